What follows belongs to an exercise in optimizing a design on an open flow for small area, a short achievable clock period and few clock cycles per item; a production flow would make more cautious choices.
The RTL was checked by simulation tests, not by an equivalence proof against the original design.
Order is by start time. A run may have started before the one above it ended, and the first run may already hold edits.
Some runs may be left out. An edit can pass the tests and still lose a function that they never use.

==> flow/config.mk <==
export PLATFORM = sky130hd
export DESIGN_NAME = cq32_block
export DESIGN_NICKNAME = cq32_block
export VERILOG_FILES = /design/flow/design.v
export SDC_FILE = /design/flow/constraint.sdc
export NUM_CORES = 4
export LEC_CHECK = 0
export CAP_MARGIN = 20
export CORE_MARGIN = 2
export CORE_UTILIZATION = 40
export PLACE_DENSITY = 0.6
export SLEW_MARGIN = 20
==> flow/constraint.sdc <==
create_clock -name core_clock -period 28.0 [get_ports {clk}]
set_input_delay 5.6000 -clock core_clock [delete_from_list [all_inputs] [get_ports {clk}]]
set_output_delay 5.6000 -clock core_clock [all_outputs]
set_load 0.01 [all_outputs]
==> flow/design.v <==
module cq32_block (
    input  wire        clk,
    input  wire        rst,         
    input  wire        coef_we,
    input  wire [2:0]  coef_addr,
    input  wire [37:0] coef_data,   
    input  wire        clr,         
    input  wire        in_valid,
    output wire        in_ready,
    input  wire [1:0]  in_mode,     
    input  wire [31:0] in_x,
    output reg         out_valid,
    output reg  [31:0] out_y,
    output reg         out_acc_sat,
    output reg  [1:0]  out_sat
);
    localparam MODE_PI = 2'd0, MODE_PID = 2'd1, MODE_BQ = 2'd2, MODE_SAT = 2'd3;
    localparam OP_SIG = 2'd0, OP_Y = 2'd1, OP_S1 = 2'd2, OP_ONE = 2'd3;
    localparam I_ZERO = 3'd0, I_S0 = 3'd1, I_S1 = 3'd2, I_R = 3'd3, I_Q = 3'd4;
    localparam F_NONE = 4'd0, F_Y = 4'd1, F_YLIM = 4'd2, F_S0LIM = 4'd3,
               F_S0SAT = 4'd4, F_S1SAT = 4'd5, F_QLD = 4'd6, F_LLD = 4'd7,
               F_HLD = 4'd8;
    reg signed [31:0] cval [0:7];
    reg        [5:0]  cshf [0:7];
    reg signed [47:0] s0, s1;
    reg signed [31:0] s2;           
    reg        cw_v, clr_r;
    reg [2:0]  cw_a;
    reg [37:0] cw_d;
    always @(posedge clk) begin
        cw_v  <= coef_we && !rst;
        clr_r <= clr && !rst;
        cw_a  <= coef_addr;
        cw_d  <= coef_data;
        if (cw_v) begin
            cval[cw_a] <= cw_d[31:0];
            cshf[cw_a] <= cw_d[37:32];
        end
    end
    reg signed [79:0] q;
    reg signed [47:0] hreg;
    reg               l_gt_h;
    reg               lim_v;
    reg [1:0]         lim_m;
    reg        av;         
    reg        st;         
    reg [2:0]  e;          
    reg [1:0]  am;
    reg signed [31:0] ax;
    reg [1:0]  lastm;      
    reg        mv, xv, fv;
    reg [3:0]  m_sel;      
    reg [2:0]  m_init;
    reg [3:0]  m_f;
    reg        m_first, m_last;
    reg [5:0]  m_k;
    reg signed [32:0] m_sig;
    reg [15:0] b_neg, b_one, b_two;      
    reg [2:0]  x_init;
    reg [5:0]  x_k;
    reg [3:0]  x_f;
    reg        x_first, x_last;
    reg [3:0]  f_f;
    reg        f_first, f_last;
    wire need_fill  = (am != MODE_BQ) && !(lim_v && lim_m == am);
    wire pipe_empty = !mv && !xv && !fv;
    wire can_start  = need_fill ? pipe_empty : (pipe_empty || lastm == am);
    wire issue      = av && (st || can_start);
    wire [2:0] e_cur = st ? e : (need_fill ? 3'd0 : 3'd2);
    reg [1:0] d_op;
    reg       d_dx;       
    reg       d_neg;      
    reg [2:0] d_coef;
    reg       d_one;      
    reg [2:0] d_init;
    reg [3:0] d_f;
    reg       d_first, d_last;
    always @* begin
        d_op = OP_SIG; d_dx = 1'b0; d_neg = 1'b0; d_coef = 3'd0; d_one = 1'b0;
        d_init = I_ZERO; d_f = F_NONE; d_first = 1'b0; d_last = 1'b0;
        if (e_cur == 3'd0) begin
            d_op = OP_ONE; d_f = F_LLD;
            d_coef = (am == MODE_PI) ? 3'd4 : (am == MODE_PID) ? 3'd6 : 3'd1;
        end else if (e_cur == 3'd1) begin
            d_op = OP_ONE; d_f = F_HLD;
            d_coef = (am == MODE_PI) ? 3'd3 : (am == MODE_PID) ? 3'd5 : 3'd0;
        end else begin
            case (am)
            MODE_PI: case (e_cur)
                3'd2:    begin d_coef = 3'd1; d_init = I_S0; d_f = F_S0LIM; d_first = 1'b1; end
                default: begin d_coef = 3'd0; d_init = I_S0; d_f = F_Y; d_last = 1'b1; end
            endcase
            MODE_PID: case (e_cur)
                3'd2:    begin d_dx = 1'b1;   d_coef = 3'd2; d_init = I_ZERO; d_first = 1'b1; end
                3'd3:    begin d_op = OP_S1;  d_coef = 3'd3; d_init = I_R;  d_f = F_S1SAT; end
                3'd4:    begin                d_coef = 3'd1; d_init = I_S0; d_f = F_S0LIM; end
                3'd5:    begin                d_coef = 3'd0; d_init = I_S0; end
                default: begin d_op = OP_S1;  d_coef = 3'd7; d_init = I_R;  d_f = F_Y; d_last = 1'b1; end
            endcase
            MODE_BQ: case (e_cur)
                3'd2:    begin                d_coef = 3'd0; d_init = I_S0; d_f = F_Y; d_first = 1'b1; end
                3'd3:    begin                d_coef = 3'd2; d_init = I_ZERO; d_f = F_QLD; end
                3'd4:    begin                d_coef = 3'd1; d_init = I_S1; end
                3'd5:    begin d_op = OP_Y; d_neg = 1'b1; d_coef = 3'd3; d_init = I_R; d_f = F_S0SAT; end
                default: begin d_op = OP_Y; d_neg = 1'b1; d_coef = 3'd4; d_init = I_Q; d_f = F_S1SAT; d_last = 1'b1; end
            endcase
            default: begin d_one = 1'b1; d_f = F_YLIM; d_first = 1'b1; d_last = 1'b1; end
            endcase
        end
    end
    wire issue_last = issue && d_last;
    reg  in_ready_r;
    assign in_ready = in_ready_r;
    wire acc_in   = in_valid && in_ready_r;
    wire av_na    = av && !issue_last;
    wire st_na    = issue ? !d_last : st;
    wire [2:0] e_na = issue ? e_cur + 3'd1 : e;
    wire pe_n     = !issue && !mv && !xv;
    wire [1:0] lastm_n = issue ? am : lastm;
    wire lim_v_n  = cw_v ? 1'b0 : (issue && am == MODE_BQ) ? 1'b0 :
                    (issue && e_cur == 3'd0) ? 1'b1 : lim_v;
    wire [1:0] lim_m_n = (issue && e_cur == 3'd0) ? am : lim_m;
    wire sat_go_n = lim_v_n && lim_m_n == MODE_SAT && (pe_n || lastm_n == MODE_SAT);
    wire [2:0] last_e = (am == MODE_PI) ? 3'd3 : (am == MODE_SAT) ? 3'd2 : 3'd6;
    wire rdy_noacc = !av_na ? 1'b1 : st_na ? (e_na == last_e) : (am == MODE_SAT && sat_go_n);
    wire rdy_acc   = sat_go_n;    
    wire signed [31:0] cvv = d_one ? 32'sd1 : cval[d_coef];
    wire        [5:0]  ckk = d_one ? 6'd0   : cshf[d_coef];
    wire        [32:0] cb  = {cvv, 1'b0};
    reg  [15:0] dn, d1, d2;
    integer bi;
    always @* begin
        for (bi = 0; bi < 16; bi = bi + 1) begin
            d1[bi] = cb[2*bi+1] ^ cb[2*bi];
            d2[bi] = (cb[2*bi+2] & ~cb[2*bi+1] & ~cb[2*bi]) | (~cb[2*bi+2] & cb[2*bi+1] & cb[2*bi]);
            dn[bi] = (cb[2*bi+2] & ~(cb[2*bi+1] & cb[2*bi])) ^ d_neg;
        end
    end
    wire signed [32:0] dx = {ax[31], ax} - {s2[31], s2};
    wire [48:0] opnd = ({49{m_sel[0]}} & {m_sig, 16'd0})
                     | ({49{m_sel[1]}} & {out_y[31], out_y, 16'd0})
                     | ({49{m_sel[2]}} & {s1[47], s1})
                     | ({49{m_sel[3]}} & 49'd65536);
    wire [49:0] a50 = {opnd[48], opnd};
    wire [50:0] a51 = {a50, 1'b0};
    reg  [79:0] rows [0:15];
    reg  [79:0] negs;
    integer ri;
    always @* begin
        negs = 80'd0;
        for (ri = 0; ri < 16; ri = ri + 1) begin
            rows[ri] = 80'd0;
            rows[ri][2*ri +: 50] = (({50{b_one[ri]}} & a50) | ({50{b_two[ri]}} & a51[49:0])) ^ {50{b_neg[ri]}};
            rows[ri][2*ri+49]    = ~rows[ri][2*ri+49];
            negs[2*ri]           = b_neg[ri];
        end
    end
    function [79:0] sext_const;
        input dummy;
        integer i;
        reg [79:0] c;
        begin
            c = 80'd0;
            for (i = 0; i < 16; i = i + 1) c = c - (80'd1 << (49 + 2*i));
            sext_const = c;
        end
    endfunction
    wire [79:0] prod = rows[0] + rows[1] + rows[2] + rows[3] + rows[4] + rows[5] + rows[6] + rows[7]
                     + rows[8] + rows[9] + rows[10] + rows[11] + rows[12] + rows[13] + rows[14] + rows[15]
                     + negs + sext_const(1'b0);
    reg signed [79:0] p;
    wire signed [79:0] t = p >>> x_k;
    reg  signed [80:0] init;
    reg  signed [80:0] r;
    always @* begin
        case (x_init)
            I_S0:    init = {{33{s0[47]}}, s0};
            I_S1:    init = {{33{s1[47]}}, s1};
            I_R:     init = r;
            I_Q:     init = {q[79], q};
            default: init = 81'sd0;
        endcase
    end
    wire signed [80:0] sum = init + {t[79], t};
    wire        r_neg  = r[80];
    wire        r_c    = r[15] & (~r_neg | (r[14:0] != 15'd0));
    wire        r_yhi  = ~r_neg & ((r[79:47] != 33'd0) | (r[46:15] == 32'hffffffff));
    wire        r_ylo  = $signed(r) <= -$signed({2'b00, 79'h8000_0000_8000});
    wire [31:0] r_y    = r[47:16] + {31'd0, r_c};
    wire        l_neg  = q[47];
    wire        l_c    = q[15] & (~l_neg | (q[14:0] != 15'd0));
    wire        l_yhi  = ~l_neg & (q[46:15] == 32'hffffffff);
    wire        l_ylo  = 1'b0;    
    wire [31:0] l_y    = q[47:16] + {31'd0, l_c};
    wire        h_neg  = hreg[47];
    wire        h_c    = hreg[15] & (~h_neg | (hreg[14:0] != 15'd0));
    wire        h_yhi  = ~h_neg & (hreg[46:15] == 32'hffffffff);
    wire        h_ylo  = 1'b0;    
    wire [31:0] h_y    = hreg[47:16] + {31'd0, h_c};
    wire signed [80:0] lsx = {{33{q[47]}}, q[47:0]};
    wire signed [80:0] hsx = {{33{hreg[47]}}, hreg};
    wire        gt_h   = r > hsx;
    wire        lt_l   = r < lsx;
    wire        sel_h  = gt_h | l_gt_h;
    wire        sel_l  = ~sel_h & lt_l;
    wire [47:0] limv   = sel_h ? hreg : sel_l ? q[47:0] : r[47:0];
    wire        y_hi   = (f_f == F_YLIM) ? (sel_h ? h_yhi : sel_l ? l_yhi : r_yhi) : r_yhi;
    wire        y_lo   = (f_f == F_YLIM) ? (sel_h ? h_ylo : sel_l ? l_ylo : r_ylo) : r_ylo;
    wire [31:0] y_rnd  = (f_f == F_YLIM) ? (sel_h ? h_y : sel_l ? l_y : r_y) : r_y;
    wire [31:0] y_val  = y_hi ? 32'h7fffffff : y_lo ? 32'h80000000 : y_rnd;
    wire        acc_sat = (r[80] != r[79]) || (r == {2'b11, 79'd0});
    wire        st_hi  = !r[80] && (r[79:47] != 33'd0);
    wire        st_lo  =  r[80] && (r[79:47] != {33{1'b1}});
    wire [47:0] st_val = st_hi ? 48'h7fffffffffff : st_lo ? 48'h800000000000 : r[47:0];
    reg         acc_sat_r;
    reg  [1:0]  sat_cnt;
    reg         f_accs, f_sat;
    always @* begin
        f_accs = 1'b0; f_sat = 1'b0;
        case (f_f)
            F_Y:              begin f_accs = acc_sat; f_sat = y_hi || y_lo; end
            F_YLIM:           begin f_sat = y_hi || y_lo; end
            F_S0SAT, F_S1SAT: begin f_accs = acc_sat; f_sat = st_hi || st_lo; end
            default: ;
        endcase
    end
    wire        accs_tot = (f_first ? 1'b0 : acc_sat_r) | f_accs;
    wire [1:0]  sat_tot  = (f_first ? 2'd0 : sat_cnt) + {1'b0, f_sat};
    always @(posedge clk) begin
        m_sel <= 4'd1 << d_op; m_init <= d_init; m_f <= d_f;
        m_first <= d_first; m_last <= d_last; m_k <= ckk;
        m_sig <= d_dx ? dx : {ax[31], ax};
        b_neg <= dn; b_one <= d1; b_two <= d2;
        p <= prod;
        x_k <= m_k; x_init <= m_init;
        x_first <= m_first;
        r <= sum;
        f_first <= x_first;
        if (in_ready_r) begin
            am <= in_mode; ax <= in_x;
        end
        if (fv) begin
            case (f_f)
                F_Y, F_YLIM: out_y <= y_val;
                F_QLD, F_LLD: q <= r[79:0];
                F_HLD: begin hreg <= r[47:0]; l_gt_h <= $signed(q[47:0]) > $signed(r[47:0]); end
                default: ;
            endcase
            acc_sat_r <= accs_tot;
            sat_cnt   <= sat_tot;
        end
        if (rst) begin
            av <= 1'b0; st <= 1'b0; e <= 3'd0;
            mv <= 1'b0; xv <= 1'b0; fv <= 1'b0;
            x_f <= F_NONE; f_f <= F_NONE; x_last <= 1'b0; f_last <= 1'b0;
            out_valid <= 1'b0;
            in_ready_r <= 1'b1;
            lim_v <= 1'b0;
            s0 <= 48'd0; s1 <= 48'd0; s2 <= 32'd0;
        end else begin
            if (clr_r) begin
                s0 <= 48'd0; s1 <= 48'd0; s2 <= 32'd0;
            end
            if (fv) begin
                case (f_f)
                    F_S0LIM: s0 <= limv;
                    F_S0SAT: s0 <= st_val;
                    F_S1SAT: s1 <= st_val;
                    default: ;
                endcase
            end
            if (cw_v) lim_v <= 1'b0;
            if (issue) begin
                lastm <= am;
                if (e_cur == 3'd0) begin lim_v <= !cw_v; lim_m <= am; end
                if (am == MODE_BQ) lim_v <= 1'b0;
                if (d_last && am == MODE_PID) s2 <= ax;
                st <= !d_last;
                e  <= e_cur + 3'd1;
            end
            if (issue_last) av <= 1'b0;
            if (acc_in) begin
                av <= 1'b1; st <= 1'b0;
            end
            in_ready_r <= acc_in ? (in_mode == MODE_SAT && rdy_acc) : rdy_noacc;
            mv <= issue;
            xv <= mv; x_f <= mv ? m_f : F_NONE; x_last <= mv && m_last;
            fv <= xv; f_f <= x_f; f_last <= x_last;
            out_valid <= fv && f_last;
            if (fv && f_last) begin
                out_acc_sat <= accs_tot;
                out_sat     <= sat_tot;
            end
        end
    end
endmodule
==> flow/run.sh <==
#!/bin/bash
# synth_recipe.tcl (not shown) runs the flow's synth.tcl, then flattens the netlist and writes it again
# the make line also repeats each setting of config.mk as NAME=value (left out here)
make -C /OpenROAD-flow-scripts/flow DESIGN_CONFIG=/design/flow/config.mk WORK_HOME=/design/flow/orfs CLKGATE_MAP_FILE= SYNTH_SCRIPT=/design/flow/synth_recipe.tcl finish
==> results.yml, run 1 <==
critical_path:
  end_kind: "flip-flop"
  start_kind: "flip-flop"
  arrival_ps: 9580
  crit_required_ps: 28650
  cp_max_fo: 48
  crit_slowest_cell: "a2111oi_0"
  crit_top_cell: "fa_1"
  cp_slowest_stage_delay_ps: 670
  path_class: "reg -> reg"
  rr_worst_depth: 28
synthesis:
  synth_cell_types: 95
  async_flop_share: 0
  ys.flop_type: "edfxtp_1"
  yosysMostFrequentCell: "nand2_1"
  yosys-top-cells-count: "nand2_1, inv_1, a22oi_1, xnor2_1, clkbuf_1"
  synth.largest_area_cell: "edfxtp_1"
  synth_area_um2: 91400
  synth_seq_cells: 973
  synth.avg_cell_area_um2: 9.20
  synth_edf_count: 509
  synthesis.nets: 11300
  synthTopCellsByArea: "edfxtp_1, fa_1, dfxtp_1"
  post-synth-top-area-fraction: 0.167
  syn-instance-count: 9936
  yosysWarnings: 2
  yosysSeqAreaShare: 0.269
cts:
  cts.path.max_buffers: 3
  cts_resized: 0
  numCtsBuffers: 103
  cts_setup_buffers: 0
  clockRootBuffer: "clkbuf_16"
  cts_tree: "built"
  insertion_delay_ps: 780
  clock_sinks: 973
  htree_levels: 3
  cts.clk_slew.worst_paths_ps: 60
  ctsHoldBuffers: 0
sta:
  rsz0062_at_grt: "no"
  fin_tns_setup_ps: 0
  max_freq_ghz: 0.112
  fin_crit_ps: 8920
  slew_viol_final: 0
  min_period_over_period: 0.319
  tightest_slew_ps: 1220
  clock_skew_ps: 81.5
  layout_setup_ws_ps: 19080
  hold_violations: 0
  setup_viol: 0
  slew_headroom: 0.186
grt:
  grt_pass1_vias: 76800
  grt_max_degree: 96
  grt_pass1_wl_mm: 504
  overflow: 0
  track_usage: 0.286
  antenna_found_initial: 13
detailed_routing:
  drt_iter0_drc: 8955
  wire_per_inst_um: 26.9
  drt-pass1-iter-count: 6
  vias: 77300
  drc: 0
  avgViaCountPerCell: 6.12
  totalWireLength_mm: 340
  antenna_left: 0
floorplan:
  floorplan.initialDensity: 0.402
  num_rows: 175
  core_area_um2: 227000
  die_height_um: 482
  ioPinCount: 117
  die_area_um2: 232000
  die_w_um: 482
cells_and_area:
  fin_util: 0.433
  nets: 10900
  stdcell_count: 12600
  n_fill_cell: 22100
  multi_input_area_um2: 60500
  layout-drive-gt1-share: 0.0648
  syn_to_final_growth_pct: 7.69
  final-seq-area_um2: 24600
outcome:
  status: "timing/DRC/antenna clean"
placed_design:
  dp_hpwl_mm: 241
  numPortBuffers: 116
  place_inst: 12400
  dpl_worst_slack_ps: 19230
  gp_congestion: 0.984
job:
  cap_violations: 0
hold_path:
  holdPathStages: 0
  holdCritPathClass: "reg -> reg"
-- kinds of logic after synthesis --
logic type      share of synthesized area
buf+inv                            0.0718
xor+xnor                            0.105
compound gates                      0.179
flops                               0.269
fa+ha+maj                           0.228
mux                                0.0384
simple gates                        0.109
-- worst paths after layout --
path                                            from                end  slack [ps]
worst min register to register  m_init[2]$_SDFF_PP0_  x_init[2]$_DFF_P_         320
worst min-delay path            m_init[2]$_SDFF_PP0_  x_init[2]$_DFF_P_         320
worst max register to register   m_sel[2]$_SDFF_PN0_      p[79]$_DFF_P_       19080
worst max-delay path             m_sel[2]$_SDFF_PN0_      p[79]$_DFF_P_       19080
-- worst max-delay path: cells and delay by family (launching register included) --
family / cells / cell delay (ps)
AO/OA/AOI/OAI: 10 / 2510
XOR/XNOR: 2 / 360
adder cells (fa/ha/maj): 7 / 3580
buffers and inverters: 6 / 1250
flip-flops: 1 / 310
AND/OR/NAND/NOR: 3 / 750
-- routing by layer --
metal,up-vias,global-route usage,wire [um]
li1,33900,-,-
met1,38300,0.381,137000
met2,4348,0.440,150000
met3,806,0.0722,36500
met4,20,0.121,15600
met5,-,0.00225,166
-- registers in the layout, indices dropped and copies added, names as in the netlist, 32 cells and up --
register,cells
ax,32
cshf,48
cval,256
cw_d,38
hreg,48
m_sig,33
out_y,32
p,80
q,80
r,81
s0,48
s1,48
s2,32
-- layout make-up --
type	count	area share
Clock buffer	151	0.0295
Tap cell	3009	0.0382
Timing Repair Buffer	313	0.0272
Clock inverter	43	0.00539
Multi-Input combinational cell	7229	0.615
Inverter	907	0.0346
Antenna cell	3	0.0000762
Sequential cell	973	0.250
-- placed cells by master, fill, tap and decap left out, types with 34 or more instances in the layout --
master | netlist | routed
mux2i_1 | 108 | 108
a21oi_1 | 511 | 509
dfxtp_2 | 0 | 46
nor3_1 | 92 | 90
dfxtp_1 | 464 | 415
nand3_1 | 227 | 224
nor2_1 | 432 | 424
o21ai_0 | 367 | 367
a21o_1 | 158 | 158
mux2_2 | 64 | 64
mux4_2 | 76 | 76
o221ai_1 | 40 | 39
a22oi_1 | 894 | 894
and3_1 | 82 | 80
clkdlybuf4s50_1 | 0 | 115
xnor2_1 | 821 | 821
ha_1 | 612 | 612
and2_1 | 48 | 47
a221o_1 | 36 | 36
edfxtp_1 | 509 | 509
nand4_1 | 131 | 131
nand2_1 | 934 | 931
nand2b_1 | 41 | 41
nor4_1 | 51 | 51
clkbuf_1 | 698 | 34
buf_4 | 0 | 196
nor2b_1 | 52 | 52
o21bai_1 | 41 | 41
clkbuf_16 | 0 | 104
xor2_1 | 270 | 269
fa_1 | 660 | 660
inv_1 | 898 | 895
a31oi_1 | 112 | 112
a311oi_1 | 40 | 40
-- metrics by stage --
stage,instance area [um^2],hold WS [ps]
2_1_floorplan,91400,310
3_3_place_gp,94900,315
3_5_place_dp,94900,312
4_1_cts,98400,312
5_1_grt,98500,320
6_report,98500,316
Testbench counts, summed over its fixed seeds: cycles 13,072, items 3,072.
Power of run 1 is not shown: default switching activity piles up to over one toggle a cycle in this logic, so the estimate is an artifact.
==> run 2, diff against run 1 <==
--- a/flow/design.v
+++ b/flow/design.v
@@ -15,7 +15,7 @@
     output reg  [1:0]  out_sat
 );
     localparam MODE_PI = 2'd0, MODE_PID = 2'd1, MODE_BQ = 2'd2, MODE_SAT = 2'd3;
-    localparam OP_SIG = 2'd0, OP_Y = 2'd1, OP_S1 = 2'd2, OP_ONE = 2'd3;
+    localparam OP_SIG = 3'd0, OP_Y = 3'd1, OP_S1 = 3'd2, OP_ONE = 3'd3, OP_YF = 3'd4, OP_S1F = 3'd5;
     localparam I_ZERO = 3'd0, I_S0 = 3'd1, I_S1 = 3'd2, I_R = 3'd3, I_Q = 3'd4;
     localparam F_NONE = 4'd0, F_Y = 4'd1, F_YLIM = 4'd2, F_S0LIM = 4'd3,
                F_S0SAT = 4'd4, F_S1SAT = 4'd5, F_QLD = 4'd6, F_LLD = 4'd7,
@@ -24,17 +24,10 @@
     reg        [5:0]  cshf [0:7];
     reg signed [47:0] s0, s1;
     reg signed [31:0] s2;           
-    reg        cw_v, clr_r;
-    reg [2:0]  cw_a;
-    reg [37:0] cw_d;
     always @(posedge clk) begin
-        cw_v  <= coef_we && !rst;
-        clr_r <= clr && !rst;
-        cw_a  <= coef_addr;
-        cw_d  <= coef_data;
-        if (cw_v) begin
-            cval[cw_a] <= cw_d[31:0];
-            cshf[cw_a] <= cw_d[37:32];
+        if (coef_we) begin
+            cval[coef_addr] <= coef_data[31:0];
+            cshf[coef_addr] <= coef_data[37:32];
         end
     end
     reg signed [79:0] q;
@@ -49,12 +42,11 @@
     reg signed [31:0] ax;
     reg [1:0]  lastm;      
     reg        mv, xv, fv;
-    reg [3:0]  m_sel;      
+    reg [48:0] m_opnd;     
     reg [2:0]  m_init;
     reg [3:0]  m_f;
     reg        m_first, m_last;
     reg [5:0]  m_k;
-    reg signed [32:0] m_sig;
     reg [15:0] b_neg, b_one, b_two;      
     reg [2:0]  x_init;
     reg [5:0]  x_k;
@@ -67,7 +59,7 @@
     wire can_start  = need_fill ? pipe_empty : (pipe_empty || lastm == am);
     wire issue      = av && (st || can_start);
     wire [2:0] e_cur = st ? e : (need_fill ? 3'd0 : 3'd2);
-    reg [1:0] d_op;
+    reg [2:0] d_op;
     reg       d_dx;       
     reg       d_neg;      
     reg [2:0] d_coef;
@@ -95,13 +87,13 @@
                 3'd3:    begin d_op = OP_S1;  d_coef = 3'd3; d_init = I_R;  d_f = F_S1SAT; end
                 3'd4:    begin                d_coef = 3'd1; d_init = I_S0; d_f = F_S0LIM; end
                 3'd5:    begin                d_coef = 3'd0; d_init = I_S0; end
-                default: begin d_op = OP_S1;  d_coef = 3'd7; d_init = I_R;  d_f = F_Y; d_last = 1'b1; end
+                default: begin d_op = OP_S1F; d_coef = 3'd7; d_init = I_R;  d_f = F_Y; d_last = 1'b1; end
             endcase
             MODE_BQ: case (e_cur)
                 3'd2:    begin                d_coef = 3'd0; d_init = I_S0; d_f = F_Y; d_first = 1'b1; end
                 3'd3:    begin                d_coef = 3'd2; d_init = I_ZERO; d_f = F_QLD; end
                 3'd4:    begin                d_coef = 3'd1; d_init = I_S1; end
-                3'd5:    begin d_op = OP_Y; d_neg = 1'b1; d_coef = 3'd3; d_init = I_R; d_f = F_S0SAT; end
+                3'd5:    begin d_op = OP_YF; d_neg = 1'b1; d_coef = 3'd3; d_init = I_R; d_f = F_S0SAT; end
                 default: begin d_op = OP_Y; d_neg = 1'b1; d_coef = 3'd4; d_init = I_Q; d_f = F_S1SAT; d_last = 1'b1; end
             endcase
             default: begin d_one = 1'b1; d_f = F_YLIM; d_first = 1'b1; d_last = 1'b1; end
@@ -109,15 +101,16 @@
         end
     end
     wire issue_last = issue && d_last;
-    reg  in_ready_r;
+    reg  in_ready_r, rdy_n;
     assign in_ready = in_ready_r;
-    wire acc_in   = in_valid && in_ready_r;
+    wire rdy      = !rdy_n;
+    wire acc_in   = in_valid && rdy;
     wire av_na    = av && !issue_last;
     wire st_na    = issue ? !d_last : st;
     wire [2:0] e_na = issue ? e_cur + 3'd1 : e;
     wire pe_n     = !issue && !mv && !xv;
     wire [1:0] lastm_n = issue ? am : lastm;
-    wire lim_v_n  = cw_v ? 1'b0 : (issue && am == MODE_BQ) ? 1'b0 :
+    wire lim_v_n  = coef_we ? 1'b0 : (issue && am == MODE_BQ) ? 1'b0 :
                     (issue && e_cur == 3'd0) ? 1'b1 : lim_v;
     wire [1:0] lim_m_n = (issue && e_cur == 3'd0) ? am : lim_m;
     wire sat_go_n = lim_v_n && lim_m_n == MODE_SAT && (pe_n || lastm_n == MODE_SAT);
@@ -137,10 +130,7 @@
         end
     end
     wire signed [32:0] dx = {ax[31], ax} - {s2[31], s2};
-    wire [48:0] opnd = ({49{m_sel[0]}} & {m_sig, 16'd0})
-                     | ({49{m_sel[1]}} & {out_y[31], out_y, 16'd0})
-                     | ({49{m_sel[2]}} & {s1[47], s1})
-                     | ({49{m_sel[3]}} & 49'd65536);
+    wire [48:0] opnd = m_opnd;
     wire [49:0] a50 = {opnd[48], opnd};
     wire [50:0] a51 = {a50, 1'b0};
     reg  [79:0] rows [0:15];
@@ -197,10 +187,9 @@
     wire        h_yhi  = ~h_neg & (hreg[46:15] == 32'hffffffff);
     wire        h_ylo  = 1'b0;    
     wire [31:0] h_y    = hreg[47:16] + {31'd0, h_c};
-    wire signed [80:0] lsx = {{33{q[47]}}, q[47:0]};
-    wire signed [80:0] hsx = {{33{hreg[47]}}, hreg};
-    wire        gt_h   = r > hsx;
-    wire        lt_l   = r < lsx;
+    wire        r_in48 = (r[80:47] == 34'd0) || (r[80:47] == {34{1'b1}});
+    wire        gt_h   = r_in48 ? ($signed(r[47:0]) > $signed(hreg))    : !r[80];
+    wire        lt_l   = r_in48 ? ($signed(r[47:0]) < $signed(q[47:0])) :  r[80];
     wire        sel_h  = gt_h | l_gt_h;
     wire        sel_l  = ~sel_h & lt_l;
     wire [47:0] limv   = sel_h ? hreg : sel_l ? q[47:0] : r[47:0];
@@ -227,16 +216,23 @@
     wire        accs_tot = (f_first ? 1'b0 : acc_sat_r) | f_accs;
     wire [1:0]  sat_tot  = (f_first ? 2'd0 : sat_cnt) + {1'b0, f_sat};
     always @(posedge clk) begin
-        m_sel <= 4'd1 << d_op; m_init <= d_init; m_f <= d_f;
+        m_init <= d_init; m_f <= d_f;
         m_first <= d_first; m_last <= d_last; m_k <= ckk;
-        m_sig <= d_dx ? dx : {ax[31], ax};
+        case (d_op)
+            OP_SIG:  m_opnd <= {(d_dx ? dx : {ax[31], ax}), 16'd0};
+            OP_Y:    m_opnd <= {out_y[31], out_y, 16'd0};
+            OP_YF:   m_opnd <= {y_val[31], y_val, 16'd0};
+            OP_S1:   m_opnd <= {s1[47], s1};
+            OP_S1F:  m_opnd <= {st_val[47], st_val};
+            default: m_opnd <= 49'd65536;
+        endcase
         b_neg <= dn; b_one <= d1; b_two <= d2;
         p <= prod;
         x_k <= m_k; x_init <= m_init;
         x_first <= m_first;
         r <= sum;
         f_first <= x_first;
-        if (in_ready_r) begin
+        if (rdy) begin
             am <= in_mode; ax <= in_x;
         end
         if (fv) begin
@@ -255,10 +251,11 @@
             x_f <= F_NONE; f_f <= F_NONE; x_last <= 1'b0; f_last <= 1'b0;
             out_valid <= 1'b0;
             in_ready_r <= 1'b1;
+            rdy_n      <= 1'b0;
             lim_v <= 1'b0;
             s0 <= 48'd0; s1 <= 48'd0; s2 <= 32'd0;
         end else begin
-            if (clr_r) begin
+            if (clr) begin
                 s0 <= 48'd0; s1 <= 48'd0; s2 <= 32'd0;
             end
             if (fv) begin
@@ -269,10 +266,10 @@
                     default: ;
                 endcase
             end
-            if (cw_v) lim_v <= 1'b0;
+            if (coef_we) lim_v <= 1'b0;
             if (issue) begin
                 lastm <= am;
-                if (e_cur == 3'd0) begin lim_v <= !cw_v; lim_m <= am; end
+                if (e_cur == 3'd0) begin lim_v <= !coef_we; lim_m <= am; end
                 if (am == MODE_BQ) lim_v <= 1'b0;
                 if (d_last && am == MODE_PID) s2 <= ax;
                 st <= !d_last;
@@ -282,7 +279,8 @@
             if (acc_in) begin
                 av <= 1'b1; st <= 1'b0;
             end
-            in_ready_r <= acc_in ? (in_mode == MODE_SAT && rdy_acc) : rdy_noacc;
+            in_ready_r <=   acc_in ? (in_mode == MODE_SAT && rdy_acc) : rdy_noacc;
+            rdy_n      <= !(acc_in ? (in_mode == MODE_SAT && rdy_acc) : rdy_noacc);
             mv <= issue;
             xv <= mv; x_f <= mv ? m_f : F_NONE; x_last <= mv && m_last;
             fv <= xv; f_f <= x_f; f_last <= x_last;
==> results.yml, run 2 <==
critical_path:
  cpLargestDelayFamily: "compound AO/OA/AOI/OAI gates"
  cp_slowest_stage_delay_ps: 1040
  arrival_ps: 9760
  start_kind: "flip-flop"
  end_kind: "flip-flop"
  rr_startpoint: "b_neg[2]$_DFF_P_"
  worst-path-stages: 24
  reg2reg_to: "p[73]$_DFF_P_"
  crit_required_ps: 28620
  crit_chain: "buf_4, clkinv_1, xnor2_1, fa_1, inv_1, fa_1, inv_1, fa_1, inv_1, ha_1, ha_1, ha_1, ha_1, o21ai_0, a22oi_1, a32oi_1, o31ai_1, a21oi_1, o31ai_1, a21oi_1, a21oi_1, a21bo_2, nor4_1, a211o_1"
  path_buf_inv: 5
  path_class: "reg -> reg"
  rr_worst_depth: 24
  crit_top_cell: "ha_1"
  crit_slowest_cell: "clkinv_1"
  cp_max_fo: 38
  reg2reg_slack_ps: 18860
outcome:
  status: "timing/DRC/antenna clean"
grt:
  grt_use_met1: 0.386
  grt_pass1_vias: 74300
  overflow: 0
  antenna_found_initial: 10
  grtUsageMet2: 0.432
  grt_pass1_wl_mm: 490
  grt_util_met3: 0.0633
  track_usage: 0.286
  grt_busiest_layer: "met2"
  grt_max_degree: 91
floorplan:
  core_area_um2: 222000
  num_rows: 173
  die_w_um: 475
  floorplan.initialDensity: 0.401
  ioPinCount: 117
  die_area_um2: 226000
  die_height_um: 475
cts:
  cts_tree: "built"
  insertion_delay_ps: 790
  numCtsBuffers: 103
  htree_levels: 3
  clock_sinks: 943
  cts.path.max_buffers: 3
  cts.clk_slew.worst_paths_ps: 60
  clockRootBuffer: "clkbuf_16"
  cts_setup_buffers: 0
  ctsHoldBuffers: 0
  cts_resized: 0
synthesis:
  synthAdderAreaFrac: 0.219
  synthesis.nets: 10900
  synth_edf_count: 509
  ys.flop_type: "edfxtp_1"
  synth-xor-area-share: 0.107
  yosysWarnings: 2
  yosysSeqAreaShare: 0.270
  synthTopCellsByArea: "edfxtp_1, fa_1, dfxtp_1"
  syn-instance-count: 9658
  synth_comb_area_leader: "adder cells"
  synth-compound-area-share: 0.181
  post-synth-top-area-fraction: 0.172
  yosys-top-cells-count: "inv_1, a22oi_1, nand2_1, xnor2_1, clkbuf_1"
  synth.avg_cell_area_um2: 9.20
  synth.largest_area_cell: "edfxtp_1"
  synth_cell_types: 90
  yosysMostFrequentCell: "inv_1"
  synth_area_um2: 88900
  synth_seq_cells: 943
  async_flop_share: 0
  synth_mux_area_frac: 0.0409
  yosys.area_share.simple: 0.110
placed_design:
  dpl_cell_area_um2: 92400
  dp_hpwl_mm: 230
  gp_congestion: 0.969
  numPortBuffers: 116
detailed_routing:
  totalWireLength_mm: 330
  drt_iter0_drc: 9347
  drt-pass1-iter-count: 9
  vias: 75800
  wire_per_inst_um: 26.8
  antenna_left: 0
  drc: 0
  avgViaCountPerCell: 6.15
sta:
  fin_tns_setup_ps: 0
  rsz0062_at_grt: "no"
  slew_viol_final: 0
  setup_viol: 0
  tightest_slew_ps: 1150
  min_period_over_period: 0.326
  clock_skew_ps: 88.2
  hold_violations: 0
  slew_headroom: 0.222
  fin_crit_ps: 9140
  whs_ps: 328
  max_freq_ghz: 0.109
hold_path:
  holdCritPathClass: "reg -> reg"
  holdCritStartpoint: "m_k[2]$_SDFF_PP0_"
  holdPathStages: 0
  min_to: "x_k[2]$_DFF_P_"
cells_and_area:
  final_cell_mix: "a22oi_1, inv_1, nand2_1"
  layout-drive-gt1-share: 0.0666
  top_register: "cval"
  reg.largest.list: "cval x256, r x81"
  stdcell_area_um2: 95900
  syn_to_final_growth_pct: 7.87
  nets: 10500
  largest_reg_flops: 256
job:
  cap_violations: 0
==> run 2: cell count changes in the layout (fill, tap and decap cells not counted), sizes merged, moves of 44 or more <==
cell | before | now
nand4 | 131 | 87
nand2 | 934 | 830
ha | 612 | 498
o21a | 27 | 73
xor2 | 270 | 370
a21oi | 511 | 457
xnor2 | 822 | 712
nand3 | 228 | 292
nor2 | 432 | 487
==> run 2: logic make-up after synthesis <==
kind of cell,Yosys count
muxes,261
DFF,943
adders and majority gates,1158
xor gates and xnor gates,1082
and+or+nand+nor,2135
buffers and inverters,1711
AOI/OAI and AO/OA,2368
==> run 2: worst register-to-register path: stages, from the launching register on <==
cell,delay (ps)
dfxtp_2,310
buf_4,650
clkinv_1,1060
xnor2_1,480
fa_1,570
inv_1,50
fa_1,470
inv_1,50
fa_1,470
inv_1,40
ha_1,260
ha_1,270
ha_1,280
ha_1,330
o21ai_0,130
a22oi_1,460
a32oi_1,250
o31ai_1,650
a21oi_1,410
o31ai_1,710
a21oi_1,210
a21oi_1,320
a21bo_2,220
nor4_1,50
a211o_1,300
==> run 2: cell type report <==
type / instances / area, um^2
fillers: 21400 / 126000
multi-input cells: 7004 / 58700
flip-flops and latches: 943 / 24100
well taps: 2975 / 3720
inverters: 905 / 3400
clock buffers: 142 / 2920
repair buffers: 307 / 2590
clock inverters: 52 / 513
diodes: 3 / 7.51
==> run 2: worst max-delay path by stage <==
stage                                 to             start
floorplan           cshf[0][0]$_DFFE_PP_      coef_addr[1]
global placement           p[76]$_DFF_P_  b_neg[5]$_DFF_P_
detailed placement         p[76]$_DFF_P_  b_neg[5]$_DFF_P_
CTS                        p[76]$_DFF_P_  b_neg[5]$_DFF_P_
global route               p[73]$_DFF_P_  b_neg[2]$_DFF_P_
finish                     p[73]$_DFF_P_  b_neg[2]$_DFF_P_
==> run 2: routing by layer <==
| metal | wire length [um] | vias to the layer above |
|---|---|---|
| li1 | - | 33000 |
| met1 | 134000 | 37600 |
| met2 | 144000 | 4397 |
| met3 | 34300 | 894 |
| met4 | 18600 | 8 |
| met5 | 56 | - |
==> run 2: per-stage QoR <==
| stage | instances | util | setup WS (ps) |
|---|---|---|---|
| final | 12300 | 0.433 | 18860 |
| after global routing | 12300 | 0.433 | 18480 |
| after CTS | 12300 | 0.432 | 18980 |
| after detailed placement | 12100 | 0.417 | 19050 |
| after global placement | 12100 | 0.417 | 19180 |
| after floorplan | 9658 | - | 19130 |
Testbench counts for the RTL of run 2, summed over its fixed seeds: cycles 13,072, items 3,072.
Power of run 2 is left out for the same reason.
==> run 3, diff against run 2 <==
==> flow/flow/run.sh (new file) <==
#!/bin/bash
# Layout flow: the standard flow (standard.sh) unchanged, with two
# settings for the layout steps passed through the environment:
#  - the buffers that every input and output port gets are buf_4 cells
#    (the default choice is a slow delay-buffer cell);
set -euo pipefail
export BUFFER_PORTS_ARGS="-buffer_cell sky130_fd_sc_hd__buf_4"
export SETUP_SLACK_MARGIN=20.5
bash standard.sh synth > synth.log 2>&1
bash standard.sh finish > layout.log 2>&1
==> flow/standard.sh (new file) <==
#!/bin/bash
# synth_recipe.tcl (not shown) runs the flow's synth.tcl, then flattens the netlist and writes it again
# the make line also repeats each setting of config.mk as NAME=value (left out here)
make -C /OpenROAD-flow-scripts/flow DESIGN_CONFIG=/design/flow/config.mk WORK_HOME=/design/flow/orfs CLKGATE_MAP_FILE= SYNTH_SCRIPT=/design/flow/synth_recipe.tcl "${@:-finish}"
--- a/flow/config.mk
+++ b/flow/config.mk
@@ -7,6 +7,6 @@
 export LEC_CHECK = 0
 export CAP_MARGIN = 20
 export CORE_MARGIN = 2
-export CORE_UTILIZATION = 40
-export PLACE_DENSITY = 0.6
+export CORE_UTILIZATION = 50
+export PLACE_DENSITY = 0.65
 export SLEW_MARGIN = 20
removed: flow/run.sh
==> results.yml, run 3 <==
cts:
  numCtsBuffers: 103
  insertion_delay_ps: 770
  htree_levels: 3
  cts_tree: "built"
  ctsHoldBuffers: 0
  clockRootBuffer: "clkbuf_16"
  clock_sinks: 943
  cts.path.max_buffers: 3
  cts.clk_slew.worst_paths_ps: 60
synthesis:
  yosysSeqAreaShare: 0.270
  synth.largest_area_cell: "edfxtp_1"
  yosysMostFrequentCell: "inv_1"
  synth_comb_area_leader: "adder cells"
  async_flop_share: 0
  synth_area_um2: 88900
  synth.avg_cell_area_um2: 9.20
  synthTopCellsByArea: "edfxtp_1, fa_1, dfxtp_1"
  synth_seq_cells: 943
  ys.flop_type: "edfxtp_1"
  post-synth-top-area-fraction: 0.172
  synthesis.nets: 10900
  synth_mux_area_frac: 0.0409
  synthAdderAreaFrac: 0.219
  synth-compound-area-share: 0.181
  yosys-top-cells-count: "inv_1, a22oi_1, nand2_1, xnor2_1, clkbuf_1"
  synth_cell_types: 90
  synth-xor-area-share: 0.107
  synth_edf_count: 509
  syn-instance-count: 9658
  yosysWarnings: 2
  yosys.area_share.simple: 0.110
floorplan:
  die_height_um: 426
  ioPinCount: 117
  floorplan.initialDensity: 0.504
  core_area_um2: 176000
  die_area_um2: 181000
  die_w_um: 426
  num_rows: 154
detailed_routing:
  totalWireLength_mm: 328
  antenna_left: 0
  avgViaCountPerCell: 6.53
  wire_per_inst_um: 27.9
  drc: 0
  drt-pass1-iter-count: 12
  drt_iter0_drc: 9940
  vias: 76800
cells_and_area:
  fin_util: 0.549
  final_cell_mix: "a22oi_1, inv_1, nand2_1"
  syn_to_final_growth_pct: 8.93
  reg.largest.list: "cval x256, r x81"
  final_common_cell: "a22oi_1"
  top_register: "cval"
  nets: 10600
  largest_reg_flops: 256
  layout-drive-gt1-share: 0.0885
sta:
  hold_violations: 0
  fin_tns_setup_ps: 0
  fin_crit_ps: 7430
  min_period_over_period: 0.265
  clock_skew_ps: 35.5
  max_freq_ghz: 0.135
  rsz0062_at_grt: "yes"
  slew_viol_final: 0
  tightest_slew_ps: 1220
  layout_setup_ws_ps: 20570
  whs_ps: 327
  slew_headroom: 0.180
  setup_viol: 0
job:
  cap_violations: 0
critical_path:
  reg2reg_slack_ps: 20570
  rr_worst_depth: 24
  arrival_ps: 8060
  path_class: "reg -> reg"
  reg2reg_to: "p[76]$_DFF_P_"
  crit_required_ps: 28630
  cp_max_fo: 32
  start_kind: "flip-flop"
  end_kind: "flip-flop"
  rr_startpoint: "m_opnd[35]$_DFF_P_"
grt:
  overflow: 0
  grt_pass1_vias: 75300
  grt_max_degree: 96
  grt_pass1_wl_mm: 480
  antenna_found_initial: 20
  track_usage: 0.349
placed_design:
  gp_congestion: 1.02
  dp_hpwl_mm: 222
  numPortBuffers: 116
  dpl_worst_slack_ps: 19240
hold_path:
  holdCritStartpoint: "m_init[2]$_SDFF_PP0_"
  holdPathStages: 0
  holdCritPathClass: "reg -> reg"
  min_to: "x_init[2]$_DFF_P_"
outcome:
  status: "timing/DRC/antenna clean"
==> run 3: per-layer routing <==
metal,vias up,track usage,part of all wire
met5,-,0.000794,0.00065
met4,15,0.189,0.064
met3,1184,0.0935,0.12
met2,5028,0.522,0.43
met1,37500,0.460,0.38
li1,33100,-,-
==> run 3: how the worst max path moves through the flow <==
stage | start | end | slack, ps | depth (start not counted)
after floorplan | coef_addr[1] | cshf[1][0]$_DFFE_PP_ | 20150 | 2
after global routing | m_opnd[35]$_DFF_P_ | p[76]$_DFF_P_ | 20320 | 24
final | m_opnd[35]$_DFF_P_ | p[76]$_DFF_P_ | 20570 | 24
after detailed placement | b_neg[5]$_DFF_P_ | p[76]$_DFF_P_ | 19240 | 24
after global placement | b_neg[5]$_DFF_P_ | p[76]$_DFF_P_ | 19230 | 24
after CTS | b_one[13]$_DFF_P_ | p[76]$_DFF_P_ | 20380 | 26
==> run 3: critical path, cell delays in order, from the launching register on <==
cell and delay, ps:
dfxtp_1 310, buf_4 520, a22oi_1 220, xor2_1 200, fa_1 550, inv_1 50, fa_1 540, fa_1 460
fa_1 530, fa_1 560, inv_1 60, fa_1 630, inv_1 70, ha_1 440, and3_1 290, nor2b_1 210
nor2b_1 190, nand2_1 130, a21o_1 210, o2111ai_4 130, a41oi_2 180, nand2b_4 200, o31ai_4 270, mux2i_1 210
nand3_1 100
==> run 3: repair_timing <==
action                     CTS  global route
pin swaps                    1             8
gates resized for setup    155           134
cloned                       5            13
setup buffers                8            26
hold endpoints to repair     0             0
setup endpoints to repair   48            58
==> run 3: final cells by class <==
class | instances | area [um^2]
fillers | 15800 | 79500
inverters | 905 | 3410
well taps | 2340 | 2930
clock buffers | 136 | 2860
clock inverters | 57 | 591
diodes | 14 | 35.0
flip-flops and latches | 943 | 24100
multi-input cells | 7004 | 58900
repair inverters | 1 | 5.00
repair buffers | 360 | 3970
==> run 3: logic make-up after synthesis <==
group | Yosys count
xor gates and xnor gates | 1082
buffers and inverters | 1711
adders and majority gates | 1158
AOI/OAI and AO/OA | 2368
muxes | 261
DFF | 943
and+or+nand+nor | 2135
==> run 3: metrics by stage <==
stage	instance area [um^2]	cells
after floorplan	88900	9658
after global placement	91400	11500
after detailed placement	91400	11500
after CTS	95700	11700
after global routing	96800	11800
final	96800	11800
Power of run 3 is left out for the same reason.
==> run 4, diff against run 3 <==
--- a/flow/design.v
+++ b/flow/design.v
@@ -239,12 +239,14 @@
             case (f_f)
                 F_Y, F_YLIM: out_y <= y_val;
                 F_QLD, F_LLD: q <= r[79:0];
-                F_HLD: begin hreg <= r[47:0]; l_gt_h <= $signed(q[47:0]) > $signed(r[47:0]); end
+                F_HLD: begin hreg <= r[47:0]; l_gt_h <= lt_l; end    
                 default: ;
             endcase
-            acc_sat_r <= accs_tot;
-            sat_cnt   <= sat_tot;
-        end
+        end
+        acc_sat_r   <= accs_tot;
+        sat_cnt     <= sat_tot;
+        out_acc_sat <= accs_tot;
+        out_sat     <= sat_tot;
         if (rst) begin
             av <= 1'b0; st <= 1'b0; e <= 3'd0;
             mv <= 1'b0; xv <= 1'b0; fv <= 1'b0;
@@ -285,10 +287,6 @@
             xv <= mv; x_f <= mv ? m_f : F_NONE; x_last <= mv && m_last;
             fv <= xv; f_f <= x_f; f_last <= x_last;
             out_valid <= fv && f_last;
-            if (fv && f_last) begin
-                out_acc_sat <= accs_tot;
-                out_sat     <= sat_tot;
-            end
         end
     end
 endmodule
==> results.yml, run 4 <==
outcome:
  status: "timing/DRC/antenna clean"
detailed_routing:
  drt-pass1-iter-count: 9
  avgViaCountPerCell: 6.70
  drc: 0
  antenna_left: 0
  vias: 75900
  drt_iter0_drc: 11600
  wire_per_inst_um: 29.3
  totalWireLength_mm: 332
floorplan:
  num_rows: 154
  die_area_um2: 180000
  die_w_um: 424
  die_height_um: 424
  ioPinCount: 117
  core_area_um2: 176000
  floorplan.initialDensity: 0.502
sta:
  tightest_slew_ps: 1160
  clock_skew_ps: 104
  fin_crit_ps: 7460
  max_freq_ghz: 0.134
  hold_violations: 0
  fin_tns_setup_ps: 0
  rsz0062_at_grt: "no"
  setup_viol: 0
  min_period_over_period: 0.266
  slew_headroom: 0.219
  slew_viol_final: 0
cells_and_area:
  syn_to_final_growth_pct: 8.88
  n_fill_cell: 15500
  final_cell_mix: "a22oi_1, inv_1, xnor2_1"
  nets: 10100
  stdcell_area_um2: 96200
  top_register: "cval"
  reg.largest.list: "cval x256, r x81"
  largest_reg_flops: 256
  layout-drive-gt1-share: 0.0998
  final_common_cell: "a22oi_1"
synthesis:
  syn-instance-count: 9194
  synthTopCellsByArea: "edfxtp_1, fa_1, dfxtp_1"
  synthesis.nets: 10400
  synth_area_um2: 88400
  async_flop_share: 0
  synth_edf_count: 503
  yosysWarnings: 2
  ys.flop_type: "edfxtp_1"
  yosysSeqAreaShare: 0.270
  yosysMostFrequentCell: "a22oi_1"
  synth_seq_cells: 940
  yosys-top-cells-count: "a22oi_1, inv_1, xnor2_1, fa_1, clkbuf_1"
  synth.avg_cell_area_um2: 9.61
  synth_cell_types: 102
  post-synth-top-area-fraction: 0.171
  synth.largest_area_cell: "edfxtp_1"
placed_design:
  gp_congestion: 0.996
  dp_hpwl_mm: 221
  dpl_cell_area_um2: 90800
  numPortBuffers: 116
cts:
  clockRootBuffer: "clkbuf_16"
  clock_sinks: 940
  ctsHoldBuffers: 0
  cts.path.max_buffers: 3
  insertion_delay_ps: 790
  cts.clk_slew.worst_paths_ps: 60
  cts_tree: "built"
  numCtsBuffers: 103
  htree_levels: 3
grt:
  track_usage: 0.350
  grt_pass1_vias: 72800
  overflow: 0
  grt_max_degree: 86
  grt_pass1_wl_mm: 477
  antenna_found_initial: 11
critical_path:
  cp-startpoint: "b_one[4]$_DFF_P_"
  crit_required_ps: 28650
  end_kind: "flip-flop"
  arrival_ps: 8110
  rr_startpoint: "b_one[4]$_DFF_P_"
  path_class: "reg -> reg"
  start_kind: "flip-flop"
  cp_max_fo: 13
hold_path:
  holdCritStartpoint: "m_init[2]$_SDFF_PP0_"
  holdCritPathClass: "reg -> reg"
job:
  cap_violations: 0
## run 4: what timing repair did
action | CTS | global route
resized for setup | 115 | 156
endpoints found under the setup margin | 34 | 26
pin swaps | 3 | 9
setup buffers | 6 | 47
gates cloned | 1 | 20
## run 4: worst paths after layout
kind | endpoint | slack, ps | cells after the start
setup / recovery | p[78]$_DFF_P_ | 20540 | 23
hold / removal | x_init[2]$_DFF_P_ | 330 | 0
setup reg to reg | p[78]$_DFF_P_ | 20540 | 23
hold reg to reg | x_init[2]$_DFF_P_ | 330 | 0
## run 4: stage by stage
step	setup slack [ps]	cells	hold slack, ps	util
final	20540	11300	326	0.547
after global routing	20430	11300	331	0.547
after CTS	20470	11300	326	0.539
after detailed placement	19730	11100	313	0.516
after global placement	19790	11100	312	0.516
after floorplan	20150	9194	310	-
## run 4: logic make-up after synthesis
kind of cell,synth area share
mux,0.0577
simple gates,0.0876
flops,0.270
xor+xnor,0.107
compound gates,0.186
buf+inv,0.0719
fa+ha+maj,0.220
## run 4: layer usage
metal | vias up | global-route usage | part of all wire
li1 | 31900 | - | -
met1 | 37300 | 0.498 | 0.39
met2 | 5562 | 0.489 | 0.40
met3 | 1150 | 0.103 | 0.14
met4 | 16 | 0.161 | 0.059
met5 | - | 0 | 0.00081
## run 4: layout make-up
cell class                      instances  area (um^2)  area share
Antenna cell                            3         7.51   0.0000780
Clock buffer                          146         2840      0.0295
Clock inverter                         48          593     0.00616
Inverter                              889         3350      0.0349
Multi-Input combinational cell       6593        58500       0.608
Sequential cell                       940        24000       0.249
Tap cell                             2340         2930      0.0304
Timing Repair Buffer                  369         4000      0.0416
## run 4: critical path: stages, from the launching register on
cell,delay (ps)
dfxtp_4,480
buf_12,250
a22oi_1,140
xnor2_2,500
fa_1,560
fa_1,440
inv_1,90
fa_1,450
fa_1,530
fa_1,550
inv_1,70
fa_1,590
inv_1,60
ha_1,390
inv_1,110
o21bai_1,70
a21o_1,200
a21o_1,170
a21oi_1,160
o21ai_0,160
a2111o_1,500
o311a_1,440
o2111a_1,260
nor3_1,160
Testbench counts for the RTL of run 4, summed over its fixed seeds: cycles 13,072, items 3,072.
Power of run 4 is left out for the same reason.
==> run 5, diff against run 4 <==
--- a/flow/design.v
+++ b/flow/design.v
@@ -43,6 +43,7 @@
     reg [1:0]  lastm;      
     reg        mv, xv, fv;
     reg [48:0] m_opnd;     
+    reg [48:0] m_opnd_n;   
     reg [2:0]  m_init;
     reg [3:0]  m_f;
     reg        m_first, m_last;
@@ -130,9 +131,11 @@
         end
     end
     wire signed [32:0] dx = {ax[31], ax} - {s2[31], s2};
-    wire [48:0] opnd = m_opnd;
-    wire [49:0] a50 = {opnd[48], opnd};
+    reg  [48:0] d_opnd;
+    wire [49:0] a50 = {m_opnd[48], m_opnd};
     wire [50:0] a51 = {a50, 1'b0};
+    wire [49:0] b50 = ~{m_opnd_n[48], m_opnd_n};
+    wire [50:0] b51 = {b50, 1'b0};
     reg  [79:0] rows [0:15];
     reg  [79:0] negs;
     integer ri;
@@ -140,7 +143,10 @@
         negs = 80'd0;
         for (ri = 0; ri < 16; ri = ri + 1) begin
             rows[ri] = 80'd0;
-            rows[ri][2*ri +: 50] = (({50{b_one[ri]}} & a50) | ({50{b_two[ri]}} & a51[49:0])) ^ {50{b_neg[ri]}};
+            if (ri < 8)
+                rows[ri][2*ri +: 50] = (({50{b_one[ri]}} & a50) | ({50{b_two[ri]}} & a51[49:0])) ^ {50{b_neg[ri]}};
+            else
+                rows[ri][2*ri +: 50] = (({50{b_one[ri]}} & b50) | ({50{b_two[ri]}} & b51[49:0])) ^ {50{b_neg[ri]}};
             rows[ri][2*ri+49]    = ~rows[ri][2*ri+49];
             negs[2*ri]           = b_neg[ri];
         end
@@ -215,17 +221,21 @@
     end
     wire        accs_tot = (f_first ? 1'b0 : acc_sat_r) | f_accs;
     wire [1:0]  sat_tot  = (f_first ? 2'd0 : sat_cnt) + {1'b0, f_sat};
+    always @* begin
+        case (d_op)
+            OP_SIG:  d_opnd = {(d_dx ? dx : {ax[31], ax}), 16'd0};
+            OP_Y:    d_opnd = {out_y[31], out_y, 16'd0};
+            OP_YF:   d_opnd = {y_val[31], y_val, 16'd0};
+            OP_S1:   d_opnd = {s1[47], s1};
+            OP_S1F:  d_opnd = {st_val[47], st_val};
+            default: d_opnd = 49'd65536;
+        endcase
+    end
     always @(posedge clk) begin
         m_init <= d_init; m_f <= d_f;
         m_first <= d_first; m_last <= d_last; m_k <= ckk;
-        case (d_op)
-            OP_SIG:  m_opnd <= {(d_dx ? dx : {ax[31], ax}), 16'd0};
-            OP_Y:    m_opnd <= {out_y[31], out_y, 16'd0};
-            OP_YF:   m_opnd <= {y_val[31], y_val, 16'd0};
-            OP_S1:   m_opnd <= {s1[47], s1};
-            OP_S1F:  m_opnd <= {st_val[47], st_val};
-            default: m_opnd <= 49'd65536;
-        endcase
+        m_opnd   <= d_opnd;
+        m_opnd_n <= ~d_opnd;
         b_neg <= dn; b_one <= d1; b_two <= d2;
         p <= prod;
         x_k <= m_k; x_init <= m_init;
@@ -255,25 +265,12 @@
             in_ready_r <= 1'b1;
             rdy_n      <= 1'b0;
             lim_v <= 1'b0;
-            s0 <= 48'd0; s1 <= 48'd0; s2 <= 32'd0;
         end else begin
-            if (clr) begin
-                s0 <= 48'd0; s1 <= 48'd0; s2 <= 32'd0;
-            end
-            if (fv) begin
-                case (f_f)
-                    F_S0LIM: s0 <= limv;
-                    F_S0SAT: s0 <= st_val;
-                    F_S1SAT: s1 <= st_val;
-                    default: ;
-                endcase
-            end
             if (coef_we) lim_v <= 1'b0;
             if (issue) begin
                 lastm <= am;
                 if (e_cur == 3'd0) begin lim_v <= !coef_we; lim_m <= am; end
                 if (am == MODE_BQ) lim_v <= 1'b0;
-                if (d_last && am == MODE_PID) s2 <= ax;
                 st <= !d_last;
                 e  <= e_cur + 3'd1;
             end
@@ -289,4 +286,21 @@
             out_valid <= fv && f_last;
         end
     end
+    reg s_clr;
+    always @(posedge clk) begin
+        s_clr <= rst || clr;
+        if (s_clr) begin
+            s0 <= 48'd0; s1 <= 48'd0; s2 <= 32'd0;
+        end else begin
+            if (fv) begin
+                case (f_f)
+                    F_S0LIM: s0 <= limv;
+                    F_S0SAT: s0 <= st_val;
+                    F_S1SAT: s1 <= st_val;
+                    default: ;
+                endcase
+            end
+            if (issue && d_last && am == MODE_PID) s2 <= ax;
+        end
+    end
 endmodule
==> results.yml, run 5 <==
floorplan:
  floorplan.initialDensity: 0.502
  die_w_um: 426
  core_area_um2: 178000
  ioPinCount: 117
  num_rows: 155
  die_area_um2: 182000
  die_height_um: 426
grt:
  grtUsageMet2: 0.526
  grt_max_degree: 87
  grt_busiest_layer: "met2"
  track_usage: 0.357
  grt_util_met3: 0.0905
  grt_use_met1: 0.479
  antenna_found_initial: 14
  grt_pass1_vias: 74600
  overflow: 0
  grt_pass1_wl_mm: 487
placed_design:
  dp_hpwl_mm: 233
  gp_congestion: 1.02
  numPortBuffers: 116
detailed_routing:
  drt_iter0_drc: 9908
  antenna_left: 0
  drc: 0
  drt-pass1-iter-count: 8
  wire_per_inst_um: 28.2
  totalWireLength_mm: 331
  avgViaCountPerCell: 6.49
  vias: 76200
sta:
  tightest_slew_ps: 1310
  min_period_over_period: 0.264
  setup_viol: 0
  hold_violations: 0
  slew_headroom: 0.124
  fin_tns_setup_ps: 0
  rsz0062_at_grt: "yes"
  max_freq_ghz: 0.135
  whs_ps: 328
  fin_crit_ps: 7390
  slew_viol_final: 0
  clock_skew_ps: 80.1
cts:
  clock_sinks: 990
  cts.path.max_buffers: 3
  htree_levels: 3
  cts.clk_slew.worst_paths_ps: 70
  ctsHoldBuffers: 0
  cts_tree: "built"
  insertion_delay_ps: 830
  clockRootBuffer: "clkbuf_16"
  numCtsBuffers: 111
synthesis:
  yosysSeqAreaShare: 0.279
  synth_area_um2: 89200
  yosys-top-cells-count: "inv_1, nand2_1, xnor2_1, clkbuf_1, fa_1"
  synth.largest_area_cell: "edfxtp_1"
  synth_cell_types: 104
  synth.avg_cell_area_um2: 9.23
  syn-instance-count: 9666
  post-synth-top-area-fraction: 0.169
  synthTopCellsByArea: "edfxtp_1, fa_1, dfxtp_1"
  synth_seq_cells: 990
  yosysMostFrequentCell: "inv_1"
  async_flop_share: 0
  synthesis.nets: 10900
  synth_edf_count: 503
  yosysWarnings: 2
  ys.flop_type: "edfxtp_1"
cells_and_area:
  final-seq-area_um2: 25000
  multi_input_area_um2: 58200
  syn_to_final_growth_pct: 8.06
  final_cell_mix: "inv_1, nand2_1, xnor2_1"
  largest_reg_flops: 256
  reg.largest.list: "cval x256, r x81"
  top_register: "cval"
  n_fill_cell: 15900
  nets: 10500
  final_common_cell: "inv_1"
  layout-drive-gt1-share: 0.0917
critical_path:
  path_class: "reg -> reg"
  crit_top_cell: "fa_1"
  arrival_ps: 8100
  cp_slowest_stage_delay_ps: 560
  crit_required_ps: 28720
  cp_max_fo: 49
  end_kind: "flip-flop"
  crit_slowest_cell: "fa_1"
  start_kind: "flip-flop"
job:
  cap_violations: 0
hold_path:
  holdCritPathClass: "reg -> reg"
outcome:
  status: "timing/DRC/antenna clean"
run 5: layer usage:
layer  vias to the layer above  routed length (um)  share of wire
li1                      32800                   -              -
met5                         -                 189        0.00057
met2                      5007              141000           0.43
met4                        10               21100          0.064
met1                     37300              130000           0.39
met3                      1069               38700           0.12
run 5: path summary, 6_finish.rpt:
| path | startpoint | slack (ps) | depth (start not counted) | endpoint |
|---|---|---|---|---|
| min | m_k[2]$_SDFF_PP0_ | 330 | 0 | x_k[2]$_DFF_P_ |
| max reg2reg | b_two[14]$_DFF_P_ | 20610 | 26 | p[75]$_DFF_P_ |
| max | b_two[14]$_DFF_P_ | 20610 | 26 | p[75]$_DFF_P_ |
| min reg2reg | m_k[2]$_SDFF_PP0_ | 330 | 0 | x_k[2]$_DFF_P_ |
run 5: area by class of cell:
class	count	area share
antenna	8	0.000208
timing repair inverter	3	0.000234
multi-input combinational	6956	0.604
clock inverter	67	0.00908
tap	2355	0.0306
sequential	990	0.260
inverter	910	0.0357
timing repair buffer	305	0.0283
clock buffer	145	0.0323
run 5: critical path: cells and delay by family (launching register included):
family,cells,cell delay [ps]
DFF,1,300
and+or+nand+nor,1,370
adders and majority gates,7,3550
AOI/OAI and AO/OA,10,2020
xor gates and xnor gates,2,360
buffers and inverters,6,670
run 5: cells by family after synthesis:
family	Yosys count	share of synthesized area
AO/OA/AOI/OAI	2290	0.170
XOR/XNOR	1081	0.106
adder cells (fa/ha/maj)	1157	0.218
buffers and inverters	1720	0.0732
flip-flops	990	0.279
multiplexers	318	0.0472
AND/OR/NAND/NOR	2110	0.107
run 5: what timing repair did:
item,CTS,global route
gates cloned,3,0
endpoints found under the setup margin,28,40
resized for setup,136,107
pin swaps,0,3
setup buffers,13,12
run 5: metrics by stage:
stage | cell area (um^2) | setup slack, ps | instances | util
final | 96400 | 20610 | 11700 | 0.542
after floorplan | 89200 | 20150 | 9666 | -
after CTS | 95900 | 20450 | 11700 | 0.540
after global routing | 96400 | 20460 | 11700 | 0.542
after detailed placement | 91400 | 19690 | 11500 | 0.514
after global placement | 91400 | 19760 | 11500 | 0.514
Testbench counts for the RTL of run 5, summed over its fixed seeds: cycles 13,072, items 3,072.
Power of run 5 is left out for the same reason.
==> run 6, diff against run 5 <==
--- a/flow/flow/run.sh
+++ b/flow/flow/run.sh
@@ -5,6 +5,6 @@
 #    (the default choice is a slow delay-buffer cell);
 set -euo pipefail
 export BUFFER_PORTS_ARGS="-buffer_cell sky130_fd_sc_hd__buf_4"
-export SETUP_SLACK_MARGIN=20.5
+export SETUP_SLACK_MARGIN=21.0
 bash standard.sh synth > synth.log 2>&1
 bash standard.sh finish > layout.log 2>&1
==> results.yml, run 6 <==
critical_path:
  rr_worst_depth: 25
  crit_chain: "buf_6"
  reg2reg_to: "p[78]$_DFF_P_"
  cp_max_fo: 2
  path_buf_inv: 1
  start_kind: "flip-flop"
  reg2reg_slack_ps: 21060
  crit_required_ps: 22400
  end_kind: "output pin"
  rr_startpoint: "m_opnd_n[23]$_DFF_P_"
  crit_slowest_cell: "edfxtp_1"
  arrival_ps: 1560
  cp_slowest_stage_delay_ps: 550
  path_class: "reg -> out"
  cpLargestDelayFamily: "flip-flops"
placed_design:
  gp_congestion: 1.04
  dp_hpwl_mm: 236
  numPortBuffers: 116
sta:
  slew_viol_final: 0
  slew_headroom: 0.178
  hold_violations: 0
  min_period_over_period: 0.256
  clock_skew_ps: 81.2
  setup_viol: 0
  fin_tns_setup_ps: 0
  max_freq_ghz: 0.140
  rsz0062_at_grt: "yes"
  tightest_slew_ps: 1220
  fin_crit_ps: 7160
synthesis:
  synth_area_um2: 89200
  async_flop_share: 0
  yosysSeqAreaShare: 0.279
  synth.largest_area_cell: "edfxtp_1"
  yosysMostFrequentCell: "inv_1"
  synthesis.nets: 10900
  synth_cell_types: 104
  post-synth-top-area-fraction: 0.169
  syn-instance-count: 9666
  synth_edf_count: 503
  yosysWarnings: 2
  synth.avg_cell_area_um2: 9.23
  synthTopCellsByArea: "edfxtp_1, fa_1, dfxtp_1"
  ys.flop_type: "edfxtp_1"
  synth_seq_cells: 990
  yosys-top-cells-count: "inv_1, nand2_1, xnor2_1, clkbuf_1, fa_1"
grt:
  track_usage: 0.372
  grt_pass1_vias: 75100
  grt_max_degree: 91
  antenna_found_initial: 18
  overflow: 0
  grt_pass1_wl_mm: 503
cts:
  clock_sinks: 990
  ctsHoldBuffers: 0
  numCtsBuffers: 111
  cts_tree: "built"
  clockRootBuffer: "clkbuf_16"
  cts.clk_slew.worst_paths_ps: 60
  htree_levels: 3
  insertion_delay_ps: 820
  cts.path.max_buffers: 3
cells_and_area:
  layout-drive-gt1-share: 0.118
  final_cell_mix: "inv_1, nand2_1, xnor2_1"
  final-seq-area_um2: 25100
  fin_util: 0.557
  reg.largest.list: "cval x256, r x81"
  multi_input_area_um2: 59200
  nets: 10600
  top_register: "cval"
  syn_to_final_growth_pct: 11.0
  n_fill_cell: 15600
  largest_reg_flops: 256
  final_common_cell: "inv_1"
floorplan:
  core_area_um2: 178000
  die_w_um: 426
  ioPinCount: 117
  die_area_um2: 182000
  num_rows: 155
  die_height_um: 426
  floorplan.initialDensity: 0.502
hold_path:
  holdCritStartpoint: "m_k[5]$_SDFF_PP0_"
  holdPathStages: 0
  holdCritPathClass: "reg -> reg"
  min_to: "x_k[5]$_DFF_P_"
detailed_routing:
  drc: 0
  antenna_left: 0
  drt_iter0_drc: 11000
  wire_per_inst_um: 29.3
  vias: 77500
  totalWireLength_mm: 347
  drt-pass1-iter-count: 13
  avgViaCountPerCell: 6.54
outcome:
  status: "timing/DRC/antenna clean"
job:
  cap_violations: 0
[run 6: cell counts after synthesis]
Identical to the previous run, type by type.
[run 6: how the worst max path moves through the flow]
stage | startpoint | end | slack [ps] | cells after the start
5_1_grt | out_y[23]$_DFFE_PP_ | out_y[23] | 20810 | 1
4_1_cts | out_y[4]$_DFFE_PP_ | out_y[4] | 20850 | 1
6_report | out_y[23]$_DFFE_PP_ | out_y[23] | 20840 | 1
3_5_place_dp | b_neg[12]$_DFF_P_ | p[78]$_DFF_P_ | 19650 | 21
2_1_floorplan | coef_addr[1] | cshf[1][0]$_DFFE_PP_ | 20810 | 2
3_3_place_gp | b_neg[12]$_DFF_P_ | p[78]$_DFF_P_ | 19730 | 21
[run 6: layout make-up]
cell class              count  area share
clock buffers             151      0.0323
diodes                     12    0.000303
repair buffers            413      0.0448
flip-flops and latches    990       0.253
inverters                 910      0.0351
multi-input cells        6956       0.598
repair inverters            3    0.000177
clock inverters            60     0.00677
well taps                2355      0.0298
[run 6: per-stage QoR]
step                      hold slack, ps  std cells  setup slack (ps)  area, um^2
after floorplan                      310       9666             20810       89300
after global placement               315      11500             19730       91500
after detailed placement             316      11500             19650       91500
after CTS                            300      11800             20850       97800
after global routing                 308      11800             20810       99000
final                                301      11900             20840       99000
[run 6: repair_timing]
action	CTS	global route
pin swaps	22	64
setup buffers	77	35
gates resized for setup	347	192
setup endpoints to repair	88	70
cloned	18	5
hold endpoints to repair	0	0
[run 6: cells by family (layout without fill, tap and decap cells)]
| family | after synthesis | after routing | share of synthesized area |
|---|---|---|---|
| flip-flops | 990 | 990 | 0.279 |
| other | 0 | 12 | 0 |
| AO/OA/AOI/OAI | 2290 | 2290 | 0.170 |
| buffers and inverters | 1720 | 1537 | 0.0732 |
| AND/OR/NAND/NOR | 2110 | 2110 | 0.107 |
| adder cells (fa/ha/maj) | 1157 | 1157 | 0.218 |
| multiplexers | 318 | 318 | 0.0472 |
| XOR/XNOR | 1081 | 1081 | 0.106 |
[run 6: per-layer routing]
metal / up-vias / GRT usage / wire length (um)
met4: 29 / 0.209 / 24500
li1: 33100 / - / -
met3: 1320 / 0.125 / 44800
met5: - / 0.00106 / 335
met2: 5218 / 0.533 / 143000
met1: 37900 / 0.491 / 134000
Power of run 6 is left out for the same reason.
==> run 7, diff against run 6 <==
--- a/flow/flow/run.sh
+++ b/flow/flow/run.sh
@@ -5,6 +5,6 @@
 #    (the default choice is a slow delay-buffer cell);
 set -euo pipefail
 export BUFFER_PORTS_ARGS="-buffer_cell sky130_fd_sc_hd__buf_4"
-export SETUP_SLACK_MARGIN=21.0
+export SETUP_SLACK_MARGIN=20.5
 bash standard.sh synth > synth.log 2>&1
 bash standard.sh finish > layout.log 2>&1
--- a/flow/config.mk
+++ b/flow/config.mk
@@ -8,5 +8,7 @@
 export CAP_MARGIN = 20
 export CORE_MARGIN = 2
 export CORE_UTILIZATION = 50
+export CTS_CLUSTER_DIAMETER = 80
+export CTS_CLUSTER_SIZE = 24
 export PLACE_DENSITY = 0.65
 export SLEW_MARGIN = 20
==> results.yml, run 7 <==
placed_design:
  dpl_cell_area_um2: 91400
  dp_hpwl_mm: 233
  numPortBuffers: 116
  gp_congestion: 1.02
cts:
  clockRootBuffer: "clkbuf_16"
  htree_levels: 3
  insertion_delay_ps: 790
  clock_sinks: 990
  cts.path.max_buffers: 3
  cts.clk_slew.worst_paths_ps: 100
  numCtsBuffers: 78
  cts_tree: "built"
detailed_routing:
  vias: 75700
  avgViaCountPerCell: 6.49
  drt_iter0_drc: 9520
  totalWireLength_mm: 331
  antenna_left: 0
  drt-pass1-iter-count: 7
  drc: 0
  wire_per_inst_um: 28.3
synthesis:
  synth_area_um2: 89200
  synth.largest_area_cell: "edfxtp_1"
  synthesis.nets: 10900
  synth_edf_count: 503
  yosysMostFrequentCell: "inv_1"
  async_flop_share: 0
  ys.flop_type: "edfxtp_1"
  yosys-top-cells-count: "inv_1, nand2_1, xnor2_1, clkbuf_1, fa_1"
  synth_seq_cells: 990
  yosysWarnings: 2
  synth_cell_types: 104
  post-synth-top-area-fraction: 0.169
  synth.avg_cell_area_um2: 9.23
  synthTopCellsByArea: "edfxtp_1, fa_1, dfxtp_1"
  yosysSeqAreaShare: 0.279
  syn-instance-count: 9666
job:
  cap_violations: 0
sta:
  fin_tns_setup_ps: 0
  setup_viol: 0
  tightest_slew_ps: 1170
  rsz0062_at_grt: "yes"
  slew_viol_final: 0
  min_period_over_period: 0.265
  max_freq_ghz: 0.135
  hold_violations: 0
  clock_skew_ps: 65.8
  whs_ps: 332
  fin_crit_ps: 7430
  slew_headroom: 0.209
critical_path:
  crit_slowest_cell: "fa_1"
  cp_max_fo: 20
  crit_required_ps: 28710
  cp_slowest_stage_delay_ps: 590
  path_class: "reg -> reg"
  crit_chain: "buf_4, buf_6, xnor2_1, fa_1, fa_1, fa_1, fa_1, fa_1, inv_1, fa_1, inv_1, ha_2, nand2_1, nor4_2, nor4b_2, o21ai_1, a211oi_2, a211oi_2, buf_4, nor4_2, o221a_2, xor2_1"
  end_kind: "flip-flop"
  arrival_ps: 8140
  crit_top_cell: "fa_1"
  start_kind: "flip-flop"
  cpLargestDelayFamily: "adder cells"
  path_buf_inv: 5
cells_and_area:
  syn_to_final_growth_pct: 6.99
  final_cell_mix: "inv_1, nand2_1, xnor2_1"
  nets: 10500
  fin_util: 0.537
  layout-drive-gt1-share: 0.0878
  reg.largest.list: "cval x256, r x81"
  final-seq-area_um2: 25100
  final_common_cell: "inv_1"
  largest_reg_flops: 256
  top_register: "cval"
  stdcell_area_um2: 95500
  n_fill_cell: 15900
  multi_input_area_um2: 58200
floorplan:
  die_area_um2: 182000
  core_area_um2: 178000
  num_rows: 155
  die_w_um: 426
  ioPinCount: 117
  die_height_um: 426
  floorplan.initialDensity: 0.502
hold_path:
  holdCritPathClass: "reg -> reg"
grt:
  overflow: 0
  track_usage: 0.355
  grt_pass1_wl_mm: 484
  antenna_found_initial: 14
  grt_max_degree: 87
  grt_pass1_vias: 74000
outcome:
  status: "timing/DRC/antenna clean"
-- run 7: cell counts after synthesis --
No cell type changed its count.
-- run 7: metal layers --
layer  up-vias  routed length, um  share of wire  GRT usage
li1      32800                  -              -          -
met1     37000             131000           0.39      0.479
met2      4825             140000           0.42      0.523
met3      1056              38200           0.12     0.0873
met4        12              21600          0.065      0.193
met5         -                210        0.00063    0.00556
-- run 7: metrics by stage --
step / setup WS [ps] / cells
finish: 20570 / 11700
global route: 20410 / 11700
CTS: 20450 / 11700
detailed placement: 19690 / 11500
global placement: 19760 / 11500
floorplan: 20150 / 9666
-- run 7: cell families after synthesis --
kind of cell / Yosys count / synth area share
simple gates: 2110 / 0.107
buf+inv: 1720 / 0.0732
flops: 990 / 0.279
compound gates: 2290 / 0.170
fa+ha+maj: 1157 / 0.218
xor+xnor: 1081 / 0.106
mux: 318 / 0.0472
-- run 7: worst paths after layout --
| check | startpoint | end | slack [ps] | cells after the start |
|---|---|---|---|---|
| hold / removal | m_k[2]$_SDFF_PP0_ | x_k[2]$_DFF_P_ | 330 | 0 |
| setup / recovery | b_neg[2]$_DFF_P_ | p[78]$_DFF_P_ | 20570 | 22 |
| setup reg to reg | b_neg[2]$_DFF_P_ | p[78]$_DFF_P_ | 20570 | 22 |
| hold reg to reg | m_k[2]$_SDFF_PP0_ | x_k[2]$_DFF_P_ | 330 | 0 |
-- run 7: final cells by class --
| cell class | instances | area share |
|---|---|---|
| repair inverters | 4 | 0.000288 |
| clock buffers | 88 | 0.0218 |
| diodes | 3 | 0.0000786 |
| flip-flops and latches | 990 | 0.263 |
| well taps | 2355 | 0.0309 |
| inverters | 910 | 0.0361 |
| clock inverters | 51 | 0.00813 |
| multi-input cells | 6956 | 0.610 |
| repair buffers | 319 | 0.0306 |
-- run 7: what timing repair did --
action                     CTS  global route
setup buffers               17            19
hold buffers                 0             0
setup endpoints to repair   29            41
pin swaps                    1             2
cloned                       3             3
gates resized for setup    148           106
Power of run 7 is left out for the same reason.
==> run 8, diff against run 7 <==
--- a/flow/flow/run.sh
+++ b/flow/flow/run.sh
@@ -5,6 +5,6 @@
 #    (the default choice is a slow delay-buffer cell);
 set -euo pipefail
 export BUFFER_PORTS_ARGS="-buffer_cell sky130_fd_sc_hd__buf_4"
-export SETUP_SLACK_MARGIN=20.5
+export SETUP_SLACK_MARGIN=21.0
 bash standard.sh synth > synth.log 2>&1
 bash standard.sh finish > layout.log 2>&1
==> results.yml, run 8 <==
critical_path:
  reg2reg_to: "p[73]$_DFF_P_"
  start_kind: "flip-flop"
  crit_slowest_cell: "edfxtp_1"
  end_kind: "output pin"
  reg2reg_slack_ps: 21070
  crit_required_ps: 22400
  arrival_ps: 1490
  path_buf_inv: 1
  rr_startpoint: "b_one[10]$_DFF_P_"
  cp_slowest_stage_delay_ps: 540
  cpLargestDelayFamily: "flip-flops"
  cp_max_fo: 2
  crit_chain: "buf_6"
  path_class: "reg -> out"
  rr_worst_depth: 24
synthesis:
  synth-xor-area-share: 0.106
  yosys-top-cells-count: "inv_1, nand2_1, xnor2_1, clkbuf_1, fa_1"
  synth_comb_area_leader: "adder cells"
  synth.largest_area_cell: "edfxtp_1"
  async_flop_share: 0
  synth_edf_count: 503
  synthesis.nets: 10900
  yosysSeqAreaShare: 0.279
  synth_seq_cells: 990
  synth_area_um2: 89200
  syn-instance-count: 9666
  yosys.area_share.simple: 0.107
  synth-compound-area-share: 0.170
  yosysMostFrequentCell: "inv_1"
  synth_cell_types: 104
  yosysWarnings: 2
  post-synth-top-area-fraction: 0.169
  synthTopCellsByArea: "edfxtp_1, fa_1, dfxtp_1"
  synthAdderAreaFrac: 0.218
  ys.flop_type: "edfxtp_1"
  synth_mux_area_frac: 0.0472
  synth.avg_cell_area_um2: 9.23
sta:
  clock_skew_ps: 45.2
  max_freq_ghz: 0.141
  slew_headroom: 0.180
  setup_viol: 0
  min_period_over_period: 0.253
  hold_violations: 0
  slew_viol_final: 0
  fin_tns_setup_ps: 0
  rsz0062_at_grt: "yes"
  fin_crit_ps: 7090
  tightest_slew_ps: 1210
cts:
  numCtsBuffers: 75
  cts.path.max_buffers: 3
  insertion_delay_ps: 770
  clock_sinks: 990
  cts.clk_slew.worst_paths_ps: 100
  cts_tree: "built"
  clockRootBuffer: "clkbuf_16"
  htree_levels: 3
detailed_routing:
  avgViaCountPerCell: 6.57
  drc: 0
  drt-pass1-iter-count: 13
  wire_per_inst_um: 29.6
  drt_iter0_drc: 10900
  totalWireLength_mm: 348
  vias: 77300
  antenna_left: 0
cells_and_area:
  stdcell_count: 11800
  reg.largest.list: "cval x256, r x81"
  syn_to_final_growth_pct: 9.82
  final_cell_mix: "inv_1, nand2_1, xnor2_1"
  largest_reg_flops: 256
  layout-drive-gt1-share: 0.113
  top_register: "cval"
  final_common_cell: "inv_1"
  nets: 10600
grt:
  antenna_found_initial: 27
  overflow: 0
  track_usage: 0.370
  grt_max_degree: 91
  grt_pass1_wl_mm: 500
  grt_pass1_vias: 74800
floorplan:
  core_area_um2: 178000
  die_area_um2: 182000
  num_rows: 155
  die_height_um: 426
  die_w_um: 426
  floorplan.initialDensity: 0.502
  ioPinCount: 117
placed_design:
  numPortBuffers: 116
  place_inst: 11500
  gp_congestion: 1.04
  dp_hpwl_mm: 236
hold_path:
  holdCritStartpoint: "m_k[3]$_SDFF_PP0_"
  holdCritPathClass: "reg -> reg"
  min_to: "x_k[3]$_DFF_P_"
  holdPathStages: 0
outcome:
  status: "timing/DRC/antenna clean"
job:
  cap_violations: 0
run 8: cells by family after synthesis:
family | Yosys count
adders and majority gates | 1157
AOI/OAI and AO/OA | 2290
DFF | 990
muxes | 318
and+or+nand+nor | 2110
buffers and inverters | 1720
xor gates and xnor gates | 1081
run 8: cell type report:
| class | count | area, um^2 |
|---|---|---|
| Inverter | 910 | 3470 |
| Tap cell | 2355 | 2950 |
| Antenna cell | 11 | 27.5 |
| Clock inverter | 54 | 881 |
| Timing Repair Buffer | 399 | 4340 |
| Multi-Input combinational cell | 6956 | 59300 |
| Timing Repair inverter | 3 | 17.5 |
| Sequential cell | 990 | 25100 |
| Clock buffer | 84 | 1920 |
| Fill cell | 15700 | 79900 |
run 8: metrics by stage:
stage | util | cell area [um^2] | hold slack (ps) | setup WS (ps)
final | 0.551 | 98000 | 340 | 20910
after global routing | 0.551 | 98000 | 347 | 20850
after CTS | 0.543 | 96600 | 338 | 20890
after detailed placement | 0.514 | 91500 | 316 | 19650
after global placement | 0.514 | 91500 | 315 | 19730
after floorplan | - | 89300 | 310 | 20810
run 8: layer usage:
layer / vias to the layer above / global-route usage / share of wire
met5: - / 0.00344 / 0.0012
met4: 34 / 0.213 / 0.072
met3: 1349 / 0.125 / 0.13
met2: 5249 / 0.529 / 0.41
met1: 37700 / 0.487 / 0.38
li1: 32900 / - / -
run 8: worst max-delay path by stage:
stage,start,to,slack [ps],depth (start not counted)
after detailed placement,b_neg[12]$_DFF_P_,p[78]$_DFF_P_,19650,21
final,out_y[18]$_DFFE_PP_,out_y[18],20910,1
after floorplan,coef_addr[1],cshf[1][0]$_DFFE_PP_,20810,2
after CTS,out_y[4]$_DFFE_PP_,out_y[4],20890,1
after global placement,b_neg[12]$_DFF_P_,p[78]$_DFF_P_,19730,21
after global routing,b_one[12]$_DFF_P_,p[78]$_DFF_P_,20850,25
run 8: what timing repair did:
| action | CTS | global route |
|---|---|---|
| gates cloned | 17 | 9 |
| pin swaps | 21 | 77 |
| resized for setup | 354 | 215 |
| setup buffers | 65 | 30 |
| hold endpoints to repair | 0 | 0 |
| hold buffers | 0 | 0 |
| setup endpoints to repair | 91 | 74 |
Power of run 8 is left out for the same reason.
==> run 9, diff against run 8 <==
--- a/flow/design.v
+++ b/flow/design.v
@@ -22,6 +22,7 @@
                F_HLD = 4'd8;
     reg signed [31:0] cval [0:7];
     reg        [5:0]  cshf [0:7];
+    reg        [31:0] y_r;          
     reg signed [47:0] s0, s1;
     reg signed [31:0] s2;           
     always @(posedge clk) begin
@@ -224,7 +225,7 @@
     always @* begin
         case (d_op)
             OP_SIG:  d_opnd = {(d_dx ? dx : {ax[31], ax}), 16'd0};
-            OP_Y:    d_opnd = {out_y[31], out_y, 16'd0};
+            OP_Y:    d_opnd = {y_r[31], y_r, 16'd0};
             OP_YF:   d_opnd = {y_val[31], y_val, 16'd0};
             OP_S1:   d_opnd = {s1[47], s1};
             OP_S1F:  d_opnd = {st_val[47], st_val};
@@ -247,12 +248,13 @@
         end
         if (fv) begin
             case (f_f)
-                F_Y, F_YLIM: out_y <= y_val;
+                F_Y, F_YLIM: y_r <= y_val;
                 F_QLD, F_LLD: q <= r[79:0];
                 F_HLD: begin hreg <= r[47:0]; l_gt_h <= lt_l; end    
                 default: ;
             endcase
         end
+        out_y       <= (f_f == F_Y || f_f == F_YLIM) ? y_val : y_r;
         acc_sat_r   <= accs_tot;
         sat_cnt     <= sat_tot;
         out_acc_sat <= accs_tot;
==> results.yml, run 9 <==
outcome:
  status: "timing/DRC/antenna clean"
job:
  cap_violations: 0
cts:
  insertion_delay_ps: 780
  clock_sinks: 1022
  cts.clk_slew.worst_paths_ps: 100
  clockRootBuffer: "clkbuf_16"
  ctsHoldBuffers: 0
  cts.path.max_buffers: 3
  cts_tree: "built"
  htree_levels: 3
  numCtsBuffers: 76
placed_design:
  numPortBuffers: 116
  dp_hpwl_mm: 236
  gp_congestion: 1.04
synthesis:
  synth_cell_types: 82
  synth.avg_cell_area_um2: 9.61
  yosysSeqAreaShare: 0.284
  post-synth-top-area-fraction: 0.168
  syn-instance-count: 9333
  yosysMostFrequentCell: "inv_1"
  synth_seq_cells: 1022
  synthTopCellsByArea: "edfxtp_1, fa_1, dfxtp_1"
  synth_area_um2: 89700
  synthesis.nets: 10600
  yosysWarnings: 2
  ys.flop_type: "dfxtp_1"
  synth.largest_area_cell: "edfxtp_1"
  yosys-top-cells-count: "inv_1, xnor2_1, clkbuf_1, fa_1, nand2_1"
  async_flop_share: 0
  synth_edf_count: 503
sta:
  max_freq_ghz: 0.139
  whs_ps: 335
  fin_tns_setup_ps: 0
  setup_viol: 0
  fin_crit_ps: 7220
  clock_skew_ps: 65.7
  tightest_slew_ps: 1290
  hold_violations: 0
  min_period_over_period: 0.258
  slew_headroom: 0.129
  rsz0062_at_grt: "yes"
  slew_viol_final: 0
detailed_routing:
  wl_met2_mm: 140
  wl_met1_mm: 131
  drt-pass1-iter-count: 7
  top_layer: "met5"
  wl_met3_mm: 43.1
  antenna_left: 0
  totalWireLength_mm: 334
  wire_per_inst_um: 29.0
  avgViaCountPerCell: 6.56
  vias: 75400
  drt_iter0_drc: 9951
  drc: 0
critical_path:
  crit_top_cell: "fa_1"
  start_kind: "flip-flop"
  cpLargestDelayFamily: "adder cells"
  cp_max_fo: 9
  path_class: "reg -> reg"
  arrival_ps: 7890
  path_buf_inv: 4
  crit_slowest_cell: "fa_1"
  end_kind: "flip-flop"
  reg2reg_slack_ps: 20780
  crit_chain: "clkinvlp_4, buf_12, o22ai_4, xor2_2, fa_1, inv_1, fa_1, inv_1, fa_1, fa_1, fa_1, ha_4, ha_4, o21ai_2, a221oi_2, o2111ai_1, a21o_1, a311o_1, o311a_4, o31a_1, o21ai_4, a31oi_4, a311o_1, xnor2_1"
  cp_slowest_stage_delay_ps: 560
  crit_required_ps: 28680
grt:
  antenna_found_initial: 16
  overflow: 0
  grt_pass1_wl_mm: 482
  grt_max_degree: 97
  track_usage: 0.353
  grt_pass1_vias: 72900
cells_and_area:
  layout-drive-gt1-share: 0.143
  syn_to_final_growth_pct: 10.5
  top_register: "cval"
  nets: 10300
  reg.largest.list: "cval x256, r x81"
  final_common_cell: "inv_1"
  largest_reg_flops: 256
  final_cell_mix: "inv_1, xnor2_1, fa_1"
floorplan:
  ioPinCount: 117
  die_height_um: 427
  core_area_um2: 178000
  die_w_um: 427
  num_rows: 155
  floorplan.initialDensity: 0.503
  die_area_um2: 183000
hold_path:
  holdCritPathClass: "reg -> reg"
## run 9: final cells by class
type | count | area (um^2)
Antenna cell | 4 | 10.0
Clock buffer | 86 | 2000
Tap cell | 2355 | 2950
Fill cell | 15200 | 79100
Timing Repair Buffer | 442 | 4430
Multi-Input combinational cell | 6588 | 59700
Timing Repair inverter | 10 | 72.6
Sequential cell | 1022 | 25800
Clock inverter | 47 | 628
Inverter | 944 | 3590
## run 9: routing by layer
layer  vias to the layer above  track usage
li1                      32200            -
met1                     37000        0.474
met2                      5047        0.515
met3                      1173        0.111
met4                        18        0.168
met5                         -            0
## run 9: metrics by stage
stage | utilization | setup WS [ps] | cell area, um^2 | cells
floorplan | - | 20830 | 89800 | 9333
CTS | 0.545 | 20940 | 97100 | 11400
detailed placement | 0.517 | 19280 | 92100 | 11200
global placement | 0.517 | 19450 | 92100 | 11200
global route | 0.556 | 20630 | 99100 | 11500
finish | 0.556 | 20780 | 99100 | 11500
## run 9: what timing repair did
action	CTS	global route
setup endpoints to repair	58	49
pin swaps	42	89
gates cloned	18	7
setup buffers	81	63
resized for setup	368	274
## run 9: worst paths after layout
path	from	endpoint	depth (start not counted)
worst min register to register	m_init[2]$_SDFF_PP0_	x_init[2]$_DFF_P_	0
worst max-delay path	b_two[8]$_DFF_P_	p[77]$_DFF_P_	24
worst max register to register	b_two[8]$_DFF_P_	p[77]$_DFF_P_	24
worst min-delay path	m_init[2]$_SDFF_PP0_	x_init[2]$_DFF_P_	0
## run 9: logic make-up (layout without fill, tap and decap cells)
group                    Yosys count  in the layout  synth area share
multiplexers                     422            422            0.0700
XOR/XNOR                        1083           1083             0.106
flip-flops                      1022           1022             0.284
adder cells (fa/ha/maj)         1157           1157             0.217
buffers and inverters           1723           1529            0.0724
AND/OR/NAND/NOR                 1591           1591            0.0804
AO/OA/AOI/OAI                   2335           2335             0.170
other                              0              4                 0
Testbench counts for the RTL of run 9, summed over its fixed seeds: cycles 13,072, items 3,072.
Power of run 9 is left out for the same reason.

## re-timing with driven ports
The flow's constraints put no driver on any port. The routed layouts listed below were extracted and timed again, unchanged, in two steps. Step 1: set_driving_cell puts a clkbuf_16 on clk and a buf_2 on each other input, an assumption about the parent block. Step 2, shift: input delay + t, output delay - t, t = (earliest + latest rising clock arrival at the registers) / 2. This alone moves slack from input paths to output paths. Three values: ideal, step 1, step 2; two values: the first two.
run | shift t [ns] | slack for setup (ns) | worst setup path at the end | worst data-port slew with drivers (ns) | cell pins on the clock port's net
run 1 | 0.830 | 19.078 / 19.078 / 19.078 | register to register | 0.10 | 1
run 2 | 0.828 | 18.862 / 18.862 / 18.862 | register to register | 0.11 | 1
run 3 | 0.831 | 20.566 / 20.566 / 19.836 | input to register | 0.11 | 1
run 4 | 0.818 | 20.543 / 20.543 / 20.205 | input to register | 0.17 | 1
run 5 | 0.879 | 20.614 / 20.614 / 20.614 | register to register | 0.11 | 1
run 6 | 0.871 | 20.837 / 20.744 / 20.499 | input to register | 0.09 | 1
run 7 | 0.840 | 20.569 / 20.569 / 20.569 | register to register | 0.11 | 1
run 8 | 0.833 | 20.911 / 20.826 / 20.510 | input to register | 0.09 | 1
run 9 | 0.844 | 20.784 / 20.784 / 20.784 | register to register | 0.11 | 1
After both steps every run listed still meets setup and hold. The setup slack of run 3, which loses most, moves by 0.000 ns with the drivers and by -0.730 ns with both steps.
